What follows belongs to an exercise in optimizing a design on an open flow for small area; a production flow would make more cautious choices.
Function was checked by simulation only, so behaviour that the tests miss may differ from the original.
Runs are listed by start time; runs that overlapped did not see each other's results, and the first one shown may already differ from the original design.
Not every run is shown, and edits may drop behaviour that the tests do not exercise.
Power is estimated from default activity; no workload was simulated.

===== flow/design.v =====
module armature_law (
    input  wire        clk,
    input  wire        rst,
    input  wire        cfg_we,
    input  wire [6:0]  cfg_addr,
    input  wire [31:0] cfg_wdata,
    input  wire        start,
    input  wire [31:0] meas,
    input  wire [31:0] sp,
    input  wire [31:0] inj,
    input  wire        inj_point,
    output wire        ready,
    output reg         done,
    output wire [31:0] u,
    output wire [31:0] integ,
    output wire [15:0] gain,
    output wire [31:0] err,
    output wire [2:0]  flags
);
    reg [26:0] step;
    reg [31:0] kp, ki, imin, imax, umin, umax, offset;
    reg [15:0] tbl [0:32];
    reg [31:0] integ_r;
    integer i, j;
    always @(posedge clk) begin
        if (cfg_we) begin
            case (cfg_addr)
                7'h00: step   <= cfg_wdata[26:0];
                7'h01: kp     <= cfg_wdata;
                7'h02: ki     <= cfg_wdata;
                7'h03: imin   <= cfg_wdata;
                7'h04: imax   <= cfg_wdata;
                7'h05: umin   <= cfg_wdata;
                7'h06: umax   <= cfg_wdata;
                7'h07: offset <= cfg_wdata;
                default: ;
            endcase
            for (i = 0; i < 33; i = i + 1)
                if (cfg_addr == 7'h40 + i)
                    tbl[i] <= cfg_wdata[15:0];
        end
    end
    reg  [5:0]  c;             
    reg  [31:0] E;             
    reg  [31:0] Z;             
    reg         ipf;           
    reg  [69:0] RP, RI;        
    reg         eprev, fpP, fpI;
    reg  [26:0] REM;
    reg  [5:0]  QD;            
    reg         XL;            
    reg  [5:0]  K;             
    reg  [15:0] G;             
    reg         ilo, ihi, ulo, uhi;
    reg         ovfIr, ovfPr;      
    wire idle = (c == 6'd0);
    assign ready = idle;
    wire go    = idle & start;
    wire ph1   = (c == 6'd1);
    wire ph2   = (c == 6'd2);
    wire ph3   = (c == 6'd3);
    wire phDI0 = (c == 6'd4);
    wire phDI  = (c >= 6'd4)  & (c <= 6'd19);
    wire phDP0 = (c == 6'd20);
    wire phDP  = (c >= 6'd20) & (c <= 6'd35);
    wire phD   = (c >= 6'd4)  & (c <= 6'd35);
    wire phDiv = (c >= 6'd4)  & (c <= 6'd25);
    wire phK   = (c == 6'd10);
    wire phIA  = (c >= 6'd11) & (c <= 6'd26);
    wire phG   = (c == 6'd27);
    wire phFI0 = (c == 6'd28);
    wire phFI  = (c >= 6'd28) & (c <= 6'd51);
    wire phFP0 = (c == 6'd36);
    wire phFP  = (c >= 6'd36) & (c <= 6'd59);
    wire ph52  = (c == 6'd52);
    wire ph53  = (c == 6'd53);
    wire ph54  = (c == 6'd54);
    wire ph55  = (c == 6'd55);
    wire ph56  = (c == 6'd56);
    wire ph57  = (c == 6'd57);
    wire ph60  = (c == 6'd60);
    wire ph61  = (c == 6'd61);
    wire ph62  = (c == 6'd62);
    wire ph63  = (c == 6'd63);
    wire ph58  = (c == 6'd58);
    wire phIA0 = (c == 6'd11);
    wire iam   = phIA | phG;
    wire bd_one = E[0] ^ eprev;
    wire bd_two = (E[1] & ~E[0] & ~eprev) | (~E[1] & E[0] & eprev);
    wire bd_neg = E[1];
    wire bp_one = RP[0] ^ fpP;
    wire bp_two = (RP[1] & ~RP[0] & ~fpP) | (~RP[1] & RP[0] & fpP);
    wire bp_neg = RP[1];
    wire bi_one = RI[0] ^ fpI;
    wire bi_two = (RI[1] & ~RI[0] & ~fpI) | (~RI[1] & RI[0] & fpI);
    wire bi_neg = RI[1];
    wire [35:0] AP = RP[51:16];
    wire [35:0] AI = RI[51:16];
    wire ovfP = ~((&RP[69:49]) | ~(|RP[69:49]));
    wire ovfI = ~((&RI[69:49]) | ~(|RI[69:49]));
    wire [5:0] cn = rst ? 6'd0 : idle ? {5'd0, start} : (c == 6'd63) ? 6'd0 : c + 6'd1;
    reg rZ, rE, rStep, rD, rDI, rIR, rImin, rImax, rOff, rAI, rUmin, rUmax;
    reg rInv, rCin, rA0, rSelI;
    always @(posedge clk) begin
        rZ    <= (cn == 6'd1) | ((cn == 6'd58) & ipf);
        rE    <= (cn == 6'd2);
        rStep <= (cn == 6'd3);
        rD    <= (cn >= 6'd4) & (cn <= 6'd35);
        rDI   <= (cn >= 6'd4) & (cn <= 6'd19);
        rIR   <= (cn == 6'd52);
        rImin <= (cn == 6'd53) | ((cn == 6'd56) & ilo);
        rImax <= (cn == 6'd54) | ((cn == 6'd56) & ~ilo & ihi);
        rOff  <= (cn == 6'd57);
        rAI   <= (cn == 6'd60);
        rUmin <= (cn == 6'd61) | ((cn == 6'd63) & ulo);
        rUmax <= (cn == 6'd62) | ((cn == 6'd63) & ~ulo);
        rInv  <= (cn == 6'd2) | (cn == 6'd53) | (cn == 6'd54) | (cn == 6'd61) | (cn == 6'd62);
        rCin  <= (cn == 6'd2) | (cn == 6'd53) | (cn == 6'd61);
        rA0   <= (cn == 6'd4) | (cn == 6'd20) | ((cn == 6'd56) & (ilo | ihi)) | (cn == 6'd63);
        rSelI <= ((cn >= 6'd4) & (cn <= 6'd19)) | ((cn >= 6'd52) & (cn <= 6'd58));
    end
    wire [31:0] kx   = rDI ? ki : kp;
    wire [35:0] kx_m = bd_one ? {{4{kx[31]}}, kx} :
                       bd_two ? {{3{kx[31]}}, kx, 1'b0} : 36'd0;
    wire [35:0] xS = ({36{rZ}}    & {{4{Z[31]}}, Z})
                   | ({36{rE}}    & {{4{E[31]}}, E})
                   | ({36{rStep}} & {5'd0, step, 4'd0})
                   | ({36{rD}}    & kx_m)
                   | ({36{rIR}}   & {{4{integ_r[31]}}, integ_r})
                   | ({36{rImin}} & {{4{imin[31]}}, imin})
                   | ({36{rImax}} & {{4{imax[31]}}, imax})
                   | ({36{rOff}}  & {{4{offset[31]}}, offset})
                   | ({36{rAI}}   & AI)
                   | ({36{rUmin}} & {{4{umin[31]}}, umin})
                   | ({36{rUmax}} & {{4{umax[31]}}, umax});
    wire inv = rInv | (rD & bd_neg);
    wire cS  = rCin | (rD & bd_neg);
    wire [35:0] bS = xS ^ {36{inv}};
    wire [35:0] aS = rA0 ? 36'd0 : rSelI ? AI : AP;
    wire [35:0] sS;
    wire [36:0] kS;
    assign kS[0] = cS;
    genvar gi;
    generate for (gi = 0; gi < 36; gi = gi + 1) begin : g_adds
        assign sS[gi]   = aS[gi] ^ bS[gi] ^ kS[gi];
        assign kS[gi+1] = (aS[gi] & bS[gi]) | (kS[gi] & (aS[gi] ^ bS[gi]));
    end endgenerate
    wire [5:0]  kb   = XL ? 6'd0 : K[5] ? 6'd32 : {1'b0, K[4:0]};
    wire        fnx  = (c >= 6'd10) & (c <= 6'd25) & dge & ~XL & ~K[5];
    wire [5:0]  tidx = kb + {5'd0, fnx};
    reg  [15:0] tv;
    always @* begin
        tv = 16'd0;
        for (j = 0; j < 33; j = j + 1)
            tv = tv | (tbl[j] & {16{tidx == j}});
    end
    reg  [15:0] tvr;
    always @(posedge clk)
        tvr <= tv;
    wire [17:0] gP_m = bp_one ? {{2{G[15]}}, G} : bp_two ? {G[15], G, 1'b0} : 18'd0;
    wire [17:0] gI_m = bi_one ? {{2{G[15]}}, G} : bi_two ? {G[15], G, 1'b0} : 18'd0;
    wire [35:0] ia_b = phG ? {{19{tvr[15]}}, tvr, 1'b0} : {{20{tvr[15]}}, tvr};
    wire [17:0] hP = iam ? (phIA0 ? 18'd0 : {RP[68:52], 1'b0}) :
                           (phFP0 ? 18'd0 : RP[69:52]);
    wire [17:0] hI = iam ? (phIA0 ? 18'd0 : {RI[68:52], RP[69]}) :
                           (phFI0 ? 18'd0 : RI[69:52]);
    wire [17:0] bHP = iam ? ia_b[17:0]  : bp_neg ? ~gP_m : gP_m;
    wire [17:0] bHI = iam ? ia_b[35:18] : bi_neg ? ~gI_m : gI_m;
    wire [17:0] sHP, sHI;
    wire [18:0] kHP, kHI;
    assign kHP[0] = ~iam & bp_neg;
    assign kHI[0] = iam ? kHP[18] : bi_neg;
    generate for (gi = 0; gi < 18; gi = gi + 1) begin : g_addh
        assign sHP[gi]   = hP[gi] ^ bHP[gi] ^ kHP[gi];
        assign kHP[gi+1] = (hP[gi] & bHP[gi]) | (kHP[gi] & (hP[gi] ^ bHP[gi]));
        assign sHI[gi]   = hI[gi] ^ bHI[gi] ^ kHI[gi];
        assign kHI[gi+1] = (hI[gi] & bHI[gi]) | (kHI[gi] & (hI[gi] ^ bHI[gi]));
    end endgenerate
    wire [35:0] sIA = {sHI, sHP};
    wire        sovf  = sS[32] ^ sS[31];
    wire [31:0] ssat  = sovf ? {sS[32], {31{~sS[32]}}} : sS[31:0];
    wire [27:0] dtry = {REM, QD[5]};
    wire [27:0] dsb  = ~{1'b0, step};
    wire [27:0] ddif;
    wire [28:0] dk;
    assign dk[0] = 1'b1;
    generate for (gi = 0; gi < 28; gi = gi + 1) begin : g_div
        assign ddif[gi]  = dtry[gi] ^ dsb[gi] ^ dk[gi];
        assign dk[gi+1]  = (dtry[gi] & dsb[gi]) | (dk[gi] & (dtry[gi] ^ dsb[gi]));
    end endgenerate
    wire dge = dk[28];            
    always @(posedge clk) begin
        if (rst) begin
            c       <= 6'd0;
            done    <= 1'b0;
            integ_r <= 32'd0;
        end else begin
            done <= 1'b0;
            if (idle) begin
                if (cfg_we && cfg_addr == 7'h08)
                    integ_r <= cfg_wdata;
                if (start)
                    c <= 6'd1;
            end else if (ph63) begin
                c    <= 6'd0;
                done <= 1'b1;
            end else begin
                c <= c + 6'd1;
            end
            if (ph56)
                integ_r <= sS[31:0];
        end
    end
    always @(posedge clk) begin
        if (go) begin
            Z   <= inj;
            ipf <= inj_point;
        end
        if (go)
            E <= meas;
        else if (ph2)
            E <= ssat;
        else if (phD)
            E <= {E[1:0], E[31:2]};
        if (ph3 | (c == 6'd19))
            eprev <= 1'b0;
        else if (phD)
            eprev <= E[1];
        if (go)
            RP[51:16] <= {{4{sp[31]}}, sp};
        else if ((ph1 & ~ipf) | ph2)
            RP[51:16] <= {{4{ssat[31]}}, ssat};
        else if (ph60 | (ph63 & (ulo | uhi)))
            RP[51:16] <= sS;
        else if (phDP | phFP) begin
            RP[51:50] <= phFP ? sHP[1:0] : {2{sS[35]}};
            RP[49:16] <= phFP ? RP[51:18] : sS[35:2];
            RP[15:0]  <= {phFP ? RP[17:16] : sS[1:0], RP[15:2]};
        end
        if (phFP)
            RP[69:52] <= {{2{sHP[17]}}, sHP[17:2]};
        else if (phIA)
            RP[69:52] <= sHP;
        if (ph52 | ph56 | ph57 | ph58)
            RI[51:16] <= sS;
        else if (phDI | phFI) begin
            RI[51:50] <= phFI ? sHI[1:0] : {2{sS[35]}};
            RI[49:16] <= phFI ? RI[51:18] : sS[35:2];
            RI[15:0]  <= {phFI ? RI[17:16] : sS[1:0], RI[15:2]};
        end
        if (phFI)
            RI[69:52] <= {{2{sHI[17]}}, sHI[17:2]};
        else if (phIA)
            RI[69:52] <= sHI;
        if (phG)
            fpI <= 1'b0;
        else if (phFI)
            fpI <= RI[1];
        if (c == 6'd35)
            fpP <= 1'b0;
        else if (phFP)
            fpP <= RP[1];
        if (ph3) begin
            REM <= {1'b0, sS[31:6]};
            QD  <= sS[5:0];
            XL  <= sS[35] | ~(|sS);
        end else if (phDiv) begin
            REM <= dge ? ddif[26:0] : dtry[26:0];
            QD  <= {QD[4:0], 1'b0};
        end
        if (phDiv & (c <= 6'd9))
            K <= {K[4:0], dge};
        if (phG)
            G <= sIA[32:17];
        if (ph52) ovfIr <= ovfI;
        if (ph60) ovfPr <= ovfP;
        if (ph53) ilo <= ovfIr ?  RI[69] :  sS[35];
        if (ph54) ihi <= ovfIr ? ~RI[69] : ~sS[35];
        if (ph61) ulo <= ovfPr ?  RP[69] :  sS[35];
        if (ph62) uhi <= ovfPr ? ~RP[69] : ~sS[35];
    end
    assign u     = AP[31:0];
    assign integ = integ_r;
    assign gain  = G;
    assign err   = E;
    assign flags = {ulo | uhi, ihi, ilo};
endmodule

===== flow/flow/run.sh =====
#!/bin/bash
# The standard layout (standard.sh, unchanged synthesis) with two layout
# options: port buffers use the smallest buffer cell, and clock tree
# synthesis puts up to 25 sinks on a leaf buffer and inserts no dummy loads.
# The whole ORFS output goes to flow_standard.log.
set -uo pipefail
bash standard.sh \
  BUFFER_PORTS_ARGS="-buffer_cell sky130_fd_sc_hd__buf_1" \
  CTS_ARGS="-sink_clustering_enable -repair_clock_nets -dont_use_dummy_load -sink_clustering_size 25 -sink_clustering_max_diameter 50 -buf_list sky130_fd_sc_hd__clkbuf_16" \
  finish > flow_standard.log 2>&1

===== flow/standard.sh =====
#!/bin/bash
# synth_recipe.tcl (not shown) runs the flow's synth.tcl, then flattens the netlist and writes it again
# the make line also repeats each setting of config.mk as NAME=value (left out here)
make -C /OpenROAD-flow-scripts/flow DESIGN_CONFIG=/design/flow/config.mk WORK_HOME=/design/flow/orfs CLKGATE_MAP_FILE= SYNTH_SCRIPT=/design/flow/synth_recipe.tcl "${@:-finish}"

===== flow/config.mk =====
export PLATFORM = sky130hd
export DESIGN_NAME = armature_law
export DESIGN_NICKNAME = armature_law
export VERILOG_FILES = /design/flow/design.v
export SDC_FILE = /design/flow/constraint.sdc
export NUM_CORES = 4
export LEC_CHECK = 0
export CAP_MARGIN = 20
export CORE_MARGIN = 2
export CORE_UTILIZATION = 60
export PLACE_DENSITY = 0.72
export SLEW_MARGIN = 20

===== flow/constraint.sdc =====
create_clock -name core_clock -period 20.0 [get_ports {clk}]
set_input_delay 4.0000 -clock core_clock [delete_from_list [all_inputs] [get_ports {clk}]]
set_output_delay 4.0000 -clock core_clock [all_outputs]
set_load 0.01 [all_outputs]

==> flow_summary.yaml, run 1 <==
drt:
  drc: 0
  avgRoutedWirePerCell_um: 32.4
  drt_iter0_markers: 7186
  wl_um: 174000
  antenna_left: 0
  viasPerCell: 7.12
  routed-via-count: 38100
  drt_pass1_iterations: 7
yosys:
  syn_area_per_cell_um2: 12.8
  synthSimpleGateAreaFrac_pct: 9.01
  synth_fa_ha_area_share_pct: 5.03
  netlist_instances: 4069
  synth_fp_nets: 4313
  muxShareOfSynthArea_pct: 2.59
  synth_comb_area_leader: "compound AO/OA/AOI/OAI gates"
  yosysUniqueCellTypes: 97
  synth_ff_type: "edfxtp_1"
  netlist_area_mm2: 0.0519
  ys_seq_area_share_pct: 63.3
  synth_edf_count: 1045
  synth-xor-area-share_pct: 0.961
  synth-compound-area-share_pct: 15.5
  ys_warn_count: 2
  async_reset_ff_share_pct: 0
  ys_seq_elements: 1120
die:
  dieArea_mm2: 0.0889
  die_x_um: 298
  rows: 107
  io_pins: 257
  core_area_mm2: 0.0854
  initial_core_util_pct: 60.8
  die-height_um: 298
sta:
  rsz0062_at_grt: "no"
  max_slew.worst_pin.slew_ns: 1.22
  hold_violations: 0
  layout_min_cycle_time_ns: 18.89
  setup_violations: 0
  fin_worst_skew_ns: 0.0728
  setup_slack_ns: 1.11
  slew_viol_final: 0
  finalCritPeriodShare_pct: 94.5
  relSlewSlack_pct: 18.1
  finalSetupTns_ns: 0
  fmax_mhz: 52.9
finish:
  final_common_cell: "edfxtp_1"
  drive_gt1_share_pct: 10.0
  seqCellArea_mm2: 0.0329
  multiInputGateArea_mm2: 0.0174
  nets: 4454
  syn_to_final_growth_pct: 9.45
  final_cell_mix: "1,045 x edfxtp_1, 402 x nand2_1, 270 x a21oi_1"
  fillCellCount: 6324
clock_network:
  clock_sinks: 1120
  clk_pin_slew_ns: 0.06
  postCtsSetupBuffers: 0
  root_buffer: "clkbuf_16"
  ctsHoldBuffers: 0
  insertion_delay_ns: 0.69
  cts_tree: "built"
  htreeDepth: 3
  cts_made_buffers: 108
  ctsResizeCount: 0
  cts.path.max_buffers: 3
worst_setup_path:
  crit_slowest_cell: "edfxtp_1"
  r2r_start: "E[0]$_DFFE_PP_"
  critPathRequiredTime_ns: 20.42
  path_max_fanout: 29
  worst-setup-path-type: "flip-flop to flip-flop"
  reg2reg_to: "RP[50]$_DFFE_PP_"
  reg2reg_depth: 47
  worst_setup_path_end_kind: "flip-flop"
  crit_start: "E[0]$_DFFE_PP_"
  reg2reg_slack_ns: 1.11
  arrival_ns: 19.32
  cp-start-kind: "flip-flop"
  crit_path_frequent_cell: "fa_1"
  endpoint: "RP[50]$_DFFE_PP_"
  slowest_delay_ns: 0.58
global_routing:
  grt_pass1_vias: 35300
  track_usage_pct: 38.4
  grt-ovfl-total: 0
  antenna_found_initial: 11
  grt_pass1_wl_um: 247000
  grt_max_degree: 92
pwr:
  power.density_mw_per_mm2: 114
  vdd_ir_drop_max_uv: 97.3
  power.leakage_nw: 18.1
worst_hold_path:
  hold_path.class: "flip-flop to flip-flop"
place:
  dp_hpwl_um: 115000
  io_buffers: 256
  gp_congestion: 0.969
  pre_cts_slack_ns: 1.17
job:
  maxCapViolations: 0
run_status:
  status: "timing/DRC/antenna clean"
routing by layer:
layer | GRT usage (%) | part of all wire, %
met1 | 54.8 | 37
met2 | 53.7 | 42
met3 | 16.1 | 18
met4 | 12.1 | 3.7
met5 | 0 | 0.0075
through the flow:
step                power, mW  hold WS (ns)  instance area (um2)  cells  utilization (%)
CTS                      6.34         0.379                56800   5351             66.5
global route             6.63         0.413                56800   5354             66.5
detailed placement       4.64         0.405                54100   5243             63.3
floorplan                3.98         0.400                51900   4069                -
global placement         4.61         0.400                54000   5241             63.2
finish                   6.47         0.373                56800   5357             66.5
power breakdown:
group,switching (mW),internal (mW),leakage (nW)
Clock,0.802,0.939,1.33
Sequential,0.140,2.74,10.1
Combinational,1.24,0.605,6.73
Total,2.18,4.28,18.1
cells by family (layout without fill, tap and decap cells):
| logic type | after synthesis | in the layout |
|---|---|---|
| AOI/OAI and AO/OA | 1153 | 1153 |
| DFF | 1120 | 1120 |
| and+or+nand+nor | 1010 | 1010 |
| buffers and inverters | 443 | 582 |
| adders and majority gates | 163 | 163 |
| muxes | 126 | 126 |
| xor gates and xnor gates | 54 | 54 |
| other | 0 | 5 |
critical path, delay by kind of cell (launching register included):
kind                     cells  cell delay [ns]
AND/OR/NAND/NOR              2             0.29
buffers and inverters        3             0.49
AO/OA/AOI/OAI                3             0.74
flip-flops                   1             0.58
adder cells (fa/ha/maj)     34            15.32
XOR/XNOR                     5             1.21
state kept, by name, indices dropped and copies added, names as in the netlist, 6 cells and up:
register  flops
E            32
G            16
K             6
QD            6
REM          27
RI           70
RP           70
Z            32
c             6
imax         32
imin         32
integ_r      32
ki           32
kp           32
offset       32
step         27
tbl         528
tvr          16
umax         32
umin         32
how the worst min path moves through the flow:
stage,startpoint,to,slack (ns),cells past startpoint
after floorplan,RI[2]$_DFFE_PP_,RI[0]$_DFFE_PP_,0.40,0
after global placement,RP[15]$_DFFE_PP_,RP[13]$_DFFE_PP_,0.40,0
after detailed placement,RI[12]$_DFFE_PP_,RI[10]$_DFFE_PP_,0.40,0
after CTS,RI[13]$_DFFE_PP_,RI[11]$_DFFE_PP_,0.38,0
after global routing,RI[13]$_DFFE_PP_,RI[11]$_DFFE_PP_,0.41,0
final,RI[13]$_DFFE_PP_,RI[11]$_DFFE_PP_,0.37,0
synthesized netlist by cell type, drive strengths merged (24+ instances only):
master / number / area share [%]
inv: 77 / 0.56
a32oi: 28 / 0.47
clkbuf: 276 / 2.0
mux2i: 76 / 1.5
dfxtp: 75 / 2.9
xor2: 40 / 0.69
nand2: 405 / 2.9
and2: 24 / 0.29
nor2: 248 / 1.8
or2: 45 / 0.54
nor3: 30 / 0.30
o21ai: 115 / 1.1
nand3: 72 / 0.69
o211ai: 116 / 1.7
o2111ai: 27 / 0.46
a21oi: 275 / 2.7
fa: 96 / 3.7
nor2b: 45 / 0.54
o221ai: 35 / 0.59
a22oi: 260 / 3.8
buf: 87 / 0.98
o22ai: 44 / 0.53
mux2: 48 / 1.0
a211oi: 27 / 0.42
nand4: 45 / 0.54
a221oi: 57 / 0.96
a22o: 38 / 0.64
o31ai: 32 / 0.46
maj3: 59 / 1.1
edfxtp: 1045 / 60
cell type report:
class	instances	area share, %
diodes	5	0.0220
clock buffers	108	4.76
inverters	80	0.533
multi-input cells	2506	30.7
flip-flops and latches	1120	57.9
well taps	1144	2.52
repair buffers	394	3.66
==> run 2: changes to the inputs <==
--- a/flow/design.v
+++ b/flow/design.v
@@ -48,6 +48,7 @@
     reg         eprev, fpP, fpI;
     reg  [26:0] REM;
     reg  [5:0]  QD;            
+    reg         fq;            
     reg         XL;            
     reg  [5:0]  K;             
     reg  [15:0] G;             
@@ -82,7 +83,6 @@
     wire ph61  = (c == 6'd61);
     wire ph62  = (c == 6'd62);
     wire ph63  = (c == 6'd63);
-    wire ph58  = (c == 6'd58);
     wire phIA0 = (c == 6'd11);
     wire iam   = phIA | phG;
     wire bd_one = E[0] ^ eprev;
@@ -96,47 +96,32 @@
     wire bi_neg = RI[1];
     wire [35:0] AP = RP[51:16];
     wire [35:0] AI = RI[51:16];
+    wire [31:0] kx   = phDI ? ki : kp;
+    wire [35:0] kx_m = bd_one ? {{4{kx[31]}}, kx} :
+                       bd_two ? {{3{kx[31]}}, kx, 1'b0} : 36'd0;
     wire ovfP = ~((&RP[69:49]) | ~(|RP[69:49]));
     wire ovfI = ~((&RI[69:49]) | ~(|RI[69:49]));
-    wire [5:0] cn = rst ? 6'd0 : idle ? {5'd0, start} : (c == 6'd63) ? 6'd0 : c + 6'd1;
-    reg rZ, rE, rStep, rD, rDI, rIR, rImin, rImax, rOff, rAI, rUmin, rUmax;
-    reg rInv, rCin, rA0, rSelI;
-    always @(posedge clk) begin
-        rZ    <= (cn == 6'd1) | ((cn == 6'd58) & ipf);
-        rE    <= (cn == 6'd2);
-        rStep <= (cn == 6'd3);
-        rD    <= (cn >= 6'd4) & (cn <= 6'd35);
-        rDI   <= (cn >= 6'd4) & (cn <= 6'd19);
-        rIR   <= (cn == 6'd52);
-        rImin <= (cn == 6'd53) | ((cn == 6'd56) & ilo);
-        rImax <= (cn == 6'd54) | ((cn == 6'd56) & ~ilo & ihi);
-        rOff  <= (cn == 6'd57);
-        rAI   <= (cn == 6'd60);
-        rUmin <= (cn == 6'd61) | ((cn == 6'd63) & ulo);
-        rUmax <= (cn == 6'd62) | ((cn == 6'd63) & ~ulo);
-        rInv  <= (cn == 6'd2) | (cn == 6'd53) | (cn == 6'd54) | (cn == 6'd61) | (cn == 6'd62);
-        rCin  <= (cn == 6'd2) | (cn == 6'd53) | (cn == 6'd61);
-        rA0   <= (cn == 6'd4) | (cn == 6'd20) | ((cn == 6'd56) & (ilo | ihi)) | (cn == 6'd63);
-        rSelI <= ((cn >= 6'd4) & (cn <= 6'd19)) | ((cn >= 6'd52) & (cn <= 6'd58));
-    end
-    wire [31:0] kx   = rDI ? ki : kp;
-    wire [35:0] kx_m = bd_one ? {{4{kx[31]}}, kx} :
-                       bd_two ? {{3{kx[31]}}, kx, 1'b0} : 36'd0;
-    wire [35:0] xS = ({36{rZ}}    & {{4{Z[31]}}, Z})
-                   | ({36{rE}}    & {{4{E[31]}}, E})
-                   | ({36{rStep}} & {5'd0, step, 4'd0})
-                   | ({36{rD}}    & kx_m)
-                   | ({36{rIR}}   & {{4{integ_r[31]}}, integ_r})
-                   | ({36{rImin}} & {{4{imin[31]}}, imin})
-                   | ({36{rImax}} & {{4{imax[31]}}, imax})
-                   | ({36{rOff}}  & {{4{offset[31]}}, offset})
-                   | ({36{rAI}}   & AI)
-                   | ({36{rUmin}} & {{4{umin[31]}}, umin})
-                   | ({36{rUmax}} & {{4{umax[31]}}, umax});
-    wire inv = rInv | (rD & bd_neg);
-    wire cS  = rCin | (rD & bd_neg);
+    reg  [35:0] xS;
+    always @* begin
+        xS = 36'd0;
+        if (ph1 | (ph57 & ipf)) xS = {{4{Z[31]}}, Z};
+        if (ph2) xS = {{4{E[31]}}, E};
+        if (ph3) xS = {5'd0, step, 4'd0};
+        if (phD) xS = kx_m;
+        if (ph52) xS = {{4{integ_r[31]}}, integ_r};
+        if (ph53 | (ph55 & ilo)) xS = {{4{imin[31]}}, imin};
+        if (ph54 | (ph55 & ~ilo & ihi)) xS = {{4{imax[31]}}, imax};
+        if (ph56) xS = {{4{offset[31]}}, offset};
+        if (ph60) xS = AI;
+        if (ph61 | (ph63 & ulo)) xS = {{4{umin[31]}}, umin};
+        if (ph62 | (ph63 & ~ulo)) xS = {{4{umax[31]}}, umax};
+    end
+    wire inv = ph2 | (phD & bd_neg) | ph53 | ph54 | ph61 | ph62;
+    wire cS  = ph2 | (phD & bd_neg) | ph53 | ph61;
     wire [35:0] bS = xS ^ {36{inv}};
-    wire [35:0] aS = rA0 ? 36'd0 : rSelI ? AI : AP;
+    wire selI = phDI | ph52 | ph53 | ph54 | ph55 | ph56 | ph57;
+    wire [35:0] aS = (phDI0 | phDP0 | (ph55 & (ilo | ihi)) | ph63) ? 36'd0 :
+                     selI ? AI : AP;
     wire [35:0] sS;
     wire [36:0] kS;
     assign kS[0] = cS;
@@ -145,21 +130,17 @@
         assign sS[gi]   = aS[gi] ^ bS[gi] ^ kS[gi];
         assign kS[gi+1] = (aS[gi] & bS[gi]) | (kS[gi] & (aS[gi] ^ bS[gi]));
     end endgenerate
-    wire [5:0]  kb   = XL ? 6'd0 : K[5] ? 6'd32 : {1'b0, K[4:0]};
-    wire        fnx  = (c >= 6'd10) & (c <= 6'd25) & dge & ~XL & ~K[5];
-    wire [5:0]  tidx = kb + {5'd0, fnx};
+    wire        fbit = phIA & fq & ~XL & ~K[5];
+    wire [5:0]  tidx = K + {5'd0, fbit};
     reg  [15:0] tv;
     always @* begin
         tv = 16'd0;
         for (j = 0; j < 33; j = j + 1)
             tv = tv | (tbl[j] & {16{tidx == j}});
     end
-    reg  [15:0] tvr;
-    always @(posedge clk)
-        tvr <= tv;
     wire [17:0] gP_m = bp_one ? {{2{G[15]}}, G} : bp_two ? {G[15], G, 1'b0} : 18'd0;
     wire [17:0] gI_m = bi_one ? {{2{G[15]}}, G} : bi_two ? {G[15], G, 1'b0} : 18'd0;
-    wire [35:0] ia_b = phG ? {{19{tvr[15]}}, tvr, 1'b0} : {{20{tvr[15]}}, tvr};
+    wire [35:0] ia_b = phG ? {{19{tv[15]}}, tv, 1'b0} : {{20{tv[15]}}, tv};
     wire [17:0] hP = iam ? (phIA0 ? 18'd0 : {RP[68:52], 1'b0}) :
                            (phFP0 ? 18'd0 : RP[69:52]);
     wire [17:0] hI = iam ? (phIA0 ? 18'd0 : {RI[68:52], RP[69]}) :
@@ -207,7 +188,7 @@
             end else begin
                 c <= c + 6'd1;
             end
-            if (ph56)
+            if (ph55)
                 integ_r <= sS[31:0];
         end
     end
@@ -241,7 +222,7 @@
             RP[69:52] <= {{2{sHP[17]}}, sHP[17:2]};
         else if (phIA)
             RP[69:52] <= sHP;
-        if (ph52 | ph56 | ph57 | ph58)
+        if (ph52 | ph55 | ph56 | ph57)
             RI[51:16] <= sS;
         else if (phDI | phFI) begin
             RI[51:50] <= phFI ? sHI[1:0] : {2{sS[35]}};
@@ -268,7 +249,13 @@
             REM <= dge ? ddif[26:0] : dtry[26:0];
             QD  <= {QD[4:0], 1'b0};
         end
-        if (phDiv & (c <= 6'd9))
+        fq <= dge;
+        if (phK) begin
+            if (XL)
+                K <= 6'd0;
+            else if (K[5])
+                K[4:0] <= 5'd0;
+        end else if (phDiv & (c <= 6'd9))
             K <= {K[4:0], dge};
         if (phG)
             G <= sIA[32:17];
--- a/flow/config.mk
+++ b/flow/config.mk
@@ -5,6 +5,7 @@
 export SDC_FILE = /design/flow/constraint.sdc
 export NUM_CORES = 4
 export LEC_CHECK = 0
+export ABC_AREA = 1
 export CAP_MARGIN = 20
 export CORE_MARGIN = 2
 export CORE_UTILIZATION = 60
==> flow_summary.yaml, run 2 <==
yosys:
  netlist_area_mm2: 0.0501
  netlist_top_cells_area: "edfxtp_1 63%, nand2_1 5.7%, fa_1 3.8%"
  synth.most_common_cell: "edfxtp_1"
  async_reset_ff_share_pct: 0
  syn_area_per_cell_um2: 11.5
  synth_ff_type: "edfxtp_1"
  synth_edf_count: 1045
  yosysTopAreaCell: "edfxtp_1"
  ys_seq_elements: 1089
  netlist_instances: 4362
  ys_warn_count: 2
  synth.top_cell.area_share_pct: 62.6
  ys_seq_area_share_pct: 64.4
  synth_fp_nets: 4605
  yosysUniqueCellTypes: 50
  synth_common_cells: "1,045 x edfxtp_1, 758 x nand2_1, 324 x inv_1, 321 x o21ai_0, 310 x a21oi_1"
sta:
  slew_viol_final: 0
  relSlewSlack_pct: 16.2
  setup_violations: 0
  max_slew.worst_pin.slew_ns: 1.24
  hold_violations: 0
  fmax_mhz: 52.3
  layout_min_cycle_time_ns: 19.13
  fin_worst_skew_ns: 0.0947
  finalCritPeriodShare_pct: 95.6
worst_hold_path:
  hold_path.class: "flip-flop to flip-flop"
worst_setup_path:
  critPathRequiredTime_ns: 20.38
  crit_path_frequent_cell: "fa_1"
  crit_slowest_cell: "o21ai_0"
  path_max_fanout: 31
  arrival_ns: 19.50
  slowest_delay_ns: 0.50
  cp-start-kind: "flip-flop"
  worst-setup-path-type: "flip-flop to flip-flop"
  worst_setup_path_end_kind: "flip-flop"
finish:
  layoutNonFillerInstCount: 5643
  drive_gt1_share_pct: 8.34
  largest_register: "tbl"
  final_cell_mix: "1,045 x edfxtp_1, 753 x nand2_1, 319 x inv_1"
  nets: 4816
  final_common_cell: "edfxtp_1"
  largest_registers: "tbl (528), RI (70), RP (70)"
  largest_reg_flops: 528
  utilization_pct: 66.9
  syn_to_final_growth_pct: 10.1
drt:
  avgRoutedWirePerCell_um: 27.8
  drc: 0
  routed-via-count: 37200
  antenna_left: 0
  drt_pass1_iterations: 7
  viasPerCell: 6.59
  drt_iter0_markers: 6584
  wl_um: 157000
place:
  post-place-cells: 5536
  dp_hpwl_um: 107000
  io_buffers: 256
  gp_congestion: 1.00
clock_network:
  clk_pin_slew_ns: 0.06
  insertion_delay_ns: 0.70
  cts.path.max_buffers: 3
  cts_tree: "built"
  htreeDepth: 3
  clock_sinks: 1089
  cts_made_buffers: 102
  root_buffer: "clkbuf_16"
die:
  io_pins: 257
  die-height_um: 293
  initial_core_util_pct: 60.8
  die_x_um: 293
  core_area_mm2: 0.0824
  dieArea_mm2: 0.0858
  rows: 105
global_routing:
  grt-ovfl-total: 0
  grt_max_degree: 82
  grt_pass1_wl_um: 228000
  grt_pass1_vias: 34300
  antenna_found_initial: 9
  track_usage_pct: 36.2
pwr:
  power.leakage_nw: 19.6
  power_frac_seq_pct: 42.0
  vdd_ir_drop_max_uv: 104
  p_int_mw: 4.29
  power.density_mw_per_mm2: 121
  swShare_pct: 35.9
  switching_power_mw: 2.40
  finalPower_mw: 6.69
  p_comb_share_pct: 33.1
  clkPwrFrac_pct: 24.9
run_status:
  status: "timing/DRC/antenna clean"
job:
  maxCapViolations: 0
==> run 2: cell types whose count changed after synthesis, moves of 59 or more <==
cell / delta
a22oi_1: -194
inv_1: +248
maj3_1: -59
mux2i_1: -61
nand2_1: +354
nand3_1: +103
o21ai_0: +212
==> run 2: path summary, 6_finish.rpt <==
| path | start | end | cells past startpoint | slack [ns] |
|---|---|---|---|---|
| min reg2reg | RP[14]$_DFFE_PP_ | RP[12]$_DFFE_PP_ | 0 | 0.42 |
| max | c[1]$_SDFFE_PP0P_ | RP[50]$_DFFE_PP_ | 64 | 0.87 |
| min | RP[14]$_DFFE_PP_ | RP[12]$_DFFE_PP_ | 0 | 0.42 |
| max reg2reg | c[1]$_SDFFE_PP0P_ | RP[50]$_DFFE_PP_ | 64 | 0.87 |
==> run 2: logic make-up after synthesis <==
logic type | Yosys count | share of synthesized area, %
mux | 15 | 0.300
compound gates | 1141 | 14.0
xor+xnor | 72 | 1.27
simple gates | 1316 | 11.0
fa+ha+maj | 103 | 4.01
flops | 1089 | 64.4
buf+inv | 626 | 4.98
==> run 2: what timing repair did <==
item / CTS / global route
endpoints found under the setup margin: 0 / 82
setup buffers: 0 / 1
gates resized for setup: 0 / 48
hold buffers: 0 / 0
==> run 2: critical path, delay by kind of cell, from the launching register on <==
family | cells | cell delay (ns)
buf+inv | 5 | 0.54
flops | 1 | 0.35
fa+ha+maj | 34 | 14.82
xor+xnor | 3 | 0.53
compound gates | 8 | 1.38
simple gates | 14 | 1.21
==> run 2: through the flow <==
step / setup TNS [ns] / hold WS, ns / instance area (um2) / setup WS [ns]
detailed placement: 0 / 0.405 / 52400 / 0.214
finish: 0 / 0.420 / 55100 / 0.874
global placement: 0 / 0.402 / 52400 / 0.382
global route: -0.0570 / 0.422 / 55100 / -0.0288
floorplan: 0 / 0.400 / 50100 / 1.02
CTS: 0 / 0.422 / 54900 / 0.0881
==> run 2: final cells by class <==
cell class	count	area [um2]
fillers	6130	27200
multi-input cells	2647	15700
clock buffers	102	2550
inverters	351	1320
repair buffers	382	1980
diodes	2	5.00
flip-flops and latches	1089	32300
well taps	1070	1340
==> run 2: routing by layer <==
| layer | vias up | wire length [um] | global-route usage, % |
|---|---|---|---|
| met5 | - | 23 | 0 |
| met4 | 4 | 5180 | 11.4 |
| met3 | 272 | 24100 | 10.4 |
| met2 | 2747 | 67100 | 51.7 |
| met1 | 18000 | 60500 | 54.1 |
| li1 | 16100 | - | - |
==> run 2: power by group through the flow <==
stage	Clock [mW]	Combinational, mW	Sequential, mW
after floorplan	0	1.41	2.80
after global placement	0	2.06	2.85
after detailed placement	0	2.08	2.85
after CTS	1.67	2.10	2.80
after global routing	1.74	2.39	2.81
final	1.66	2.22	2.81
==> run 3: changes to the inputs <==
==> flow/flow/run.sh (replaced) <==
#!/bin/bash
# The standard layout (standard.sh, unchanged synthesis) with two layout
# options: port buffers use the smallest buffer cell, and clock tree
# synthesis puts up to 32 sinks on a leaf buffer and inserts no dummy loads.
# The whole ORFS output goes to flow_standard.log.
set -uo pipefail
bash standard.sh \
  BUFFER_PORTS_ARGS="-buffer_cell sky130_fd_sc_hd__buf_1" \
  CTS_ARGS="-sink_clustering_enable -repair_clock_nets -dont_use_dummy_load -sink_clustering_size 32 -sink_clustering_max_diameter 65 -buf_list sky130_fd_sc_hd__clkbuf_16" \
  finish > flow_standard.log 2>&1
--- a/flow/config.mk
+++ b/flow/config.mk
@@ -6,8 +6,8 @@
 export NUM_CORES = 4
 export LEC_CHECK = 0
 export ABC_AREA = 1
-export CAP_MARGIN = 20
+export CAP_MARGIN = 10
 export CORE_MARGIN = 2
 export CORE_UTILIZATION = 60
 export PLACE_DENSITY = 0.72
-export SLEW_MARGIN = 20
+export SLEW_MARGIN = 10
==> flow_summary.yaml, run 3 <==
worst_setup_path:
  path_delay_family: "adder cells"
  crit_path_frequent_cell: "fa_1"
  slowest_delay_ns: 0.49
  path_max_fanout: 6
  crit_slowest_cell: "fa_1"
  worst-setup-path-type: "flip-flop to flip-flop"
  arrival_ns: 19.48
  worst_setup_path_end_kind: "flip-flop"
  critPathRequiredTime_ns: 20.36
  critical_path_buf_inv_count: 6
  cp-start-kind: "flip-flop"
sta:
  setup_violations: 0
  hold_violations: 0
  finalCritPeriodShare_pct: 95.6
  rsz0062_at_grt: "no"
  fmax_mhz: 52.3
  layout_min_cycle_time_ns: 19.12
  finalSetupTns_ns: 0
  max_slew.worst_pin.slew_ns: 1.27
  slew_viol_final: 0
  relSlewSlack_pct: 14.8
  fin_worst_skew_ns: 0.101
clock_network:
  clk_pin_slew_ns: 0.09
  htreeDepth: 3
  cts_tree: "built"
  ctsHoldBuffers: 0
  clock_sinks: 1089
  root_buffer: "clkbuf_16"
  cts.path.max_buffers: 3
  cts_made_buffers: 66
  insertion_delay_ns: 0.67
yosys:
  synth_fp_nets: 4605
  synth.top_cell.area_share_pct: 62.6
  netlist_area_mm2: 0.0501
  ys_seq_area_share_pct: 64.4
  synth_edf_count: 1045
  async_reset_ff_share_pct: 0
  ys_seq_elements: 1089
  yosysTopAreaCell: "edfxtp_1"
  netlist_top_cells_area: "edfxtp_1 63%, nand2_1 5.7%, fa_1 3.8%"
  syn_area_per_cell_um2: 11.5
  synth_common_cells: "1,045 x edfxtp_1, 758 x nand2_1, 324 x inv_1, 321 x o21ai_0, 310 x a21oi_1"
  netlist_instances: 4362
  synth.most_common_cell: "edfxtp_1"
  yosysUniqueCellTypes: 50
  synth_ff_type: "edfxtp_1"
  ys_warn_count: 2
worst_hold_path:
  hold_path.class: "flip-flop to flip-flop"
pwr:
  power.leakage_nw: 19.2
  power_frac_seq_pct: 44.5
  finalPower_mw: 6.31
  switching_power_mw: 2.33
  swShare_pct: 36.9
  power.density_mw_per_mm2: 116
  vdd_ir_drop_max_uv: 112
  p_comb_share_pct: 35.0
  clkPwrFrac_pct: 20.5
  p_int_mw: 3.98
die:
  initial_core_util_pct: 60.8
  rows: 105
  die_x_um: 293
  dieArea_mm2: 0.0858
  core_area_mm2: 0.0824
  io_pins: 257
  die-height_um: 293
finish:
  drive_gt1_share_pct: 7.54
  largest_register: "tbl"
  largest_registers: "tbl (528), RI (70), RP (70)"
  syn_to_final_growth_pct: 8.18
  utilization_pct: 65.8
  largest_reg_flops: 528
  final_common_cell: "edfxtp_1"
  nets: 4780
  fillCellCount: 6275
  final_cell_mix: "1,045 x edfxtp_1, 752 x nand2_1, 320 x inv_1"
drt:
  wl_um: 156000
  routed-via-count: 36800
  antenna_left: 0
  avgRoutedWirePerCell_um: 27.7
  drt_iter0_markers: 6354
  drc: 0
  viasPerCell: 6.57
  drt_pass1_iterations: 6
job:
  maxCapViolations: 0
global_routing:
  antenna_found_initial: 9
  track_usage_pct: 36.0
  grt_pass1_vias: 33600
  grt-ovfl-total: 0
  grt_pass1_wl_um: 226000
  grt_max_degree: 82
place:
  dp_hpwl_um: 107000
  gp_congestion: 1.00
  io_buffers: 256
run_status:
  status: "timing/DRC/antenna clean"
[run 3: cell count changes in the layout (fill, tap and decap cells not counted), sizes merged]
cell    change
buf         -1
diode       +2
clkbuf     -35
[run 3: final timing paths]
kind	start	to	slack, ns	cells after the start
max	c[3]$_SDFFE_PP0P_	RP[50]$_DFFE_PP_	0.88	62
min reg2reg	RP[15]$_DFFE_PP_	RP[13]$_DFFE_PP_	0.41	0
max reg2reg	c[3]$_SDFFE_PP0P_	RP[50]$_DFFE_PP_	0.88	62
min	RP[15]$_DFFE_PP_	RP[13]$_DFFE_PP_	0.41	0
[run 3: per-layer routing]
metal / track usage, % / wire (um) / vias to the layer above
met2: 51.3 / 66600 / 2639
met1: 54.2 / 61000 / 17900
met4: 10.2 / 4660 / 6
li1: - / - / 16100
met3: 10.3 / 23300 / 252
met5: 0 / 37 / -
[run 3: cell families after synthesis]
logic type,after synthesis,synth area share (%)
simple gates,1316,11.0
flops,1089,64.4
compound gates,1141,14.0
buf+inv,626,4.98
mux,15,0.300
xor+xnor,72,1.27
fa+ha+maj,103,4.01
[run 3: cell type report]
cell class / count / area [um2] / share of cell area, %
clock buffer: 66 / 1650 / 3.05
antenna: 4 / 10.0 / 0.0185
sequential: 1089 / 32300 / 59.5
inverter: 351 / 1320 / 2.43
tap: 1070 / 1340 / 2.47
multi-input combinational: 2647 / 15700 / 28.9
timing repair buffer: 382 / 1940 / 3.57
[run 3: power by group through the flow]
| stage | Combinational [mW] | Sequential [mW] | Clock (mW) |
|---|---|---|---|
| 6_report | 2.21 | 2.81 | 1.29 |
| 5_1_grt | 2.38 | 2.81 | 1.37 |
| 4_1_cts | 2.10 | 2.80 | 1.30 |
| 3_5_place_dp | 2.08 | 2.85 | 0 |
| 3_3_place_gp | 2.06 | 2.85 | 0 |
| 2_1_floorplan | 1.41 | 2.80 | 0 |
[run 3: through the flow]
| stage | hold slack (ns) | cells | area (um2) | worst slack (ns) |
|---|---|---|---|---|
| after floorplan | 0.400 | 4362 | 50100 | 1.02 |
| after detailed placement | 0.405 | 5535 | 52400 | 0.148 |
| after global placement | 0.402 | 5535 | 52400 | 0.382 |
| final | 0.413 | 5609 | 54200 | 0.881 |
| after CTS | 0.402 | 5601 | 54000 | 0.0176 |
| after global routing | 0.413 | 5609 | 54200 | 0.0368 |
[run 3: worst reg2reg max path: cells and delay by family, from the launching register on]
kind | cells | cell delay [ns]
XOR/XNOR | 3 | 0.58
buffers and inverters | 6 | 0.59
AND/OR/NAND/NOR | 12 | 1.29
flip-flops | 1 | 0.35
AO/OA/AOI/OAI | 6 | 0.79
adder cells (fa/ha/maj) | 35 | 15.26
[run 3: what timing repair did]
action / 4_1_cts / 5_1_grt
gates resized for setup: 0 / 44
setup buffers: 0 / 4
hold endpoints to repair: 0 / 0
setup endpoints to repair: 0 / 82
==> run 4: changes to the inputs <==
--- a/flow/design.v
+++ b/flow/design.v
@@ -45,7 +45,7 @@
     reg  [31:0] Z;             
     reg         ipf;           
     reg  [69:0] RP, RI;        
-    reg         eprev, fpP, fpI;
+    reg         fpP, fpI;
     reg  [26:0] REM;
     reg  [5:0]  QD;            
     reg         fq;            
@@ -85,9 +85,18 @@
     wire ph63  = (c == 6'd63);
     wire phIA0 = (c == 6'd11);
     wire iam   = phIA | phG;
-    wire bd_one = E[0] ^ eprev;
-    wire bd_two = (E[1] & ~E[0] & ~eprev) | (~E[1] & E[0] & eprev);
-    wire bd_neg = E[1];
+    wire [5:0]  cn  = idle ? 6'd1 : c + 6'd1;
+    wire [3:0]  di  = cn[3:0] - 4'd4;
+    wire [32:0] ex  = {E, 1'b0};
+    wire        e_b1 = ex[{1'b0, di, 1'b1} + 6'd1];
+    wire        e_b0 = ex[{1'b0, di, 1'b0} + 6'd1];
+    wire        e_bp = ex[{1'b0, di, 1'b0}];
+    reg         bd_one, bd_two, bd_neg;
+    always @(posedge clk) begin
+        bd_one <= e_b0 ^ e_bp;
+        bd_two <= (e_b1 & ~e_b0 & ~e_bp) | (~e_b1 & e_b0 & e_bp);
+        bd_neg <= e_b1;
+    end
     wire bp_one = RP[0] ^ fpP;
     wire bp_two = (RP[1] & ~RP[0] & ~fpP) | (~RP[1] & RP[0] & fpP);
     wire bp_neg = RP[1];
@@ -201,12 +210,6 @@
             E <= meas;
         else if (ph2)
             E <= ssat;
-        else if (phD)
-            E <= {E[1:0], E[31:2]};
-        if (ph3 | (c == 6'd19))
-            eprev <= 1'b0;
-        else if (phD)
-            eprev <= E[1];
         if (go)
             RP[51:16] <= {{4{sp[31]}}, sp};
         else if ((ph1 & ~ipf) | ph2)
==> flow_summary.yaml, run 4 <==
worst_setup_path:
  crit_path_frequent_cell: "fa_1"
  worst-setup-path-type: "flip-flop to flip-flop"
  reg2reg_depth: 62
  arrival_ns: 19.65
  slowest_delay_ns: 0.47
  worst_setup_path_end_kind: "flip-flop"
  crit_start: "c[5]$_SDFFE_PP0P_"
  critPathRequiredTime_ns: 20.38
  reg2reg_slack_ns: 0.73
  crit_slowest_cell: "fa_1"
  cp-start-kind: "flip-flop"
  r2r_start: "c[5]$_SDFFE_PP0P_"
  path_max_fanout: 7
global_routing:
  grt_pass1_wl_um: 242000
  grt_max_degree: 90
  track_usage_pct: 39.2
  grt-ovfl-total: 0
  antenna_found_initial: 9
  grt_pass1_vias: 34500
sta:
  layout_min_cycle_time_ns: 19.27
  slew_viol_final: 0
  relSlewSlack_pct: 19.2
  worst_hold_slack_ns: 0.383
  fin_worst_skew_ns: 0.108
  hold_violations: 0
  fmax_mhz: 51.9
  setup_violations: 0
  finalCritPeriodShare_pct: 96.4
  rsz0062_at_grt: "yes"
  max_slew.worst_pin.slew_ns: 1.21
clock_network:
  root_buffer: "clkbuf_16"
  cts.path.max_buffers: 3
  clk_pin_slew_ns: 0.11
  clock_sinks: 1091
  cts_made_buffers: 66
  insertion_delay_ns: 0.68
  htreeDepth: 3
  cts_tree: "built"
finish:
  drive_gt1_share_pct: 7.72
  layoutNonFillerInstCount: 5718
  final_common_cell: "edfxtp_1"
  largest_reg_flops: 528
  fillCellCount: 6443
  nets: 4883
  largest_registers: "tbl (528), RI (70), RP (70)"
  final_cell_mix: "1,045 x edfxtp_1, 722 x nand2_1, 377 x inv_1"
  largest_register: "tbl"
  syn_to_final_growth_pct: 8.54
place:
  dp_hpwl_um: 119000
  io_buffers: 256
  post-place-cells: 5646
  gp_congestion: 1.05
yosys:
  syn_area_per_cell_um2: 11.4
  synth.top_cell.area_share_pct: 62.1
  ys_warn_count: 2
  yosysUniqueCellTypes: 56
  synth_edf_count: 1045
  async_reset_ff_share_pct: 0
  netlist_top_cells_area: "edfxtp_1 62%, nand2_1 5.4%, fa_1 3.8%"
  netlist_instances: 4430
  netlist_area_mm2: 0.0505
  ys_seq_area_share_pct: 63.9
  synth_ff_type: "edfxtp_1"
  yosysTopAreaCell: "edfxtp_1"
  ys_seq_elements: 1091
  synth.most_common_cell: "edfxtp_1"
  synth_common_cells: "1,045 x edfxtp_1, 727 x nand2_1, 383 x inv_1, 373 x o21ai_0, 278 x nor2_1"
  synth_fp_nets: 4675
drt:
  routed-via-count: 38100
  drt_pass1_iterations: 8
  avgRoutedWirePerCell_um: 29.9
  drc: 0
  wl_um: 171000
  antenna_left: 0
  viasPerCell: 6.67
  drt_iter0_markers: 6364
worst_hold_path:
  hold_path.class: "flip-flop to flip-flop"
  hp-start: "RI[10]$_DFFE_PP_"
  hold_path_depth: 0
die:
  io_pins: 257
  initial_core_util_pct: 60.5
  core_area_mm2: 0.0836
  die_x_um: 294
  die-height_um: 294
  rows: 106
  dieArea_mm2: 0.0866
pwr:
  power.density_mw_per_mm2: 117
  finalPower_mw: 6.43
  vdd_ir_drop_max_uv: 115
  power.leakage_nw: 19.5
run_status:
  status: "timing/DRC/antenna clean"
job:
  maxCapViolations: 0
==> run 4: critical path: cells and delay by family (launching register included) <==
kind / cells / cell delay, ns
fa+ha+maj: 35 / 15.30
simple gates: 12 / 1.43
compound gates: 8 / 1.02
xor+xnor: 3 / 0.60
flops: 1 / 0.33
buf+inv: 4 / 0.28
==> run 4: cell type report <==
type / instances / area, um2 / area share [%]
Multi-Input combinational cell: 2661 / 15800 / 28.8
Timing Repair Buffer: 419 / 2240 / 4.09
Inverter: 399 / 1500 / 2.74
Sequential cell: 1091 / 32300 / 58.9
Antenna cell: 2 / 5.00 / 0.00913
Clock buffer: 66 / 1650 / 3.01
Tap cell: 1080 / 1350 / 2.46
==> run 4: path summary, 6_finish.rpt <==
| check | endpoint |
|---|---|
| setup reg to reg | RP[51]$_DFFE_PP_ |
| hold / removal | RI[8]$_DFFE_PP_ |
| setup / recovery | RP[51]$_DFFE_PP_ |
| hold reg to reg | RI[8]$_DFFE_PP_ |
==> run 4: power breakdown <==
group / switching (mW) / total [mW] / leakage, nW / internal (mW)
Clock: 0.713 / 1.30 / 0.813 / 0.589
Combinational: 1.58 / 2.25 / 8.81 / 0.668
Sequential: 0.145 / 2.88 / 9.83 / 2.73
Total: 2.44 / 6.43 / 19.5 / 3.99
==> run 4: cell families after synthesis <==
group | count (synthesis) | share of synthesized area [%]
and+or+nand+nor | 1297 | 10.8
AOI/OAI and AO/OA | 1171 | 14.4
DFF | 1091 | 63.9
buffers and inverters | 678 | 5.35
adders and majority gates | 105 | 4.03
xor gates and xnor gates | 73 | 1.28
muxes | 15 | 0.300
==> run 4: layer usage <==
metal	part of all wire (%)	wire length (um)	track usage [%]	vias to the layer above
met4	3.4	5900	11.7	14
li1	-	-	-	16300
met1	38	65800	56.5	18600
met2	42	72100	54.6	2783
met5	0.13	231	1.42	-
met3	16	27200	15.7	325
==> run 4: timing repair <==
item                                    CTS  global route
gates resized for setup                   0            52
setup buffers                             0             4
endpoints found under the setup margin    0            24
hold buffers                              0             0
==> run 4: metrics by stage <==
stage	TNS (ns)	utilization, %	setup WS, ns	instance area (um2)
floorplan	0	-	1.04	50500
global placement	0	63.4	0.319	53000
detailed placement	0	63.4	0.266	53000
CTS	0	65.4	0.147	54600
global route	-0.125	65.6	-0.0505	54800
finish	0	65.6	0.728	54800
==> run 5: changes to the inputs <==
--- a/flow/design.v
+++ b/flow/design.v
@@ -11,11 +11,11 @@
     input  wire        inj_point,
     output wire        ready,
     output reg         done,
-    output wire [31:0] u,
+    output reg  [31:0] u,
     output wire [31:0] integ,
     output wire [15:0] gain,
     output wire [31:0] err,
-    output wire [2:0]  flags
+    output reg  [2:0]  flags
 );
     reg [26:0] step;
     reg [31:0] kp, ki, imin, imax, umin, umax, offset;
@@ -44,15 +44,20 @@
     reg  [31:0] E;             
     reg  [31:0] Z;             
     reg         ipf;           
-    reg  [69:0] RP, RI;        
-    reg         fpP, fpI;
+    reg  [69:0] RI;            
+    reg  [17:0] RPH;
+    reg  [3:0]  RPX;
+    reg  [15:0] RPL;
+    wire [69:0] zp = {RPH, RPX, u, RPL};
+    reg  [69:0] zpn;
+    reg         eprev, fpP, fpI;
     reg  [26:0] REM;
     reg  [5:0]  QD;            
     reg         fq;            
     reg         XL;            
     reg  [5:0]  K;             
     reg  [15:0] G;             
-    reg         ilo, ihi, ulo, uhi;
+    reg         ulo;
     reg         ovfIr, ovfPr;      
     wire idle = (c == 6'd0);
     assign ready = idle;
@@ -85,30 +90,16 @@
     wire ph63  = (c == 6'd63);
     wire phIA0 = (c == 6'd11);
     wire iam   = phIA | phG;
-    wire [5:0]  cn  = idle ? 6'd1 : c + 6'd1;
-    wire [3:0]  di  = cn[3:0] - 4'd4;
-    wire [32:0] ex  = {E, 1'b0};
-    wire        e_b1 = ex[{1'b0, di, 1'b1} + 6'd1];
-    wire        e_b0 = ex[{1'b0, di, 1'b0} + 6'd1];
-    wire        e_bp = ex[{1'b0, di, 1'b0}];
-    reg         bd_one, bd_two, bd_neg;
-    always @(posedge clk) begin
-        bd_one <= e_b0 ^ e_bp;
-        bd_two <= (e_b1 & ~e_b0 & ~e_bp) | (~e_b1 & e_b0 & e_bp);
-        bd_neg <= e_b1;
-    end
-    wire bp_one = RP[0] ^ fpP;
-    wire bp_two = (RP[1] & ~RP[0] & ~fpP) | (~RP[1] & RP[0] & fpP);
-    wire bp_neg = RP[1];
+    wire bp_one = zp[0] ^ fpP;
+    wire bp_two = (zp[1] & ~zp[0] & ~fpP) | (~zp[1] & zp[0] & fpP);
+    wire bp_neg = zp[1];
     wire bi_one = RI[0] ^ fpI;
     wire bi_two = (RI[1] & ~RI[0] & ~fpI) | (~RI[1] & RI[0] & fpI);
     wire bi_neg = RI[1];
-    wire [35:0] AP = RP[51:16];
-    wire [35:0] AI = RI[51:16];
     wire [31:0] kx   = phDI ? ki : kp;
-    wire [35:0] kx_m = bd_one ? {{4{kx[31]}}, kx} :
-                       bd_two ? {{3{kx[31]}}, kx, 1'b0} : 36'd0;
-    wire ovfP = ~((&RP[69:49]) | ~(|RP[69:49]));
+    wire [35:0] kx_m = (E[0] ^ eprev) ? {{4{kx[31]}}, kx} :
+                       ((E[1] & ~E[0] & ~eprev) | (~E[1] & E[0] & eprev)) ? {{3{kx[31]}}, kx, 1'b0} : 36'd0;
+    wire ovfP = ~((&zp[69:49]) | ~(|zp[69:49]));
     wire ovfI = ~((&RI[69:49]) | ~(|RI[69:49]));
     reg  [35:0] xS;
     always @* begin
@@ -118,19 +109,19 @@
         if (ph3) xS = {5'd0, step, 4'd0};
         if (phD) xS = kx_m;
         if (ph52) xS = {{4{integ_r[31]}}, integ_r};
-        if (ph53 | (ph55 & ilo)) xS = {{4{imin[31]}}, imin};
-        if (ph54 | (ph55 & ~ilo & ihi)) xS = {{4{imax[31]}}, imax};
+        if (ph53 | (ph55 & flags[0])) xS = {{4{imin[31]}}, imin};
+        if (ph54 | (ph55 & ~flags[0] & flags[1])) xS = {{4{imax[31]}}, imax};
         if (ph56) xS = {{4{offset[31]}}, offset};
-        if (ph60) xS = AI;
+        if (ph60) xS = RI[51:16];
         if (ph61 | (ph63 & ulo)) xS = {{4{umin[31]}}, umin};
         if (ph62 | (ph63 & ~ulo)) xS = {{4{umax[31]}}, umax};
     end
-    wire inv = ph2 | (phD & bd_neg) | ph53 | ph54 | ph61 | ph62;
-    wire cS  = ph2 | (phD & bd_neg) | ph53 | ph61;
+    wire inv = ph2 | (phD & E[1]) | ph53 | ph54 | ph61 | ph62;
+    wire cS  = ph2 | (phD & E[1]) | ph53 | ph61;
     wire [35:0] bS = xS ^ {36{inv}};
     wire selI = phDI | ph52 | ph53 | ph54 | ph55 | ph56 | ph57;
-    wire [35:0] aS = (phDI0 | phDP0 | (ph55 & (ilo | ihi)) | ph63) ? 36'd0 :
-                     selI ? AI : AP;
+    wire [35:0] aS = (phDI0 | phDP0 | (ph55 & (flags[0] | flags[1])) | ph63) ? 36'd0 :
+                     selI ? RI[51:16] : zp[51:16];
     wire [35:0] sS;
     wire [36:0] kS;
     assign kS[0] = cS;
@@ -150,9 +141,9 @@
     wire [17:0] gP_m = bp_one ? {{2{G[15]}}, G} : bp_two ? {G[15], G, 1'b0} : 18'd0;
     wire [17:0] gI_m = bi_one ? {{2{G[15]}}, G} : bi_two ? {G[15], G, 1'b0} : 18'd0;
     wire [35:0] ia_b = phG ? {{19{tv[15]}}, tv, 1'b0} : {{20{tv[15]}}, tv};
-    wire [17:0] hP = iam ? (phIA0 ? 18'd0 : {RP[68:52], 1'b0}) :
-                           (phFP0 ? 18'd0 : RP[69:52]);
-    wire [17:0] hI = iam ? (phIA0 ? 18'd0 : {RI[68:52], RP[69]}) :
+    wire [17:0] hP = iam ? (phIA0 ? 18'd0 : {zp[68:52], 1'b0}) :
+                           (phFP0 ? 18'd0 : zp[69:52]);
+    wire [17:0] hI = iam ? (phIA0 ? 18'd0 : {RI[68:52], zp[69]}) :
                            (phFI0 ? 18'd0 : RI[69:52]);
     wire [17:0] bHP = iam ? ia_b[17:0]  : bp_neg ? ~gP_m : gP_m;
     wire [17:0] bHI = iam ? ia_b[35:18] : bi_neg ? ~gI_m : gI_m;
@@ -179,6 +170,24 @@
         assign dk[gi+1]  = (dtry[gi] & dsb[gi]) | (dk[gi] & (dtry[gi] ^ dsb[gi]));
     end endgenerate
     wire dge = dk[28];            
+    always @* begin
+        zpn = zp;
+        if (go)
+            zpn[51:16] = {{4{sp[31]}}, sp};
+        else if ((ph1 & ~ipf) | ph2)
+            zpn[51:16] = {{4{ssat[31]}}, ssat};
+        else if (ph60 | (ph63 & flags[2]))
+            zpn[51:16] = sS;
+        else if (phDP | phFP) begin
+            zpn[51:50] = phFP ? sHP[1:0] : {2{sS[35]}};
+            zpn[49:16] = phFP ? zp[51:18] : sS[35:2];
+            zpn[15:0]  = {phFP ? zp[17:16] : sS[1:0], zp[15:2]};
+        end
+        if (phFP)
+            zpn[69:52] = {{2{sHP[17]}}, sHP[17:2]};
+        else if (phIA)
+            zpn[69:52] = sHP;
+    end
     always @(posedge clk) begin
         if (rst) begin
             c       <= 6'd0;
@@ -210,21 +219,13 @@
             E <= meas;
         else if (ph2)
             E <= ssat;
-        if (go)
-            RP[51:16] <= {{4{sp[31]}}, sp};
-        else if ((ph1 & ~ipf) | ph2)
-            RP[51:16] <= {{4{ssat[31]}}, ssat};
-        else if (ph60 | (ph63 & (ulo | uhi)))
-            RP[51:16] <= sS;
-        else if (phDP | phFP) begin
-            RP[51:50] <= phFP ? sHP[1:0] : {2{sS[35]}};
-            RP[49:16] <= phFP ? RP[51:18] : sS[35:2];
-            RP[15:0]  <= {phFP ? RP[17:16] : sS[1:0], RP[15:2]};
-        end
-        if (phFP)
-            RP[69:52] <= {{2{sHP[17]}}, sHP[17:2]};
-        else if (phIA)
-            RP[69:52] <= sHP;
+        else if (phD)
+            E <= {E[1:0], E[31:2]};
+        if (ph3 | (c == 6'd19))
+            eprev <= 1'b0;
+        else if (phD)
+            eprev <= E[1];
+        {RPH, RPX, u, RPL} <= zpn;
         if (ph52 | ph55 | ph56 | ph57)
             RI[51:16] <= sS;
         else if (phDI | phFI) begin
@@ -243,7 +244,7 @@
         if (c == 6'd35)
             fpP <= 1'b0;
         else if (phFP)
-            fpP <= RP[1];
+            fpP <= zp[1];
         if (ph3) begin
             REM <= {1'b0, sS[31:6]};
             QD  <= sS[5:0];
@@ -264,14 +265,13 @@
             G <= sIA[32:17];
         if (ph52) ovfIr <= ovfI;
         if (ph60) ovfPr <= ovfP;
-        if (ph53) ilo <= ovfIr ?  RI[69] :  sS[35];
-        if (ph54) ihi <= ovfIr ? ~RI[69] : ~sS[35];
-        if (ph61) ulo <= ovfPr ?  RP[69] :  sS[35];
-        if (ph62) uhi <= ovfPr ? ~RP[69] : ~sS[35];
-    end
-    assign u     = AP[31:0];
+        if (ph53) flags[0] <= ovfIr ?  RI[69] :  sS[35];
+        if (ph54) flags[1] <= ovfIr ? ~RI[69] : ~sS[35];
+        if (ph61) ulo <= ovfPr ?  zp[69] :  sS[35];
+        if (ph61) flags[2] <= ovfPr | sS[35];
+        else if (ph62) flags[2] <= flags[2] | ~sS[35];
+    end
     assign integ = integ_r;
     assign gain  = G;
     assign err   = E;
-    assign flags = {ulo | uhi, ihi, ilo};
 endmodule
==> flow_summary.yaml, run 5 <==
global_routing:
  grt_max_degree: 98
  antenna_found_initial: 8
  grt_pass1_wl_um: 230000
  grt_pass1_vias: 33800
  grt-ovfl-total: 0
  track_usage_pct: 36.7
sta:
  finalCritPeriodShare_pct: 96.2
  relSlewSlack_pct: 12.6
  setup_slack_ns: 0.755
  layout_min_cycle_time_ns: 19.25
  setup_violations: 0
  hold_violations: 0
  fin_worst_skew_ns: 0.107
  fmax_mhz: 52.0
  slew_viol_final: 0
  finalSetupTns_ns: 0
  max_slew.worst_pin.slew_ns: 1.31
clock_network:
  root_buffer: "clkbuf_16"
  cts_made_buffers: 69
  cts.path.max_buffers: 3
  ctsHoldBuffers: 0
  clock_sinks: 1089
  insertion_delay_ns: 0.66
  cts_tree: "built"
  htreeDepth: 3
  clk_pin_slew_ns: 0.08
die:
  rows: 105
  io_pins: 257
  core_area_mm2: 0.0824
  initial_core_util_pct: 60.8
  die-height_um: 293
  dieArea_mm2: 0.0858
  die_x_um: 293
yosys:
  yosysTopAreaCell: "edfxtp_1"
  netlist_area_mm2: 0.0501
  synth.top_cell.area_share_pct: 62.6
  netlist_instances: 4378
  synth_ff_type: "edfxtp_1"
  yosysUniqueCellTypes: 53
  ys_warn_count: 2
  async_reset_ff_share_pct: 0
  synth.most_common_cell: "edfxtp_1"
  ys_seq_area_share_pct: 64.4
  syn_area_per_cell_um2: 11.4
  netlist_top_cells_area: "edfxtp_1 63%, nand2_1 5.1%, fa_1 3.8%"
  synth_common_cells: "1,045 x edfxtp_1, 678 x nand2_1, 360 x inv_1, 323 x a21oi_1, 298 x o21ai_0"
  synth_edf_count: 1045
  synth_fp_nets: 4623
  ys_seq_elements: 1089
worst_setup_path:
  crit_path_frequent_cell: "fa_1"
  crit_start: "c[5]$_SDFFE_PP0P_"
  reg2reg_depth: 66
  critical_path_buf_inv_count: 8
  path_delay_family: "adder cells"
  path_max_fanout: 9
  slowest_delay_ns: 0.48
  critPathRequiredTime_ns: 20.35
  worst-setup-path-type: "flip-flop to flip-flop"
  reg2reg_slack_ns: 0.75
  crit_slowest_cell: "fa_1"
  cp-start-kind: "flip-flop"
  r2r_start: "c[5]$_SDFFE_PP0P_"
  arrival_ns: 19.59
  worst_setup_path_end_kind: "flip-flop"
  reg2reg_to: "RPX[2]$_DFFE_PP_"
finish:
  fin_area_mm2: 0.0546
  largest_registers: "tbl (528), RI (70)"
  layoutNonFillerInstCount: 5672
  nets: 4846
  utilization_pct: 66.3
  syn_to_final_growth_pct: 8.98
  drive_gt1_share_pct: 7.68
  largest_register: "tbl"
  final_cell_mix: "1,045 x edfxtp_1, 674 x nand2_1, 352 x inv_1"
  fillCellCount: 6339
  largest_reg_flops: 528
  final_common_cell: "edfxtp_1"
drt:
  wl_um: 160000
  drt_pass1_iterations: 7
  avgRoutedWirePerCell_um: 28.2
  antenna_left: 0
  viasPerCell: 6.59
  drc: 0
  routed-via-count: 37400
  drt_iter0_markers: 6102
worst_hold_path:
  whs_endpoint: "RI[0]$_DFFE_PP_"
  hold_path.class: "flip-flop to flip-flop"
  hold_path_depth: 0
  hp-start: "RI[2]$_DFFE_PP_"
pwr:
  power.density_mw_per_mm2: 120
  vdd_ir_drop_max_uv: 148
  power.leakage_nw: 19.2
run_status:
  status: "timing/DRC/antenna clean"
place:
  io_buffers: 256
  dp_hpwl_um: 111000
  placed_area_mm2: 0.0527
  pre_cts_slack_ns: -0.00805
  post-place-cells: 5596
  gp_congestion: 0.977
job:
  maxCapViolations: 0
## run 5: cell count changes after synthesis, sizes merged, moves of 34 or more
cell    delta
nand3     +93
a21oi     +59
nand2     -51
o211ai    -48
o21ai     -90
a22oi     -47
a31oi     +34
## run 5: worst max-delay path by stage
stage | to | slack (ns) | cells after the start
after floorplan | RI[67]$_DFFE_PP_ | 0.87 | 66
after global placement | RI[68]$_DFFE_PP_ | 0.21 | 71
after detailed placement | RI[68]$_DFFE_PP_ | -0.008 | 71
after CTS | RI[68]$_DFFE_PP_ | 0.05 | 71
after global routing | RI[68]$_DFFE_PP_ | -0.01 | 71
final | RPX[2]$_DFFE_PP_ | 0.75 | 66
## run 5: repair_timing
action / 4_1_cts / 5_1_grt
setup endpoints to repair: 1 / 82
setup buffers: 0 / 4
gates resized for setup: 1 / 46
hold endpoints to repair: 0 / 0
pin swaps: 0 / 8
## run 5: metrics by stage
stage          hold WS [ns]  power [mW]
2_1_floorplan         0.400        4.20
3_3_place_gp          0.403        5.08
3_5_place_dp          0.405        5.09
4_1_cts               0.405        6.38
5_1_grt               0.406        6.75
6_report              0.397        6.53
## run 5: area by class of cell
class / count / area [um2] / share of cell area, %
inverters: 378 / 1420 / 2.60
well taps: 1070 / 1340 / 2.45
multi-input cells: 2657 / 15700 / 28.8
clock buffers: 69 / 1730 / 3.16
repair buffers: 406 / 2120 / 3.88
flip-flops and latches: 1089 / 32300 / 59.1
diodes: 3 / 7.51 / 0.0137
## run 5: logic make-up (layout without fill, tap and decap cells)
family,count (synthesis),in the layout,share of synthesized area (%)
XOR/XNOR,72,72,1.26
adder cells (fa/ha/maj),105,105,4.06
AO/OA/AOI/OAI,1117,1117,13.8
flip-flops,1089,1089,64.4
other,0,3,0
buffers and inverters,632,853,4.81
multiplexers,14,14,0.280
AND/OR/NAND/NOR,1349,1349,11.4
## run 5: layer usage
layer | share of wire (%) | track usage [%] | routed length [um]
met3 | 16 | 12.9 | 25200
met4 | 2.3 | 7.68 | 3640
met1 | 39 | 55.4 | 63000
met5 | 0.038 | 0 | 61
met2 | 43 | 51.8 | 68100
## run 5: where the power goes
group | switching, mW | leakage (nW) | internal, mW
Combinational | 1.71 | 8.56 | 0.697
Sequential | 0.107 | 9.81 | 2.69
Clock | 0.713 | 0.850 | 0.614
==> run 6: changes to the inputs <==
==> flow/design.v: back to that of run 2 <==
==> flow/flow/run.sh (replaced) <==
#!/bin/bash
# The standard layout (standard.sh, unchanged synthesis) with two layout
# options: port buffers use the smallest buffer cell, and clock tree
# synthesis puts up to 12 sinks on a small leaf buffer and inserts no dummy loads.
# The whole ORFS output goes to flow_standard.log.
set -uo pipefail
bash standard.sh \
  BUFFER_PORTS_ARGS="-buffer_cell sky130_fd_sc_hd__buf_1" \
  CTS_ARGS="-sink_clustering_enable -repair_clock_nets -dont_use_dummy_load -sink_clustering_size 12 -sink_clustering_max_diameter 30 -sink_clustering_buffer sky130_fd_sc_hd__clkbuf_4 -buf_list sky130_fd_sc_hd__clkbuf_16" \
  finish > flow_standard.log 2>&1
==> flow_summary.yaml, run 6 <==
sta:
  finalSetupTns_ns: 0
  worst_hold_slack_ns: 0.379
  layout_min_cycle_time_ns: 19.16
  hold_violations: 0
  max_slew.worst_pin.slew_ns: 1.31
  relSlewSlack_pct: 12.1
  fin_worst_skew_ns: 0.0892
  fmax_mhz: 52.2
  slew_viol_final: 0
  setup_slack_ns: 0.840
  setup_violations: 0
  finalCritPeriodShare_pct: 95.8
worst_setup_path:
  path_delay_family: "adder cells"
  critical_path_buf_inv_count: 12
  crit_slowest_cell: "fa_1"
  worst-setup-path-type: "flip-flop to flip-flop"
  cp-start-kind: "flip-flop"
  arrival_ns: 19.59
  crit_path_frequent_cell: "fa_1"
  slowest_delay_ns: 0.47
  critPathRequiredTime_ns: 20.43
  worst_setup_path_end_kind: "flip-flop"
  path_max_fanout: 7
pwr:
  vdd_ir_drop_max_uv: 101
  power.leakage_nw: 19.4
  power.density_mw_per_mm2: 117
die:
  dieArea_mm2: 0.0858
  die-height_um: 293
  rows: 105
  core_area_mm2: 0.0824
  die_x_um: 293
  io_pins: 257
  initial_core_util_pct: 60.8
global_routing:
  grt_pass1_vias: 34900
  grt-ovfl-total: 0
  antenna_found_initial: 9
  grt_pass1_wl_um: 229000
  track_usage_pct: 36.6
  grt_max_degree: 82
yosys:
  synth_edf_count: 1045
  async_reset_ff_share_pct: 0
  ys_warn_count: 2
  yosysTopAreaCell: "edfxtp_1"
  synth_common_cells: "1,045 x edfxtp_1, 758 x nand2_1, 324 x inv_1, 321 x o21ai_0, 310 x a21oi_1"
  synth_ff_type: "edfxtp_1"
  yosysUniqueCellTypes: 50
  netlist_area_mm2: 0.0501
  ys_seq_elements: 1089
  netlist_instances: 4362
  synth_fp_nets: 4605
  synth.top_cell.area_share_pct: 62.6
  netlist_top_cells_area: "edfxtp_1 63%, nand2_1 5.7%, fa_1 3.8%"
  synth.most_common_cell: "edfxtp_1"
  syn_area_per_cell_um2: 11.5
  ys_seq_area_share_pct: 64.4
drt:
  drc: 0
  drt_iter0_markers: 6237
  drt_pass1_iterations: 7
  avgRoutedWirePerCell_um: 27.4
  wl_um: 157000
  routed-via-count: 37600
  antenna_left: 0
  viasPerCell: 6.56
finish:
  final_common_cell: "edfxtp_1"
  drive_gt1_share_pct: 10.1
  largest_registers: "tbl (528), RI (70), RP (70)"
  final_cell_mix: "1,045 x edfxtp_1, 752 x nand2_1, 319 x inv_1"
  nets: 4909
  fin_area_mm2: 0.0543
  largest_reg_flops: 528
  utilization_pct: 65.9
  syn_to_final_growth_pct: 8.40
  largest_register: "tbl"
worst_hold_path:
  hold_path.class: "flip-flop to flip-flop"
clock_network:
  cts_made_buffers: 198
  postCtsSetupBuffers: 0
  clk_pin_slew_ns: 0.09
  ctsResizeCount: 0
  insertion_delay_ns: 0.76
  ctsHoldBuffers: 0
  cts_tree: "built"
  root_buffer: "clkbuf_16"
  htreeDepth: 4
  clock_sinks: 1089
  cts.path.max_buffers: 3
run_status:
  status: "timing/DRC/antenna clean"
job:
  maxCapViolations: 0
place:
  gp_congestion: 1.00
  io_buffers: 256
  dp_hpwl_um: 107000
  pre_cts_slack_ns: 0.148
  placed_area_mm2: 0.0524
## run 6: worst paths after layout
| kind | startpoint | endpoint | slack (ns) | cells past startpoint |
|---|---|---|---|---|
| max | c[3]$_SDFFE_PP0P_ | RI[67]$_DFFE_PP_ | 0.84 | 70 |
| min | RP[14]$_DFFE_PP_ | RP[12]$_DFFE_PP_ | 0.38 | 0 |
| max reg2reg | c[3]$_SDFFE_PP0P_ | RI[67]$_DFFE_PP_ | 0.84 | 70 |
| min reg2reg | RP[14]$_DFFE_PP_ | RP[12]$_DFFE_PP_ | 0.38 | 0 |
## run 6: final cells by class
class	instances	area, um2
sequential	1089	32300
fill	6316	28100
multi-input combinational	2647	15700
timing repair buffer	379	1920
clock buffer	198	1780
tap	1070	1340
inverter	351	1320
antenna	4	10.0
## run 6: cell families (layout without fill, tap and decap cells)
group	Yosys count	count (layout)	synth area share, %
mux	15	15	0.300
simple gates	1316	1316	11.0
compound gates	1141	1141	14.0
buf+inv	626	928	4.98
fa+ha+maj	103	103	4.01
xor+xnor	72	72	1.27
other cells	0	4	0
flops	1089	1089	64.4
## run 6: power by group
group | internal, mW | total [mW] | leakage [nW] | switching [mW]
registers | 2.70 | 2.81 | 9.81 | 0.111
logic | 0.698 | 2.21 | 8.53 | 1.51
clock network | 0.567 | 1.33 | 1.04 | 0.761
total | 3.96 | 6.34 | 19.4 | 2.38
## run 6: worst register-to-register path, delay by kind of cell, from the launching register on
| family | cells | cell delay, ns |
|---|---|---|
| flops | 1 | 0.34 |
| compound gates | 6 | 0.83 |
| buf+inv | 12 | 1.20 |
| xor+xnor | 3 | 0.62 |
| simple gates | 12 | 1.27 |
| fa+ha+maj | 37 | 14.66 |
## run 6: per-layer routing
layer  GRT usage [%]  share of wire (%)  up-vias  wire (um)
met5               0              0.026        -         41
met4            12.4                3.2        6       5100
met3            12.7                 16      333      24800
met2            51.1                 42     2887      66600
met1            53.6                 39    18000      60700
li1                -                  -    16400          -
## run 6: metrics by stage
step                total power, mW  std cells
floorplan                      4.21       4362
global placement               4.91       5535
detailed placement             4.93       5535
CTS                            6.23       5733
global route                   6.61       5736
finish                         6.34       5738
==> run 7: changes to the inputs <==
==> flow/flow/run.sh (replaced) <==
#!/bin/bash
# The standard layout (standard.sh, unchanged synthesis) with two layout
# options: port buffers use the smallest buffer cell, and clock tree
# synthesis puts up to 20 sinks on a mid-size leaf buffer and inserts no dummy loads.
# The whole ORFS output goes to flow_standard.log.
set -uo pipefail
bash standard.sh \
  BUFFER_PORTS_ARGS="-buffer_cell sky130_fd_sc_hd__buf_1" \
  CTS_ARGS="-sink_clustering_enable -repair_clock_nets -dont_use_dummy_load -sink_clustering_size 20 -sink_clustering_max_diameter 45 -sink_clustering_buffer sky130_fd_sc_hd__clkbuf_8 -buf_list sky130_fd_sc_hd__clkbuf_16" \
  finish > flow_standard.log 2>&1
==> flow_summary.yaml, run 7 <==
run_status:
  status: "timing/DRC/antenna clean"
die:
  die-height_um: 293
  rows: 105
  dieArea_mm2: 0.0858
  initial_core_util_pct: 60.8
  io_pins: 257
  core_area_mm2: 0.0824
  die_x_um: 293
yosys:
  syn_area_per_cell_um2: 11.5
  yosysTopAreaCell: "edfxtp_1"
  netlist_area_mm2: 0.0501
  synth.top_cell.area_share_pct: 62.6
  synth.most_common_cell: "edfxtp_1"
  netlist_top_cells_area: "edfxtp_1 63%, nand2_1 5.7%, fa_1 3.8%"
  yosysUniqueCellTypes: 50
  synth_edf_count: 1045
  synth_common_cells: "1,045 x edfxtp_1, 758 x nand2_1, 324 x inv_1, 321 x o21ai_0, 310 x a21oi_1"
  synth_ff_type: "edfxtp_1"
  async_reset_ff_share_pct: 0
  ys_seq_area_share_pct: 64.4
  netlist_instances: 4362
  ys_warn_count: 2
  synth_fp_nets: 4605
  ys_seq_elements: 1089
worst_setup_path:
  worst_setup_path_end_kind: "flip-flop"
  cp-start-kind: "flip-flop"
  slowest_delay_ns: 0.49
  arrival_ns: 19.56
  critPathRequiredTime_ns: 20.38
  crit_path_frequent_cell: "fa_1"
  path_max_fanout: 6
  worst-setup-path-type: "flip-flop to flip-flop"
  crit_slowest_cell: "fa_1"
sta:
  rsz0062_at_grt: "no"
  fin_worst_skew_ns: 0.0857
  relSlewSlack_pct: 14.8
  hold_violations: 0
  finalSetupTns_ns: 0
  slew_viol_final: 0
  layout_min_cycle_time_ns: 19.18
  setup_violations: 0
  max_slew.worst_pin.slew_ns: 1.27
  fmax_mhz: 52.1
  finalCritPeriodShare_pct: 95.9
finish:
  largest_reg_flops: 528
  drive_gt1_share_pct: 8.55
  layoutNonFillerInstCount: 5659
  final_cell_mix: "1,045 x edfxtp_1, 753 x nand2_1, 320 x inv_1"
  fillCellCount: 6285
  multiInputGateArea_mm2: 0.0157
  largest_register: "tbl"
  syn_to_final_growth_pct: 8.32
  seqCellArea_mm2: 0.0323
  nets: 4831
  largest_registers: "tbl (528), RI (70), RP (70)"
  final_common_cell: "edfxtp_1"
clock_network:
  clock_sinks: 1089
  cts.path.max_buffers: 3
  htreeDepth: 3
  root_buffer: "clkbuf_16"
  cts_tree: "built"
  clk_pin_slew_ns: 0.07
  ctsHoldBuffers: 0
  insertion_delay_ns: 0.67
  cts_made_buffers: 119
global_routing:
  grt_max_degree: 82
  track_usage_pct: 36.2
  grt_pass1_vias: 34200
  grt_pass1_wl_um: 228000
  antenna_found_initial: 7
  grt-ovfl-total: 0
drt:
  viasPerCell: 6.56
  drt_iter0_markers: 6557
  wl_um: 157000
  drt_pass1_iterations: 6
  drc: 0
  avgRoutedWirePerCell_um: 27.7
  antenna_left: 0
  routed-via-count: 37100
place:
  post-place-cells: 5535
  io_buffers: 256
  dp_hpwl_um: 107000
  gp_congestion: 1.00
pwr:
  vdd_ir_drop_max_uv: 85.3
  power.leakage_nw: 19.2
  power.density_mw_per_mm2: 116
worst_hold_path:
  hold_path.class: "flip-flop to flip-flop"
job:
  maxCapViolations: 0
[run 7: cell families (layout without fill, tap and decap cells)]
family,count (synthesis),in the layout,synth area share [%]
AND/OR/NAND/NOR,1316,1316,11.0
buffers and inverters,626,850,4.98
adder cells (fa/ha/maj),103,103,4.01
XOR/XNOR,72,72,1.27
AO/OA/AOI/OAI,1141,1141,14.0
multiplexers,15,15,0.300
other,0,3,0
flip-flops,1089,1089,64.4
[run 7: layout make-up]
class | count | area share [%]
Antenna cell | 3 | 0.0138
Inverter | 351 | 2.43
Tap cell | 1070 | 2.47
Clock buffer | 119 | 3.21
Timing Repair Buffer | 380 | 3.55
Sequential cell | 1089 | 59.5
Multi-Input combinational cell | 2647 | 28.9
[run 7: stage by stage]
step	power, mW	worst slack (ns)	area [um2]	hold WS (ns)	utilization [%]
after global placement	4.91	0.382	52400	0.402	63.6
after global routing	6.57	0.00153	54300	0.423	65.9
after CTS	6.20	0.0758	54100	0.410	65.7
final	6.32	0.819	54300	0.416	65.9
after detailed placement	4.93	0.148	52400	0.405	63.6
after floorplan	4.21	1.02	50100	0.400	-
[run 7: repair_timing]
action	CTS	global route
endpoints found under the setup margin	0	81
setup buffers	0	1
gates resized for setup	0	44
[run 7: path summary, 6_finish.rpt]
path,startpoint,cells after the start,slack (ns),endpoint
worst max-delay path,c[1]$_SDFFE_PP0P_,64,0.82,RP[50]$_DFFE_PP_
worst min-delay path,RP[15]$_DFFE_PP_,0,0.42,RP[13]$_DFFE_PP_
worst max register to register,c[1]$_SDFFE_PP0P_,64,0.82,RP[50]$_DFFE_PP_
worst min register to register,RP[15]$_DFFE_PP_,0,0.42,RP[13]$_DFFE_PP_
[run 7: power by group]
part / leakage, nW / switching, mW / internal, mW
combinational: 8.54 / 1.51 / 0.699
clock: 0.902 / 0.734 / 0.569
sequential: 9.81 / 0.110 / 2.70
[run 7: routing by layer]
layer  part of all wire, %  track usage (%)  vias up
met5                 0.020                0        -
met4                   3.4             11.4        6
met3                    15             10.9      318
met2                    42             51.2     2827
met1                    39             54.0    17800
li1                      -                -    16200
[run 7: worst max-delay path, delay by kind of cell, from the launching register on]
family                     cells  cell delay [ns]
AOI/OAI and AO/OA              7             0.90
xor gates and xnor gates       3             0.58
adders and majority gates     36            15.54
buffers and inverters          5             0.40
DFF                            1             0.36
and+or+nand+nor               13             1.13
==> run 8: changes to the inputs <==
--- a/flow/design.v
+++ b/flow/design.v
@@ -44,7 +44,8 @@
     reg  [31:0] E;             
     reg  [31:0] Z;             
     reg         ipf;           
-    reg  [69:0] RP, RI;        
+    reg  [69:0] RI;            
+    reg  [69:12] RP;
     reg         eprev, fpP, fpI;
     reg  [26:0] REM;
     reg  [5:0]  QD;            
@@ -71,8 +72,9 @@
     wire phG   = (c == 6'd27);
     wire phFI0 = (c == 6'd28);
     wire phFI  = (c >= 6'd28) & (c <= 6'd51);
-    wire phFP0 = (c == 6'd36);
-    wire phFP  = (c >= 6'd36) & (c <= 6'd59);
+    wire phFP0 = (c == 6'd30);
+    wire phFP  = (c >= 6'd30) & (c <= 6'd53);
+    wire phFPA = (c >= 6'd36) & (c <= 6'd53);    
     wire ph52  = (c == 6'd52);
     wire ph53  = (c == 6'd53);
     wire ph54  = (c == 6'd54);
@@ -88,9 +90,9 @@
     wire bd_one = E[0] ^ eprev;
     wire bd_two = (E[1] & ~E[0] & ~eprev) | (~E[1] & E[0] & eprev);
     wire bd_neg = E[1];
-    wire bp_one = RP[0] ^ fpP;
-    wire bp_two = (RP[1] & ~RP[0] & ~fpP) | (~RP[1] & RP[0] & fpP);
-    wire bp_neg = RP[1];
+    wire bp_one = RP[12] ^ fpP;
+    wire bp_two = (RP[13] & ~RP[12] & ~fpP) | (~RP[13] & RP[12] & fpP);
+    wire bp_neg = RP[13];
     wire bi_one = RI[0] ^ fpI;
     wire bi_two = (RI[1] & ~RI[0] & ~fpI) | (~RI[1] & RI[0] & fpI);
     wire bi_neg = RI[1];
@@ -213,10 +215,10 @@
             RP[51:16] <= {{4{ssat[31]}}, ssat};
         else if (ph60 | (ph63 & (ulo | uhi)))
             RP[51:16] <= sS;
-        else if (phDP | phFP) begin
-            RP[51:50] <= phFP ? sHP[1:0] : {2{sS[35]}};
-            RP[49:16] <= phFP ? RP[51:18] : sS[35:2];
-            RP[15:0]  <= {phFP ? RP[17:16] : sS[1:0], RP[15:2]};
+        else if (phDP | phFPA) begin
+            RP[51:50] <= phFPA ? sHP[1:0] : {2{sS[35]}};
+            RP[49:16] <= phFPA ? RP[51:18] : sS[35:2];
+            RP[15:12] <= {phFPA ? RP[17:16] : sS[1:0], RP[15:14]};
         end
         if (phFP)
             RP[69:52] <= {{2{sHP[17]}}, sHP[17:2]};
@@ -237,10 +239,10 @@
             fpI <= 1'b0;
         else if (phFI)
             fpI <= RI[1];
-        if (c == 6'd35)
+        if (c == 6'd29)
             fpP <= 1'b0;
         else if (phFP)
-            fpP <= RP[1];
+            fpP <= RP[13];
         if (ph3) begin
             REM <= {1'b0, sS[31:6]};
             QD  <= sS[5:0];
==> flow/flow/run.sh (replaced) <==
#!/bin/bash
# The standard layout (standard.sh, unchanged synthesis) with two layout
# options: port buffers use the smallest buffer cell, and clock tree
# synthesis puts up to 32 sinks on a leaf buffer and inserts no dummy loads.
# The whole ORFS output goes to flow_standard.log.
set -uo pipefail
bash standard.sh \
  BUFFER_PORTS_ARGS="-buffer_cell sky130_fd_sc_hd__buf_1" \
  CTS_ARGS="-sink_clustering_enable -repair_clock_nets -dont_use_dummy_load -sink_clustering_size 32 -sink_clustering_max_diameter 65 -buf_list sky130_fd_sc_hd__clkbuf_16" \
  finish > flow_standard.log 2>&1
==> flow_summary.yaml, run 8 <==
run_status:
  status: "timing/DRC/antenna clean"
global_routing:
  grt_pass1_vias: 34300
  grt-ovfl-total: 0
  track_usage_pct: 36.8
  grt_max_degree: 104
  grt_pass1_wl_um: 229000
  antenna_found_initial: 8
worst_setup_path:
  worst_setup_path_end_kind: "flip-flop"
  arrival_ns: 19.58
  cp-start-kind: "flip-flop"
  path_delay_family: "adder cells"
  critPathRequiredTime_ns: 20.40
  crit_path_frequent_cell: "fa_1"
  worst-setup-path-type: "flip-flop to flip-flop"
  slowest_delay_ns: 0.48
  critical_path_buf_inv_count: 9
  path_max_fanout: 7
  crit_slowest_cell: "fa_1"
sta:
  max_slew.worst_pin.slew_ns: 1.19
  relSlewSlack_pct: 19.8
  slew_viol_final: 0
  finalCritPeriodShare_pct: 95.9
  layout_min_cycle_time_ns: 19.18
  hold_violations: 0
  fin_worst_skew_ns: 0.0962
  setup_violations: 0
  fmax_mhz: 52.1
place:
  dp_hpwl_um: 111000
  io_buffers: 256
  gp_congestion: 1.05
  post-place-cells: 5522
drt:
  drt_pass1_iterations: 6
  drt_iter0_markers: 6356
  viasPerCell: 6.66
  wl_um: 160000
  antenna_left: 0
  avgRoutedWirePerCell_um: 28.6
  drc: 0
  routed-via-count: 37200
yosys:
  synth_ff_type: "edfxtp_1"
  ys_seq_elements: 1077
  synth_common_cells: "1,033 x edfxtp_1, 667 x nand2_1, 389 x o21ai_0, 348 x inv_1, 294 x a21oi_1"
  netlist_top_cells_area: "edfxtp_1 62%, nand2_1 5.0%, o21ai_0 3.9%"
  async_reset_ff_share_pct: 0
  synth_fp_nets: 4581
  synth.most_common_cell: "edfxtp_1"
  ys_seq_area_share_pct: 63.9
  netlist_instances: 4338
  syn_area_per_cell_um2: 11.5
  yosysUniqueCellTypes: 62
  yosysTopAreaCell: "edfxtp_1"
  netlist_area_mm2: 0.0499
  ys_warn_count: 2
  synth_edf_count: 1033
  synth.top_cell.area_share_pct: 62.2
die:
  initial_core_util_pct: 60.7
  die_x_um: 292
  io_pins: 257
  dieArea_mm2: 0.0855
  core_area_mm2: 0.0822
  die-height_um: 292
  rows: 105
finish:
  drive_gt1_share_pct: 7.22
  final_cell_mix: "1,033 x edfxtp_1, 664 x nand2_1, 385 x o21ai_0"
  largest_register: "tbl"
  nets: 4762
  layoutNonFillerInstCount: 5591
  largest_registers: "tbl (528), RI (70), RP (58)"
  final_common_cell: "edfxtp_1"
  largest_reg_flops: 528
  syn_to_final_growth_pct: 7.97
job:
  maxCapViolations: 0
clock_network:
  cts_tree: "built"
  htreeDepth: 2
  root_buffer: "clkbuf_16"
  clock_sinks: 1077
  cts.path.max_buffers: 3
  insertion_delay_ns: 0.71
  clk_pin_slew_ns: 0.08
  cts_made_buffers: 60
worst_hold_path:
  hold_path.class: "flip-flop to flip-flop"
pwr:
  vdd_ir_drop_max_uv: 125
  finalPower_mw: 6.14
  power.density_mw_per_mm2: 114
  power.leakage_nw: 19.2
[run 8: cell types whose count changed after synthesis, sizes merged, moves of 11 or more]
cell,previous run,this run
mux2i,15,37
nand3,176,123
buf,65,77
clkbuf,210,199
o22ai,69,99
nand2,764,673
nor2,256,296
inv,345,361
edfxtp,1045,1033
a21oi,310,295
a22o,78,46
o21ai,333,399
[run 8: metrics by stage]
| step | setup WS (ns) | utilization, % | hold slack (ns) | instance area, um2 | setup TNS [ns] |
|---|---|---|---|---|---|
| after CTS | 0.181 | 65.3 | 0.416 | 53700 | 0 |
| after global routing | -0.00857 | 65.5 | 0.422 | 53900 | -0.0154 |
| final | 0.820 | 65.5 | 0.393 | 53900 | 0 |
| after detailed placement | 0.265 | 63.4 | 0.406 | 52200 | 0 |
| after global placement | 0.471 | 63.4 | 0.402 | 52200 | 0 |
| after floorplan | 0.968 | - | 0.400 | 49900 | 0 |
[run 8: timing repair]
| item | in CTS | in global routing |
|---|---|---|
| setup endpoints to repair | 0 | 77 |
| setup buffers | 0 | 4 |
| hold buffers | 0 | 0 |
| hold endpoints to repair | 0 | 0 |
| gates resized for setup | 0 | 43 |
[run 8: metal layers]
layer / part of all wire [%] / global-route usage, %
met1: 37 / 51.7
met2: 44 / 54.2
met3: 15 / 12.2
met4: 4.1 / 13.1
met5: 0.031 / 0
[run 8: cell type report]
| class | instances | area (um2) |
|---|---|---|
| Clock buffer | 60 | 1500 |
| Timing Repair Buffer | 395 | 2050 |
| Tap cell | 1070 | 1340 |
| Fill cell | 6255 | 28400 |
| Antenna cell | 4 | 10.0 |
| Inverter | 366 | 1380 |
| Multi-Input combinational cell | 2619 | 15700 |
| Sequential cell | 1077 | 31900 |
[run 8: path summary, 6_finish.rpt]
path                                         from               end  slack (ns)  cells after the start
worst max-delay path            c[2]$_SDFFE_PP0P_  RP[51]$_DFFE_PP_        0.82                     65
worst min-delay path             RI[12]$_DFFE_PP_  RI[10]$_DFFE_PP_        0.39                      0
worst max register to register  c[2]$_SDFFE_PP0P_  RP[51]$_DFFE_PP_        0.82                     65
worst min register to register   RI[12]$_DFFE_PP_  RI[10]$_DFFE_PP_        0.39                      0
[run 8: worst register-to-register path: cells and delay by family, from the launching register on]
family                     cells  cell delay [ns]
and+or+nand+nor               11             1.07
adders and majority gates     35            15.35
AOI/OAI and AO/OA              7             0.72
DFF                            1             0.41
buffers and inverters          9             0.87
xor gates and xnor gates       3             0.55
[run 8: kinds of logic after synthesis]
group | count (synthesis) | share of synthesized area [%]
xor+xnor | 71 | 1.26
simple gates | 1208 | 10.2
compound gates | 1195 | 14.5
buf+inv | 642 | 5.21
mux | 42 | 0.855
fa+ha+maj | 103 | 4.03
flops | 1077 | 63.9
[run 8: power breakdown]
part           leakage (nW)  internal, mW  total (mW)  switching [mW]
combinational          8.73         0.669        2.12            1.45
clock                 0.739         0.529        1.22           0.696
sequential             9.70          2.66        2.79           0.129
total                  19.2          3.86        6.14            2.28
==> run 9: changes to the inputs <==
--- a/flow/design.v
+++ b/flow/design.v
@@ -11,11 +11,11 @@
     input  wire        inj_point,
     output wire        ready,
     output reg         done,
-    output wire [31:0] u,
+    output reg  [31:0] u,
     output wire [31:0] integ,
     output wire [15:0] gain,
     output wire [31:0] err,
-    output wire [2:0]  flags
+    output reg  [2:0]  flags
 );
     reg [26:0] step;
     reg [31:0] kp, ki, imin, imax, umin, umax, offset;
@@ -45,7 +45,11 @@
     reg  [31:0] Z;             
     reg         ipf;           
     reg  [69:0] RI;            
-    reg  [69:12] RP;
+    reg  [17:0] RPH;           
+    reg  [3:0]  RPX;           
+    reg  [3:0]  RPL;           
+    wire [69:12] zp = {RPH, RPX, u, RPL};
+    reg  [69:12] zpn;
     reg         eprev, fpP, fpI;
     reg  [26:0] REM;
     reg  [5:0]  QD;            
@@ -53,7 +57,7 @@
     reg         XL;            
     reg  [5:0]  K;             
     reg  [15:0] G;             
-    reg         ilo, ihi, ulo, uhi;
+    reg         ulo;
     reg         ovfIr, ovfPr;      
     wire idle = (c == 6'd0);
     assign ready = idle;
@@ -87,21 +91,16 @@
     wire ph63  = (c == 6'd63);
     wire phIA0 = (c == 6'd11);
     wire iam   = phIA | phG;
-    wire bd_one = E[0] ^ eprev;
-    wire bd_two = (E[1] & ~E[0] & ~eprev) | (~E[1] & E[0] & eprev);
-    wire bd_neg = E[1];
-    wire bp_one = RP[12] ^ fpP;
-    wire bp_two = (RP[13] & ~RP[12] & ~fpP) | (~RP[13] & RP[12] & fpP);
-    wire bp_neg = RP[13];
+    wire bp_one = zp[12] ^ fpP;
+    wire bp_two = (zp[13] & ~zp[12] & ~fpP) | (~zp[13] & zp[12] & fpP);
+    wire bp_neg = zp[13];
     wire bi_one = RI[0] ^ fpI;
     wire bi_two = (RI[1] & ~RI[0] & ~fpI) | (~RI[1] & RI[0] & fpI);
     wire bi_neg = RI[1];
-    wire [35:0] AP = RP[51:16];
-    wire [35:0] AI = RI[51:16];
     wire [31:0] kx   = phDI ? ki : kp;
-    wire [35:0] kx_m = bd_one ? {{4{kx[31]}}, kx} :
-                       bd_two ? {{3{kx[31]}}, kx, 1'b0} : 36'd0;
-    wire ovfP = ~((&RP[69:49]) | ~(|RP[69:49]));
+    wire [35:0] kx_m = (E[0] ^ eprev) ? {{4{kx[31]}}, kx} :
+                       ((E[1] & ~E[0] & ~eprev) | (~E[1] & E[0] & eprev)) ? {{3{kx[31]}}, kx, 1'b0} : 36'd0;
+    wire ovfP = ~((&zp[69:49]) | ~(|zp[69:49]));
     wire ovfI = ~((&RI[69:49]) | ~(|RI[69:49]));
     reg  [35:0] xS;
     always @* begin
@@ -111,19 +110,19 @@
         if (ph3) xS = {5'd0, step, 4'd0};
         if (phD) xS = kx_m;
         if (ph52) xS = {{4{integ_r[31]}}, integ_r};
-        if (ph53 | (ph55 & ilo)) xS = {{4{imin[31]}}, imin};
-        if (ph54 | (ph55 & ~ilo & ihi)) xS = {{4{imax[31]}}, imax};
+        if (ph53 | (ph55 & flags[0])) xS = {{4{imin[31]}}, imin};
+        if (ph54 | (ph55 & ~flags[0] & flags[1])) xS = {{4{imax[31]}}, imax};
         if (ph56) xS = {{4{offset[31]}}, offset};
-        if (ph60) xS = AI;
+        if (ph60) xS = RI[51:16];
         if (ph61 | (ph63 & ulo)) xS = {{4{umin[31]}}, umin};
         if (ph62 | (ph63 & ~ulo)) xS = {{4{umax[31]}}, umax};
     end
-    wire inv = ph2 | (phD & bd_neg) | ph53 | ph54 | ph61 | ph62;
-    wire cS  = ph2 | (phD & bd_neg) | ph53 | ph61;
+    wire inv = ph2 | (phD & E[1]) | ph53 | ph54 | ph61 | ph62;
+    wire cS  = ph2 | (phD & E[1]) | ph53 | ph61;
     wire [35:0] bS = xS ^ {36{inv}};
     wire selI = phDI | ph52 | ph53 | ph54 | ph55 | ph56 | ph57;
-    wire [35:0] aS = (phDI0 | phDP0 | (ph55 & (ilo | ihi)) | ph63) ? 36'd0 :
-                     selI ? AI : AP;
+    wire [35:0] aS = (phDI0 | phDP0 | (ph55 & (flags[0] | flags[1])) | ph63) ? 36'd0 :
+                     selI ? RI[51:16] : zp[51:16];
     wire [35:0] sS;
     wire [36:0] kS;
     assign kS[0] = cS;
@@ -143,9 +142,9 @@
     wire [17:0] gP_m = bp_one ? {{2{G[15]}}, G} : bp_two ? {G[15], G, 1'b0} : 18'd0;
     wire [17:0] gI_m = bi_one ? {{2{G[15]}}, G} : bi_two ? {G[15], G, 1'b0} : 18'd0;
     wire [35:0] ia_b = phG ? {{19{tv[15]}}, tv, 1'b0} : {{20{tv[15]}}, tv};
-    wire [17:0] hP = iam ? (phIA0 ? 18'd0 : {RP[68:52], 1'b0}) :
-                           (phFP0 ? 18'd0 : RP[69:52]);
-    wire [17:0] hI = iam ? (phIA0 ? 18'd0 : {RI[68:52], RP[69]}) :
+    wire [17:0] hP = iam ? (phIA0 ? 18'd0 : {zp[68:52], 1'b0}) :
+                           (phFP0 ? 18'd0 : zp[69:52]);
+    wire [17:0] hI = iam ? (phIA0 ? 18'd0 : {RI[68:52], zp[69]}) :
                            (phFI0 ? 18'd0 : RI[69:52]);
     wire [17:0] bHP = iam ? ia_b[17:0]  : bp_neg ? ~gP_m : gP_m;
     wire [17:0] bHI = iam ? ia_b[35:18] : bi_neg ? ~gI_m : gI_m;
@@ -172,6 +171,24 @@
         assign dk[gi+1]  = (dtry[gi] & dsb[gi]) | (dk[gi] & (dtry[gi] ^ dsb[gi]));
     end endgenerate
     wire dge = dk[28];            
+    always @* begin
+        zpn = zp;
+        if (go)
+            zpn[51:16] = {{4{sp[31]}}, sp};
+        else if ((ph1 & ~ipf) | ph2)
+            zpn[51:16] = {{4{ssat[31]}}, ssat};
+        else if (ph60 | (ph63 & flags[2]))
+            zpn[51:16] = sS;
+        else if (phDP | phFPA) begin
+            zpn[51:50] = phFPA ? sHP[1:0] : {2{sS[35]}};
+            zpn[49:16] = phFPA ? zp[51:18] : sS[35:2];
+            zpn[15:12] = {phFPA ? zp[17:16] : sS[1:0], zp[15:14]};
+        end
+        if (phFP)
+            zpn[69:52] = {{2{sHP[17]}}, sHP[17:2]};
+        else if (phIA)
+            zpn[69:52] = sHP;
+    end
     always @(posedge clk) begin
         if (rst) begin
             c       <= 6'd0;
@@ -209,21 +226,7 @@
             eprev <= 1'b0;
         else if (phD)
             eprev <= E[1];
-        if (go)
-            RP[51:16] <= {{4{sp[31]}}, sp};
-        else if ((ph1 & ~ipf) | ph2)
-            RP[51:16] <= {{4{ssat[31]}}, ssat};
-        else if (ph60 | (ph63 & (ulo | uhi)))
-            RP[51:16] <= sS;
-        else if (phDP | phFPA) begin
-            RP[51:50] <= phFPA ? sHP[1:0] : {2{sS[35]}};
-            RP[49:16] <= phFPA ? RP[51:18] : sS[35:2];
-            RP[15:12] <= {phFPA ? RP[17:16] : sS[1:0], RP[15:14]};
-        end
-        if (phFP)
-            RP[69:52] <= {{2{sHP[17]}}, sHP[17:2]};
-        else if (phIA)
-            RP[69:52] <= sHP;
+        {RPH, RPX, u, RPL} <= zpn;
         if (ph52 | ph55 | ph56 | ph57)
             RI[51:16] <= sS;
         else if (phDI | phFI) begin
@@ -242,7 +245,7 @@
         if (c == 6'd29)
             fpP <= 1'b0;
         else if (phFP)
-            fpP <= RP[13];
+            fpP <= zp[13];
         if (ph3) begin
             REM <= {1'b0, sS[31:6]};
             QD  <= sS[5:0];
@@ -263,14 +266,13 @@
             G <= sIA[32:17];
         if (ph52) ovfIr <= ovfI;
         if (ph60) ovfPr <= ovfP;
-        if (ph53) ilo <= ovfIr ?  RI[69] :  sS[35];
-        if (ph54) ihi <= ovfIr ? ~RI[69] : ~sS[35];
-        if (ph61) ulo <= ovfPr ?  RP[69] :  sS[35];
-        if (ph62) uhi <= ovfPr ? ~RP[69] : ~sS[35];
-    end
-    assign u     = AP[31:0];
+        if (ph53) flags[0] <= ovfIr ?  RI[69] :  sS[35];
+        if (ph54) flags[1] <= ovfIr ? ~RI[69] : ~sS[35];
+        if (ph61) ulo <= ovfPr ?  zp[69] :  sS[35];
+        if (ph61) flags[2] <= ovfPr | sS[35];
+        else if (ph62) flags[2] <= flags[2] | ~sS[35];
+    end
     assign integ = integ_r;
     assign gain  = G;
     assign err   = E;
-    assign flags = {ulo | uhi, ihi, ilo};
 endmodule
==> flow_summary.yaml, run 9 <==
run_status:
  status: "timing/DRC/antenna clean"
yosys:
  synth.top_cell.area_share_pct: 62.4
  async_reset_ff_share_pct: 0
  ys_seq_area_share_pct: 64.2
  ys_warn_count: 2
  netlist_instances: 4317
  netlist_top_cells_area: "edfxtp_1 62%, nand2_1 4.9%, fa_1 3.9%"
  netlist_area_mm2: 0.0497
  synth_edf_count: 1033
  synth.most_common_cell: "edfxtp_1"
  synth_ff_type: "edfxtp_1"
  synth_fp_nets: 4561
  ys_seq_elements: 1077
  yosysUniqueCellTypes: 69
  synth_common_cells: "1,033 x edfxtp_1, 647 x nand2_1, 375 x inv_1, 347 x a21oi_1, 337 x o21ai_0"
  yosysTopAreaCell: "edfxtp_1"
  syn_area_per_cell_um2: 11.5
clock_network:
  cts.path.max_buffers: 3
  cts_tree: "built"
  clk_pin_slew_ns: 0.08
  htreeDepth: 2
  clock_sinks: 1077
  cts_made_buffers: 61
  insertion_delay_ns: 0.70
  root_buffer: "clkbuf_16"
sta:
  fmax_mhz: 52.0
  slew_viol_final: 0
  layout_min_cycle_time_ns: 19.22
  finalCritPeriodShare_pct: 96.1
  fin_worst_skew_ns: 0.0814
  hold_violations: 0
  finalSetupTns_ns: 0
  max_slew.worst_pin.slew_ns: 1.27
  setup_slack_ns: 0.782
  relSlewSlack_pct: 15.5
  worst_hold_slack_ns: 0.392
  setup_violations: 0
drt:
  antenna_left: 0
  drc: 0
  drt_pass1_iterations: 8
  wl_um: 161000
  viasPerCell: 6.63
  avgRoutedWirePerCell_um: 28.6
  routed-via-count: 37300
  drt_iter0_markers: 6288
pwr:
  power.density_mw_per_mm2: 120
  power.leakage_nw: 19.1
  clkPwrFrac_pct: 19.1
  p_comb_share_pct: 38.3
  power_frac_seq_pct: 42.6
  p_int_mw: 3.92
  swShare_pct: 39.5
  switching_power_mw: 2.56
  vdd_ir_drop_max_uv: 141
  finalPower_mw: 6.48
worst_setup_path:
  crit_slowest_cell: "a221oi_2"
  worst_setup_path_end_kind: "flip-flop"
  worst-setup-path-type: "flip-flop to flip-flop"
  crit_path_frequent_cell: "fa_1"
  cp-start-kind: "flip-flop"
  slowest_delay_ns: 0.55
  critPathRequiredTime_ns: 20.38
  path_max_fanout: 56
  arrival_ns: 19.60
finish:
  final_common_cell: "edfxtp_1"
  largest_register: "tbl"
  largest_registers: "tbl (528), RI (70)"
  drive_gt1_share_pct: 8.20
  syn_to_final_growth_pct: 8.81
  layoutNonFillerInstCount: 5620
  largest_reg_flops: 528
  nets: 4794
  final_cell_mix: "1,033 x edfxtp_1, 645 x nand2_1, 372 x inv_1"
place:
  post-place-cells: 5556
  io_buffers: 256
  pre_cts_slack_ns: -0.0287
  dp_hpwl_um: 111000
  gp_congestion: 0.977
global_routing:
  track_usage_pct: 37.1
  grt-ovfl-total: 0
  antenna_found_initial: 14
  grt_max_degree: 86
  grt_pass1_vias: 34100
  grt_pass1_wl_um: 230000
die:
  core_area_mm2: 0.0821
  initial_core_util_pct: 60.5
  die-height_um: 292
  dieArea_mm2: 0.0852
  rows: 105
  die_x_um: 292
  io_pins: 257
job:
  maxCapViolations: 0
worst_hold_path:
  hold_path.class: "flip-flop to flip-flop"
[run 9: cell types whose count changed after synthesis, moves of 26 or more]
cell      change
buf_4        -37
o22ai_1      -35
inv_1        +27
a21oi_1      +53
o221ai_1     +26
o21ai_0      -52
[run 9: metrics by stage]
| step | cell area [um2] | utilization (%) |
|---|---|---|
| CTS | 53900 | 65.7 |
| global route | 54100 | 65.9 |
| finish | 54100 | 65.9 |
| global placement | 52400 | 63.8 |
| floorplan | 49700 | - |
| detailed placement | 52400 | 63.8 |
[run 9: worst paths after layout]
path / cells after the start / endpoint / slack [ns] / startpoint
max: 57 / flags[0]$_DFFE_PP_ / 0.78 / c[5]$_SDFFE_PP0P_
min: 0 / RI[13]$_DFFE_PP_ / 0.39 / RI[15]$_DFFE_PP_
max reg2reg: 57 / flags[0]$_DFFE_PP_ / 0.78 / c[5]$_SDFFE_PP0P_
min reg2reg: 0 / RI[13]$_DFFE_PP_ / 0.39 / RI[15]$_DFFE_PP_
[run 9: critical path, delay by kind of cell, from the launching register on]
family | cells | cell delay (ns)
adders and majority gates | 32 | 14.09
AOI/OAI and AO/OA | 9 | 2.18
buffers and inverters | 7 | 0.93
and+or+nand+nor | 6 | 0.77
xor gates and xnor gates | 3 | 0.59
DFF | 1 | 0.38
[run 9: timing repair]
item / 4_1_cts / 5_1_grt
hold buffers: 0 / 0
pin swaps: 0 / 6
gates cloned: 0 / 0
endpoints found under the setup margin: 2 / 59
resized for setup: 1 / 47
setup buffers: 0 / 1
[run 9: kinds of logic after synthesis]
logic type / Yosys count / share of synthesized area (%)
compound gates: 1205 / 14.9
simple gates: 1200 / 10.2
flops: 1077 / 64.2
buf+inv: 642 / 4.93
fa+ha+maj: 104 / 4.07
xor+xnor: 72 / 1.28
mux: 17 / 0.345
[run 9: per-layer routing]
metal | global-route usage, % | part of all wire [%]
met5 | 0 | 0.034
met2 | 51.4 | 41
met3 | 13.2 | 17
met1 | 55.7 | 39
met4 | 10.2 | 3.0
[run 9: layout make-up]
class / instances / area (um2)
flip-flops and latches: 1077 / 31900
fillers: 6312 / 28000
multi-input cells: 2598 / 15600
repair buffers: 410 / 2180
clock buffers: 61 / 1530
inverters: 402 / 1510
well taps: 1070 / 1340
diodes: 2 / 5.00
[run 9: power groups by stage]
stage / combinational [mW] / sequential [mW] / clock [mW]
after floorplan: 1.34 / 2.78 / 0
after global placement: 2.28 / 2.80 / 0
after detailed placement: 2.31 / 2.80 / 0
after CTS: 2.32 / 2.75 / 1.24
after global routing: 2.60 / 2.76 / 1.31
final: 2.48 / 2.76 / 1.24
==> run 10: changes to the inputs <==
--- a/flow/design.v
+++ b/flow/design.v
@@ -51,7 +51,7 @@
     wire [69:12] zp = {RPH, RPX, u, RPL};
     reg  [69:12] zpn;
     reg         eprev, fpP, fpI;
-    reg  [26:0] REM;
+    reg  [25:0] REM;           
     reg  [5:0]  QD;            
     reg         fq;            
     reg         XL;            
@@ -161,16 +161,16 @@
     wire [35:0] sIA = {sHI, sHP};
     wire        sovf  = sS[32] ^ sS[31];
     wire [31:0] ssat  = sovf ? {sS[32], {31{~sS[32]}}} : sS[31:0];
-    wire [27:0] dtry = {REM, QD[5]};
-    wire [27:0] dsb  = ~{1'b0, step};
-    wire [27:0] ddif;
-    wire [28:0] dk;
+    wire [26:0] dtry = {REM, QD[5]};
+    wire [26:0] dsb  = ~step;
+    wire [26:0] ddif;
+    wire [27:0] dk;
     assign dk[0] = 1'b1;
-    generate for (gi = 0; gi < 28; gi = gi + 1) begin : g_div
+    generate for (gi = 0; gi < 27; gi = gi + 1) begin : g_div
         assign ddif[gi]  = dtry[gi] ^ dsb[gi] ^ dk[gi];
         assign dk[gi+1]  = (dtry[gi] & dsb[gi]) | (dk[gi] & (dtry[gi] ^ dsb[gi]));
     end endgenerate
-    wire dge = dk[28];            
+    wire dge = dk[27];            
     always @* begin
         zpn = zp;
         if (go)
@@ -247,11 +247,11 @@
         else if (phFP)
             fpP <= zp[13];
         if (ph3) begin
-            REM <= {1'b0, sS[31:6]};
+            REM <= sS[31:6];
             QD  <= sS[5:0];
             XL  <= sS[35] | ~(|sS);
         end else if (phDiv) begin
-            REM <= dge ? ddif[26:0] : dtry[26:0];
+            REM <= dge ? ddif[25:0] : dtry[25:0];
             QD  <= {QD[4:0], 1'b0};
         end
         fq <= dge;
==> flow_summary.yaml, run 10 <==
run_status:
  status: "timing/DRC/antenna clean"
clock_network:
  cts_tree: "built"
  root_buffer: "clkbuf_16"
  insertion_delay_ns: 0.70
  cts_made_buffers: 60
  htreeDepth: 2
  clk_pin_slew_ns: 0.09
  cts.path.max_buffers: 3
  clock_sinks: 1076
worst_setup_path:
  slowest_delay_ns: 0.48
  endpoint: "RI[67]$_DFFE_PP_"
  path_max_fanout: 6
  reg2reg_slack_ns: 0.79
  cp-start-kind: "flip-flop"
  worst_setup_path_end_kind: "flip-flop"
  crit_slowest_cell: "fa_1"
  crit_path_frequent_cell: "fa_1"
  r2r_start: "c[3]$_SDFFE_PP0P_"
  arrival_ns: 19.59
  worst-setup-path-type: "flip-flop to flip-flop"
  reg2reg_depth: 68
  critPathRequiredTime_ns: 20.37
  reg2reg_to: "RI[67]$_DFFE_PP_"
  crit_start: "c[3]$_SDFFE_PP0P_"
yosys:
  synth_common_cells: "1,033 x edfxtp_1, 687 x nand2_1, 366 x o21ai_0, 338 x inv_1, 317 x a21oi_1"
  syn_area_per_cell_um2: 11.5
  muxShareOfSynthArea_pct: 0.672
  synthSimpleGateAreaFrac_pct: 10.7
  synth-compound-area-share_pct: 14.4
  ys_warn_count: 2
  synth_edf_count: 1033
  ys_seq_area_share_pct: 64.1
  netlist_area_mm2: 0.0497
  synth_fp_nets: 4581
  netlist_top_cells_area: "edfxtp_1 62%, nand2_1 5.2%, fa_1 3.8%"
  async_reset_ff_share_pct: 0
  synth_fa_ha_area_share_pct: 4.05
  synth.top_cell.area_share_pct: 62.4
  netlist_instances: 4337
  synth.most_common_cell: "edfxtp_1"
  ys_seq_elements: 1076
  yosysUniqueCellTypes: 65
  synth_ff_type: "edfxtp_1"
  yosysTopAreaCell: "edfxtp_1"
  synth-xor-area-share_pct: 1.32
  synth_comb_area_leader: "compound AO/OA/AOI/OAI gates"
global_routing:
  grt-ovfl-total: 0
  track_usage_pct: 37.9
  antenna_found_initial: 7
  grt_max_degree: 85
  grt_pass1_wl_um: 234000
  grt_pass1_vias: 33900
finish:
  largest_register: "tbl"
  utilization_pct: 65.7
  largest_registers: "tbl (528), RI (70)"
  final_common_cell: "edfxtp_1"
  nets: 4798
  drive_gt1_share_pct: 7.93
  largest_reg_flops: 528
  final_cell_mix: "1,033 x edfxtp_1, 685 x nand2_1, 361 x o21ai_0"
  syn_to_final_growth_pct: 8.44
drt:
  drt_iter0_markers: 6298
  routed-via-count: 37000
  top_layer_used: "met5"
  avgRoutedWirePerCell_um: 29.1
  wl_met1_um: 61500
  wl_met3_um: 25100
  viasPerCell: 6.58
  antenna_left: 0
  wl_met2_um: 70400
  drc: 0
  drt_pass1_iterations: 8
  wl_um: 164000
pwr:
  power.leakage_nw: 19.3
  power.density_mw_per_mm2: 120
  vdd_ir_drop_max_uv: 137
die:
  core_area_mm2: 0.0821
  initial_core_util_pct: 60.6
  io_pins: 257
  die_x_um: 292
  rows: 105
  die-height_um: 292
  dieArea_mm2: 0.0852
sta:
  finalSetupTns_ns: 0
  max_slew.worst_pin.slew_ns: 1.31
  fmax_mhz: 52.0
  rsz0062_at_grt: "no"
  layout_min_cycle_time_ns: 19.21
  setup_violations: 0
  hold_violations: 0
  finalCritPeriodShare_pct: 96.1
  relSlewSlack_pct: 12.4
  fin_worst_skew_ns: 0.0998
  slew_viol_final: 0
place:
  io_buffers: 256
  gp_congestion: 1.02
  dp_hpwl_um: 114000
worst_hold_path:
  hold_path.class: "flip-flop to flip-flop"
  hp-start: "RI[13]$_DFFE_PP_"
job:
  maxCapViolations: 0
[run 10: cell types whose count changed in the layout (fill, tap and decap cells not counted), sizes merged, moves of 7 or more]
| cell | delta |
|---|---|
| o21ai | +57 |
| o211ai | -54 |
| nand2 | +45 |
| inv | -36 |
| a31oi | +35 |
| a21oi | -29 |
| o221ai | -13 |
| buf | -12 |
| mux2 | +10 |
| nand4 | -8 |
| nor2 | +7 |
[run 10: through the flow]
| step | hold slack [ns] | power, mW | setup WS (ns) | instances | area (um2) |
|---|---|---|---|---|---|
| 2_1_floorplan | 0.400 | 4.23 | 0.943 | 4337 | 49700 |
| 3_3_place_gp | 0.403 | 5.11 | 0.310 | 5555 | 52300 |
| 3_5_place_dp | 0.405 | 5.14 | 0.170 | 5555 | 52300 |
| 4_1_cts | 0.424 | 6.32 | 0.0988 | 5615 | 53800 |
| 5_1_grt | 0.432 | 6.68 | 0.00385 | 5624 | 53900 |
| 6_report | 0.424 | 6.47 | 0.786 | 5626 | 53900 |
[run 10: how the worst min path moves through the flow]
stage | end | cells past startpoint
after global routing | RI[11]$_DFFE_PP_ | 0
after global placement | RI[13]$_DFFE_PP_ | 0
final | RI[11]$_DFFE_PP_ | 0
after floorplan | RI[0]$_DFFE_PP_ | 0
after detailed placement | RPL[1]$_DFFE_PP_ | 0
after CTS | RI[11]$_DFFE_PP_ | 0
[run 10: cells by family (layout without fill, tap and decap cells)]
group           after synthesis  count (layout)
buf+inv                     614             829
mux                          32              32
simple gates               1251            1251
fa+ha+maj                   104             104
compound gates             1188            1188
flops                      1076            1076
other cells                   0               4
xor+xnor                     72              72
[run 10: critical path: cells and delay by family, from the launching register on]
| kind | cells | cell delay, ns |
|---|---|---|
| and+or+nand+nor | 10 | 1.13 |
| buffers and inverters | 11 | 0.94 |
| AOI/OAI and AO/OA | 7 | 0.94 |
| xor gates and xnor gates | 3 | 0.50 |
| adders and majority gates | 37 | 15.15 |
| DFF | 1 | 0.31 |
[run 10: area by class of cell]
| cell class | instances | area (um2) |
|---|---|---|
| Sequential cell | 1076 | 31900 |
| Fill cell | 6231 | 28200 |
| Multi-Input combinational cell | 2647 | 15700 |
| Timing Repair Buffer | 397 | 2070 |
| Clock buffer | 60 | 1500 |
| Inverter | 372 | 1400 |
| Tap cell | 1070 | 1340 |
| Antenna cell | 4 | 10.0 |
[run 10: power breakdown]
part           leakage (nW)  internal (mW)  switching, mW
logic                  8.84          0.719           1.75
registers              9.69           2.66          0.124
clock network         0.739          0.529          0.689
total                  19.3           3.91           2.56
[run 10: routing by layer]
metal / track usage (%) / vias to the layer above
met3: 12.2 / 352
met1: 54.4 / 17900
met2: 54.8 / 2715
li1: - / 16100
met5: 0 / -
met4: 13.5 / 4
[run 10: what timing repair did]
item | in CTS | in global routing
hold buffers | 0 | 0
setup buffers | 0 | 6
gates resized for setup | 0 | 36
setup endpoints to repair | 0 | 82
==> run 11: changes to the inputs <==
--- a/flow/config.mk
+++ b/flow/config.mk
@@ -8,6 +8,6 @@
 export ABC_AREA = 1
 export CAP_MARGIN = 10
 export CORE_MARGIN = 2
-export CORE_UTILIZATION = 60
-export PLACE_DENSITY = 0.72
+export CORE_UTILIZATION = 70
+export PLACE_DENSITY = 0.8
 export SLEW_MARGIN = 10
==> flow_summary.yaml, run 11 <==
clock_network:
  cts_made_buffers: 54
  clk_pin_slew_ns: 0.08
  cts_tree: "built"
  cts.path.max_buffers: 3
  htreeDepth: 2
  ctsHoldBuffers: 0
  insertion_delay_ns: 0.70
  clock_sinks: 1076
  root_buffer: "clkbuf_16"
finish:
  final_common_cell: "edfxtp_1"
  drive_gt1_share_pct: 8.06
  largest_register: "tbl"
  nets: 4802
  largest_reg_flops: 528
  fin_area_mm2: 0.0537
  syn_to_final_growth_pct: 7.89
  largest_registers: "tbl (528), RI (70)"
  final_cell_mix: "1,033 x edfxtp_1, 686 x nand2_1, 361 x o21ai_0"
  layoutNonFillerInstCount: 5498
yosys:
  synth.top_cell.area_share_pct: 62.4
  synth_ff_type: "edfxtp_1"
  yosysTopAreaCell: "edfxtp_1"
  syn_area_per_cell_um2: 11.5
  yosysUniqueCellTypes: 65
  netlist_top_cells_area: "edfxtp_1 62%, nand2_1 5.2%, fa_1 3.8%"
  ys_seq_elements: 1076
  synth.most_common_cell: "edfxtp_1"
  synth_fp_nets: 4581
  netlist_instances: 4337
  netlist_area_mm2: 0.0497
  ys_warn_count: 2
  ys_seq_area_share_pct: 64.1
  synth_common_cells: "1,033 x edfxtp_1, 687 x nand2_1, 366 x o21ai_0, 338 x inv_1, 317 x a21oi_1"
  async_reset_ff_share_pct: 0
  synth_edf_count: 1033
die:
  dieArea_mm2: 0.0732
  die-height_um: 271
  core_area_mm2: 0.0701
  rows: 97
  initial_core_util_pct: 70.9
  io_pins: 257
  die_x_um: 271
drt:
  routed-via-count: 38800
  antenna_left: 0
  drc: 0
  drt_iter0_markers: 8132
  viasPerCell: 7.05
  avgRoutedWirePerCell_um: 30.1
  drt_pass1_iterations: 7
  wl_um: 165000
sta:
  setup_slack_ns: 0.716
  max_slew.worst_pin.slew_ns: 1.25
  finalSetupTns_ns: 0
  hold_violations: 0
  worst_hold_slack_ns: 0.425
  layout_min_cycle_time_ns: 19.28
  relSlewSlack_pct: 16.7
  finalCritPeriodShare_pct: 96.4
  fin_worst_skew_ns: 0.0828
  fmax_mhz: 51.9
  slew_viol_final: 0
  setup_violations: 0
global_routing:
  grt_max_degree: 77
  grt.busiest_layer: "met2"
  grt_pass1_wl_um: 237000
  track_usage_pct: 44.6
  grt-ovfl-total: 0
  use_met1_pct: 63.6
  groute.layer.met2.usage_pct: 63.9
  use_met3_pct: 16.7
  grt_pass1_vias: 35300
  antenna_found_initial: 11
pwr:
  power.density_mw_per_mm2: 121
  vdd_ir_drop_max_uv: 151
  power.leakage_nw: 19.2
worst_setup_path:
  critPathRequiredTime_ns: 20.38
  worst-setup-path-type: "flip-flop to flip-flop"
  path_max_fanout: 7
  arrival_ns: 19.67
  cp-start-kind: "flip-flop"
  slowest_delay_ns: 0.47
  worst_setup_path_end_kind: "flip-flop"
  crit_slowest_cell: "fa_1"
  crit_path_frequent_cell: "fa_1"
run_status:
  status: "timing/DRC/antenna clean"
worst_hold_path:
  hold_path.class: "flip-flop to flip-flop"
place:
  gp_congestion: 1.03
  placed_area_mm2: 0.0521
  dp_hpwl_um: 114000
  pre_cts_slack_ns: 0.136
  io_buffers: 256
  post-place-cells: 5433
job:
  maxCapViolations: 0
==> run 11: final timing paths <==
| kind | slack (ns) | cells past startpoint | end | startpoint |
|---|---|---|---|---|
| setup / recovery | 0.72 | 64 | RPX[2]$_DFFE_PP_ | c[0]$_SDFFE_PP0P_ |
| hold / removal | 0.43 | 0 | RI[5]$_DFFE_PP_ | RI[7]$_DFFE_PP_ |
| setup reg to reg | 0.72 | 64 | RPX[2]$_DFFE_PP_ | c[0]$_SDFFE_PP0P_ |
| hold reg to reg | 0.43 | 0 | RI[5]$_DFFE_PP_ | RI[7]$_DFFE_PP_ |
==> run 11: final cells by class <==
cell class / instances / area (um2)
Tap cell: 940 / 1180
Sequential cell: 1076 / 31900
Multi-Input combinational cell: 2648 / 15700
Fill cell: 4573 / 16500
Clock buffer: 54 / 1350
Timing Repair Buffer: 406 / 2120
Inverter: 372 / 1400
Antenna cell: 2 / 5.00
==> run 11: routing by layer <==
layer  part of all wire, %  wire (um)  vias to the layer above
li1                      -          -                    16100
met2                    43      70700                     3686
met3                    18      30200                      506
met4                   4.4       7200                       14
met5                 0.050         82                        -
met1                    35      57100                    18500
==> run 11: where the power goes <==
| group | total, mW | internal (mW) | switching (mW) |
|---|---|---|---|
| combinational | 2.56 | 0.722 | 1.84 |
| sequential | 2.79 | 2.66 | 0.123 |
| clock | 1.15 | 0.480 | 0.674 |
| total | 6.50 | 3.86 | 2.64 |
==> run 11: metrics by stage <==
step           power (mW)  util [%]
3_5_place_dp         5.19      74.3
5_1_grt              6.66      76.5
6_report             6.50      76.5
3_3_place_gp         5.14      74.3
4_1_cts              6.29      76.2
2_1_floorplan        4.23         -
==> run 11: cell families after synthesis <==
group / synth area share, %
buffers and inverters: 4.79
XOR/XNOR: 1.32
multiplexers: 0.672
flip-flops: 64.1
AO/OA/AOI/OAI: 14.4
AND/OR/NAND/NOR: 10.7
adder cells (fa/ha/maj): 4.05
==> run 11: critical path: cells and delay by family, from the launching register on <==
kind,cells,cell delay [ns]
xor+xnor,3,0.61
flops,1,0.34
compound gates,7,0.82
fa+ha+maj,36,15.62
simple gates,10,0.74
buf+inv,8,0.86
==> run 11: repair_timing <==
item	in CTS	in global routing
resized for setup	0	43
setup endpoints to repair	0	80
setup buffers	0	8

port drivers added, routing unchanged:
The flow's constraints put no driver on any port. The routed layouts listed below were extracted and timed again, unchanged, in two steps.
Step 1 assumes that a clkbuf_16 drives the clock port and a buf_2 every other input.
Step 2 also shifts input and output timing later by t, the mid clock arrival at the registers, as if the neighbouring blocks saw the same clock.
Three values: ideal, step 1, step 2; two values: the first two.
run | shift t [ns] | slack for setup (ns) | hold slack, ns | clock arrival spread, ns
run 1 | 0.728 | 1.107 / 1.107 / 1.107 | 0.373 / 0.373 / 0.373 | 0.097 / 0.097
run 2 | 0.723 | 0.874 / 0.874 / 0.874 | 0.420 / 0.420 / 0.420 | 0.095 / 0.095
run 3 | 0.684 | 0.881 / 0.881 / 0.881 | 0.413 / 0.413 / 0.413 | 0.102 / 0.102
run 4 | 0.692 | 0.728 / 0.728 / 0.728 | 0.383 / 0.383 / 0.383 | 0.108 / 0.108
run 5 | 0.682 | 0.755 / 0.755 / 0.755 | 0.397 / 0.397 / 0.397 | 0.114 / 0.113
run 6 | 0.782 | 0.840 / 0.840 / 0.840 | 0.379 / 0.379 / 0.379 | 0.094 / 0.094
run 7 | 0.699 | 0.819 / 0.819 / 0.819 | 0.416 / 0.416 / 0.416 | 0.086 / 0.086
run 8 | 0.736 | 0.820 / 0.820 / 0.820 | 0.393 / 0.393 / 0.393 | 0.096 / 0.097
run 9 | 0.730 | 0.782 / 0.782 / 0.782 | 0.392 / 0.392 / 0.392 | 0.082 / 0.081
run 10 | 0.723 | 0.786 / 0.786 / 0.786 | 0.424 / 0.424 / 0.424 | 0.101 / 0.100
run 11 | 0.726 | 0.716 / 0.716 / 0.716 | 0.425 / 0.425 / 0.425 | 0.090 / 0.090
After both steps every run listed still meets setup and hold.
